What follows belongs to an exercise in optimizing a design on an open flow for small area, a short achievable clock period and few clock cycles per item; a production flow would make more cautious choices.
In this exercise RTL edits were held to simulation tests only and were not proved equivalent to the original.
The runs stand in the order in which they began. Some may have run side by side, so a run need not build on the results above it, and the first need not be the original design.
Some runs may be left out. An edit can pass the tests and still lose a function that they never use.
In runs 6 to 8 the design's own scripts or RTL, not TritonCTS, make the clock network.
The clock input has no modelled driver; a real chip could not lean on it and would need a root buffer or a full tree.

==> design/flow/design.v <==
module bg_div #(
    parameter NW = 32,
    parameter DW = 16
) (
    input  wire          clk,
    input  wire          start,
    input  wire [NW-1:0] num,
    input  wire [DW-1:0] den,
    output reg  [NW-1:0] quot,
    output reg           busy
);
    reg [DW-1:0]  rem;
    reg [NW-1:0]  nsh;
    reg [DW-1:0]  dreg;
    reg [7:0]     cnt;
    wire [DW:0]   trial = {rem, nsh[NW-1]};
    wire          ge    = trial >= {1'b0, dreg};
    wire [DW:0]   diff  = trial - {1'b0, dreg};
    always @(posedge clk) begin
        if (start) begin
            rem  <= {DW{1'b0}};
            nsh  <= num;
            dreg <= den;
            quot <= {NW{1'b0}};
            cnt  <= NW[7:0];
            busy <= 1'b1;
        end else if (busy) begin
            rem  <= ge ? diff[DW-1:0] : trial[DW-1:0];
            nsh  <= {nsh[NW-2:0], 1'b0};
            quot <= {quot[NW-2:0], ge};
            cnt  <= cnt - 8'd1;
            if (cnt == 8'd1)
                busy <= 1'b0;
        end
    end
endmodule
module bg_isqrt #(
    parameter XW = 44
) (
    input  wire            clk,
    input  wire            start,
    input  wire [XW-1:0]   x,
    output reg  [XW/2-1:0] root,
    output reg             busy
);
    reg [XW-1:0]   xsh;
    reg [XW/2+1:0] rem;
    reg [7:0]      cnt;
    wire [XW/2+3:0] trial = {rem, xsh[XW-1:XW-2]};
    wire [XW/2+3:0] sub   = {2'b00, root, 2'b01};
    wire            ge    = trial >= sub;
    wire [XW/2+3:0] diff  = trial - sub;
    always @(posedge clk) begin
        if (start) begin
            xsh  <= x;
            rem  <= {(XW/2+2){1'b0}};
            root <= {(XW/2){1'b0}};
            cnt  <= XW/2;
            busy <= 1'b1;
        end else if (busy) begin
            rem  <= ge ? diff[XW/2+1:0] : trial[XW/2+1:0];
            root <= {root[XW/2-2:0], ge};
            xsh  <= {xsh[XW-3:0], 2'b00};
            cnt  <= cnt - 8'd1;
            if (cnt == 8'd1)
                busy <= 1'b0;
        end
    end
endmodule
module echo_background (
    input  wire        clk,
    input  wire        rst,
    input  wire        in_valid,
    output wire        in_ready,
    input  wire [19:0] bin,
    input  wire [1:0]  size,        
    input  wire [4:0]  seg_k,       
    input  wire [9:0]  mult,        
    input  wire [9:0]  floor_cnt,   
    output reg         out_valid,
    input  wire        out_ready,
    output reg  [23:0] b16,
    output reg  [24:0] t16
);
    localparam S_IN = 3'd0, S_SEL = 3'd1, S_DIV = 3'd2, S_SQRT = 3'd3,
               S_FIN = 3'd4, S_OUT = 3'd5;
    reg [2:0]  state;
    reg [1:0]  r_size;
    reg [4:0]  r_k;
    reg [9:0]  r_mult;
    reg [9:0]  r_floor;
    reg [10:0] bin_cnt;
    reg [25:0] acc;
    reg [25:0] sums [0:31];
    wire [1:0]  cur_size = (bin_cnt == 11'd0) ? size : r_size;
    wire [10:0] seg_mask = (11'd8 << cur_size) - 11'd1;
    wire [10:0] last_bin = (11'd256 << cur_size) - 11'd1;
    wire [4:0]  seg_idx  = bin_cnt >> (3 + cur_size);
    wire        seg_end  = (bin_cnt & seg_mask) == seg_mask;
    wire [25:0] acc_next = acc + {6'b0, bin};
    assign in_ready = (state == S_IN);
    reg [31:0] used;
    reg [4:0]  scan;
    reg [4:0]  pass;
    reg [25:0] best;
    reg [4:0]  best_idx;
    reg        best_ok;
    reg [29:0] total;
    wire [25:0] cand     = sums[scan];
    wire        take     = !used[scan] && (!best_ok || cand < best);
    wire [25:0] new_best = take ? cand : best;
    wire [4:0]  new_idx  = take ? scan : best_idx;
    wire [10:0] seglen   = 11'd8 << r_size;
    wire [10:0] den      = r_k * seglen;
    reg         div_start, sqrt_start;
    wire [33:0] quot;
    wire [21:0] root;
    wire        div_busy, sqrt_busy;
    wire [43:0] sq_arg   = r_mult * r_mult * quot[23:0];
    bg_div #(.NW(34), .DW(11)) u_div (
        .clk(clk), .start(div_start), .num({total, 4'b0}), .den(den),
        .quot(quot), .busy(div_busy));
    bg_isqrt #(.XW(44)) u_sqrt (
        .clk(clk), .start(sqrt_start), .x(sq_arg),
        .root(root), .busy(sqrt_busy));
    integer i;
    always @(posedge clk) begin
        if (rst) begin
            state      <= S_IN;
            out_valid  <= 1'b0;
            bin_cnt    <= 11'd0;
            acc        <= 26'd0;
            div_start  <= 1'b0;
            sqrt_start <= 1'b0;
        end else begin
            div_start  <= 1'b0;
            sqrt_start <= 1'b0;
            case (state)
                S_IN: if (in_valid) begin
                    if (bin_cnt == 11'd0) begin
                        r_size  <= size;
                        r_k     <= (seg_k == 5'd0) ? 5'd1 : (seg_k > 5'd16) ? 5'd16 : seg_k;
                        r_mult  <= mult;
                        r_floor <= floor_cnt;
                    end
                    if (seg_end) begin
                        sums[seg_idx] <= acc_next;
                        acc <= 26'd0;
                    end else begin
                        acc <= acc_next;
                    end
                    if (bin_cnt == last_bin) begin
                        bin_cnt  <= 11'd0;
                        used     <= 32'd0;
                        scan     <= 5'd0;
                        pass     <= 5'd0;
                        best_ok  <= 1'b0;
                        total    <= 30'd0;
                        state    <= S_SEL;
                    end else begin
                        bin_cnt <= bin_cnt + 11'd1;
                    end
                end
                S_SEL: begin
                    if (scan == 5'd31) begin
                        used[new_idx] <= 1'b1;
                        total   <= total + {4'b0, new_best};
                        best_ok <= 1'b0;
                        scan    <= 5'd0;
                        if (pass + 5'd1 == r_k) begin
                            div_start <= 1'b1;
                            state     <= S_DIV;
                        end
                        pass <= pass + 5'd1;
                    end else begin
                        best     <= new_best;
                        best_idx <= new_idx;
                        best_ok  <= best_ok | take;
                        scan     <= scan + 5'd1;
                    end
                end
                S_DIV: if (!div_start && !div_busy) begin
                    sqrt_start <= 1'b1;
                    state      <= S_SQRT;
                end
                S_SQRT: if (!sqrt_start && !sqrt_busy)
                    state <= S_FIN;
                S_FIN: begin
                    b16       <= quot[23:0];
                    t16       <= {1'b0, quot[23:0]} + {11'b0, r_floor, 4'b0}
                                 + {5'b0, root[21:2]};
                    out_valid <= 1'b1;
                    state     <= S_OUT;
                end
                S_OUT: if (out_ready) begin
                    out_valid <= 1'b0;
                    state     <= S_IN;
                end
                default: state <= S_IN;
            endcase
        end
    end
endmodule
==> design/flow/run.sh <==
#!/bin/bash
# synth_recipe.tcl (not shown) runs the flow's synth.tcl, then flattens the netlist and writes it again
# the make line also repeats each setting of config.mk as NAME=value (left out here)
make -C /OpenROAD-flow-scripts/flow DESIGN_CONFIG=/design/flow/config.mk WORK_HOME=/design/flow/orfs CLKGATE_MAP_FILE= SYNTH_SCRIPT=/design/flow/synth_recipe.tcl finish
==> design/flow/config.mk <==
export PLATFORM = sky130hd
export DESIGN_NAME = echo_background
export DESIGN_NICKNAME = echo_background
export VERILOG_FILES = /design/flow/design.v
export SDC_FILE = /design/flow/constraint.sdc
export NUM_CORES = 4
export LEC_CHECK = 0
export CAP_MARGIN = 20
export CORE_MARGIN = 2
export CORE_UTILIZATION = 40
export SLEW_MARGIN = 20
==> design/flow/constraint.sdc <==
create_clock -name core_clock -period 12.0 [get_ports {clk}]
set_input_delay 2.4000 -clock core_clock [delete_from_list [all_inputs] [get_ports {clk}]]
set_output_delay 2.4000 -clock core_clock [all_outputs]
set_load 0.01 [all_outputs]
==> impl_metrics.prom, run 1 <==
# TYPE chip_impl_metric gauge
chip_impl_info{name="run_status",value="no timing/DRC/antenna violations"} 1
chip_impl_metric{name="synthMuxAreaShare",unit="%"} 10.68
chip_impl_metric{name="final_nets",unit=""} 6720
chip_impl_metric{name="timing_hold_violations_final",unit=""} 0
chip_impl_metric{name="tightestPinTransition",unit="ns"} 1.162
chip_impl_metric{name="slew_headroom",unit="%"} 21.83
chip_impl_metric{name="synth_compound_area_share",unit="%"} 6.450
chip_impl_metric{name="drtPass1Iterations",unit=""} 6
chip_impl_metric{name="first_global_vias",unit=""} 46550
chip_impl_metric{name="grt_util_met3",unit="%"} 2.590
chip_impl_metric{name="gp_congestion",unit=""} 0.8416
chip_impl_metric{name="clock-skew-final",unit="ns"} 0.05265
chip_impl_metric{name="synth_xor_xnor_area_share",unit="%"} 2.081
chip_impl_metric{name="post-route-min-period",unit="ns"} 11.50
chip_impl_metric{name="grt_start_max_net_pins",unit=""} 80
chip_impl_metric{name="timing.critical_path.required",unit="ns"} 12.50
chip_impl_metric{name="routed_wire_length_per_instance",unit="um"} 21.30
chip_impl_info{name="end_kind",value="register"} 1
chip_impl_metric{name="grt_util_met2",unit="%"} 32.66
chip_impl_metric{name="cts_hold_repair.buffers",unit=""} 0
chip_impl_info{name="cp_common_cell",value="fa_1"} 1
chip_impl_metric{name="clock_path_buffers",unit=""} 3
chip_impl_metric{name="synth-edff-count",unit=""} 1094
chip_impl_info{name="grt_busiest_layer",value="met2"} 1
chip_impl_metric{name="postSynth.asyncResetShare",unit="%"} 0
chip_impl_info{name="clock_tree_from_tritoncts",value="built"} 1
chip_impl_info{name="crit-reg2reg-launch",value="r_mult[3]"} 1
chip_impl_metric{name="synthDominantCellAreaShare",unit="%"} 44.34
chip_impl_metric{name="drt-total-wl",unit="um"} 179500
chip_impl_info{name="timing_worst_setup_path_type",value="reg -> reg"} 1
chip_impl_metric{name="drt_iter0_markers",unit=""} 3807
chip_impl_metric{name="antenna_found_initial",unit=""} 1
chip_impl_metric{name="grt.met1_usage",unit="%"} 26.32
chip_impl_metric{name="numCtsBuffers",unit=""} 130
chip_impl_metric{name="crit_arrival",unit="ns"} 12.01
chip_impl_metric{name="die_w",unit="um"} 434.4
chip_impl_metric{name="post_route_fraction_of_the_period_consumed_by_the_critical_path",unit="%"} 95.87
chip_impl_metric{name="worst_path_largest_cell_delay",unit="ns"} 0.54
chip_impl_metric{name="post_synth_and_or_nand_nor_area_fraction",unit="%"} 9.670
chip_impl_metric{name="gr-usage-all-layers",unit="%"} 19.33
chip_impl_metric{name="final_core_util",unit="%"} 45.66
chip_impl_metric{name="yosysWarningCount",unit=""} 3
chip_impl_metric{name="drcViolationCount",unit=""} 0
chip_impl_info{name="netlist.top_cell.by_area",value="edfxtp_1"} 1
chip_impl_metric{name="clock.fmax",unit="GHz"} 0.08692
chip_impl_metric{name="postSynthAreaPerCell",unit="um^2"} 12.83
chip_impl_metric{name="netlist-cell-type-count",unit=""} 83
chip_impl_metric{name="io_buffer_count",unit=""} 101
chip_impl_metric{name="timing.hold.worst_path_depth",unit=""} 2
chip_impl_metric{name="ys_ff_latch",unit=""} 1241
chip_impl_metric{name="first_pass_grt_wire_length",unit="um"} 281100
chip_impl_metric{name="initial_cell_density_of_the_core",unit="%"} 40.38
chip_impl_metric{name="postSynthCellCount",unit=""} 5774
chip_impl_metric{name="clock_tree.htree_level_count",unit=""} 4
chip_impl_metric{name="dp.final_hpwl",unit="um"} 118900
chip_impl_metric{name="syn_to_final_growth",unit="%"} 13.08
chip_impl_metric{name="die_y",unit="um"} 434.4
chip_impl_metric{name="syn_std_cell_area",unit="mm^2"} 0.07409
chip_impl_info{name="timing.hold.worst.start",value="acc[0]"} 1
chip_impl_metric{name="ioPinCount",unit=""} 102
chip_impl_metric{name="placement_rows",unit=""} 157
chip_impl_info{name="critical-path-slowest-cell",value="edfxtp_1"} 1
chip_impl_info{name="cts.root.buffer_cell",value="clkbuf_16"} 1
chip_impl_metric{name="clock_insertion_delay_worst_skew",unit="ns"} 0.78
chip_impl_info{name="worst_setup_path_startpoint",value="r_mult[3]"} 1
chip_impl_metric{name="route.detailed.vias_per_inst",unit=""} 5.429
chip_impl_info{name="hp-class",value="reg -> reg"} 1
chip_impl_metric{name="post_synth_fa_ha_maj_area_fraction",unit="%"} 18.11
chip_impl_info{name="combinational_family_with_the_most_area_after_synthesis",value="adder cells"} 1
chip_impl_metric{name="setup_violations",unit=""} 0
chip_impl_metric{name="design.core.area",unit="mm^2"} 0.1835
chip_impl_info{name="critical_path.startpoint_type",value="register"} 1
chip_impl_metric{name="timing_max_transition_violations_final",unit=""} 0
chip_impl_metric{name="vias",unit=""} 45750
chip_impl_metric{name="dieArea",unit="mm^2"} 0.1887
chip_impl_metric{name="grt_overflow_total",unit=""} 0
chip_impl_info{name="primary_flip_flop_cell_chosen_by_synthesis_mapping",value="edfxtp_1"} 1
chip_impl_info{name="post_synth_main_area_contributors",value="edfxtp_1 44%, fa_1 12%, mux4_2 7.9%"} 1
chip_impl_metric{name="clkSlewWorstSetupHoldPaths",unit="ns"} 0.06
chip_impl_metric{name="proportion_of_synthesized_chip_area_in_sequential_cells",unit="%"} 48.31
chip_impl_metric{name="final_layout_size_suffix_gt1_share",unit="%"} 14.67
chip_impl_metric{name="worst_r2r_path_depth",unit=""} 38
chip_impl_metric{name="cap_violations",unit=""} 0
chip_impl_metric{name="cts.sink_count",unit=""} 1241
chip_impl_metric{name="postRouteAntennaNets",unit=""} 0
chip_impl_metric{name="cp_max_fo",unit=""} 15
cells in the mapped netlist, drive strengths merged (9+ instances only):
library cell	number
edfxtp	1094
inv	605
nand2	482
fa	434
ha	378
nor2	307
clkbuf	272
mux4	260
and2	165
a21oi	149
dfxtp	147
o21ai	140
xnor2	119
mux2	100
nand3	93
mux2i	91
nor3	83
nand2b	70
nor2b	64
a21o	62
and3	58
xor2	57
buf	41
a211oi	36
o311ai	36
nand4	35
nand3b	33
a311oi	28
a31oi	28
o211ai	27
or3	23
o21a	22
a22o	20
o31ai	18
o22ai	17
nor4	16
o21bai	12
a22oi	11
or2	11
a211o	10
o221ai	10
a21boi	9
o311a	9
worst max-delay path, delay by kind of cell, from the launching register on:
kind | cells | cell delay (ns)
adders and majority gates | 14 | 6.27
and+or+nand+nor | 10 | 1.88
AOI/OAI and AO/OA | 6 | 1.28
buffers and inverters | 6 | 0.83
DFF | 1 | 0.54
muxes | 1 | 0.26
xor gates and xnor gates | 1 | 0.14
logic make-up after synthesis:
logic type,count (synthesis)
mux,451
flops,1241
simple gates,1474
fa+ha+maj,812
buf+inv,918
compound gates,702
xor+xnor,176
path summary, 6_finish.rpt:
path                            slack (ns)              to
worst max-delay path                  0.50  u_sqrt.xsh[38]
worst min register to register        0.46          acc[0]
worst min-delay path                  0.46          acc[0]
worst max register to register        0.50  u_sqrt.xsh[38]
flip-flops by register name (all words and copies together) (netlist names), 11 cells and up, named ones only:
register and flops:
acc 26, b16 24, best 26, bin_cnt 11, sums 832, t16 25, total 30, u_div.nsh 30
u_div.quot 24, u_div.rem 11, u_sqrt.rem 24, u_sqrt.root 22, u_sqrt.xsh 44, used 32
cell type report:
cell class	instances	area [um^2]
multi-input combinational	3615	35740
clock inverter	66	932.1
fill	16320	99700
inverter	605	2271
clock buffer	172	3577
tap	2464	3083
antenna	1	2.502
timing repair buffer	264	2352
sequential	1241	35820
routing by layer:
metal / part of all wire [%] / routed length [um] / vias to the layer above
li1: - / - / 20890
met1: 43 / 77870 / 23430
met4: 2.3 / 4045 / 0
met5: 0 / 0 / -
met3: 4.8 / 8570 / 236
met2: 50 / 89030 / 1197
what timing repair did:
| item | in CTS | in global routing |
|---|---|---|
| endpoints found under the setup margin | 0 | 15 |
| endpoints found under the hold margin | 0 | 0 |
| gates resized for setup | 0 | 64 |
| setup buffers | 0 | 11 |
per-stage QoR:
stage	hold slack (ns)	TNS, ns	area [um^2]	instances	setup slack [ns]
3_3_place_gp	0.4447	0	78680	8174	0.1734
6_report	0.4571	0	83780	8428	0.4951
5_1_grt	0.4885	-0.02187	83780	8428	-0.02187
4_1_cts	0.4594	0	83300	8413	0.01068
2_1_floorplan	0.4064	0	74090	5774	0.3831
3_5_place_dp	0.4513	0	78790	8175	0.1629
cells in the final DEF, fill, tap and decap left out, types with 95 or more instances in the layout:
cell             instances
a21oi_1                147
and2_1                 162
buf_4                  150
clkbuf_16              133
clkdlybuf4s50_1        100
dfxtp_1                138
edfxtp_1              1094
fa_1                   431
ha_1                   374
inv_1                  604
mux2_2                  95
mux4_2                 260
nand2_1                477
nor2_1                 270
o21ai_0                131
xnor2_1                 96
Testbench counts, summed over its fixed seeds: cycles 71,008, histograms 96.
Power of run 1 is left out: the tool's default activity adds up to more than one toggle a clock period on the data nets, which glitch-free logic cannot reach.
==> run 2, diff against run 1 <==
==> design/flow/design.v (replaced) <==
module echo_background (
    input  wire        clk,
    input  wire        rst,
    input  wire        in_valid,
    output wire        in_ready,
    input  wire [19:0] bin,
    input  wire [1:0]  size,        
    input  wire [4:0]  seg_k,       
    input  wire [9:0]  mult,        
    input  wire [9:0]  floor_cnt,   
    output reg         out_valid,
    input  wire        out_ready,
    output reg  [23:0] b16,
    output reg  [24:0] t16
);
    localparam [25:0] INF = 26'h3FFFFFF;    
    reg [10:0] bin_cnt;         
    reg [1:0]  cur_size;        
    reg [4:0]  cur_k;
    reg        f_segend;        
    reg        f_seg0end;       
    reg        f_last;          
    reg        s2_busy;         
    assign in_ready = !(f_last && s2_busy);
    wire take = in_valid && in_ready;
    wire [10:0] nxt      = bin_cnt + 11'd1;
    wire [10:0] seg_mask = (11'd8 << cur_size) - 11'd1;
    wire [10:0] last_bin = (11'd256 << cur_size) - 11'd1;
    wire [4:0]  k_eff    = (seg_k == 5'd0) ? 5'd1 : (seg_k > 5'd16) ? 5'd16 : seg_k;
    reg [19:0] d_bin;
    reg        d_segend, d_first, d_last;
    reg [25:0] acc;
    wire [25:0] acc_next = acc + {6'b0, d_bin};
    reg        tgl;             
    reg [25:0] ring [0:15];
    reg [25:0] ca;
    reg [3:0]  cnta;
    reg        acta, firsta;
    wire [25:0] ea  = firsta ? (({1'b0, cnta} < cur_k) ? INF : 26'd0) : ring[15];
    wire        lta = ca < ea;
    wire [25:0] wa  = lta ? ca : ea;
    wire [25:0] xa  = lta ? ea : ca;
    reg [25:0] cb;
    reg [3:0]  cntb;
    reg        actb, lastb;
    wire [25:0] eb  = ring[7];
    wire        ltb = cb < eb;
    wire [25:0] wb  = ltb ? cb : eb;
    wire [25:0] xb  = ltb ? eb : cb;
    integer i;
    always @(posedge clk) begin
        for (i = 1; i < 16; i = i + 1)
            if (i != 8) ring[i] <= ring[i-1];
        ring[0] <= acta ? wa : ring[15];
        ring[8] <= actb ? wb : ring[7];
    end
    localparam B_IDLE = 3'd0, B_SUM = 3'd1, B_DIV = 3'd2, B_MUL = 3'd3,
               B_SQRT = 3'd4, B_FIN = 3'd5, B_OUT = 3'd6;
    reg [2:0]  bst;
    reg [4:0]  s2_k;
    reg [1:0]  s2_size;
    reg        acc_on, acc_fin;
    reg [30:0] A;               
    reg [3:0]  R;               
    reg [4:0]  dcnt;
    reg [43:0] P;               
    reg [19:0] MC;              
    reg [4:0]  pcnt;
    reg        sq_phase;        
    reg [23:0] SR;              
    reg [21:0] RT;              
    reg [4:0]  scnt;
    wire [4:0]  dtrial = {R, A[30]};
    wire        dge    = dtrial >= s2_k;
    wire [4:0]  ddiff  = dtrial - s2_k;
    wire [20:0] psum   = {1'b0, P[43:24]} + (P[0] ? {1'b0, MC} : 21'd0);
    wire [25:0] strial = {SR, P[43:42]};
    wire [25:0] ssub   = {2'b00, RT, 2'b01};
    wire        sge    = strial >= ssub;
    wire [25:0] sdiff  = strial - ssub;
    reg         m2_run;         
    always @(posedge clk) begin
        if (rst) begin
            bin_cnt   <= 11'd0;
            f_segend  <= 1'b0;
            f_seg0end <= 1'b0;
            f_last    <= 1'b0;
            d_bin     <= 20'd0;
            d_segend  <= 1'b0;
            d_first   <= 1'b0;
            d_last    <= 1'b0;
            acc       <= 26'd0;
            tgl       <= 1'b0;
            acta      <= 1'b0;
            actb      <= 1'b0;
            s2_busy   <= 1'b0;
            bst       <= B_IDLE;
            acc_on    <= 1'b0;
            acc_fin   <= 1'b0;
            m2_run    <= 1'b0;
            out_valid <= 1'b0;
        end else begin
            d_bin    <= take ? bin : 20'd0;
            d_segend <= take && f_segend;
            d_first  <= take && f_seg0end;
            d_last   <= take && f_last;
            if (take) begin
                if (bin_cnt == 11'd0) begin
                    cur_size <= size;
                    cur_k    <= k_eff;
                end
                bin_cnt   <= f_last ? 11'd0 : nxt;
                f_segend  <= (nxt & seg_mask) == seg_mask;
                f_seg0end <= nxt == seg_mask;
                f_last    <= nxt == last_bin;
            end
            if (d_segend) begin
                acc <= 26'd0;
                tgl <= !tgl;
            end else begin
                acc <= acc_next;
            end
            if (acta) begin
                ca   <= xa;
                cnta <= cnta + 4'd1;
                if (cnta == 4'd15) acta <= 1'b0;
            end
            if (d_segend && !tgl) begin
                ca     <= acc_next;
                cnta   <= 4'd0;
                acta   <= 1'b1;
                firsta <= d_first;
            end
            if (actb) begin
                cb   <= xb;
                cntb <= cntb + 4'd1;
                if (cntb == 4'd15) actb <= 1'b0;
            end
            if (d_segend && tgl) begin
                cb    <= acc_next;
                cntb  <= 4'd0;
                actb  <= 1'b1;
                lastb <= d_last;
            end
            acc_on  <= actb && lastb;
            acc_fin <= actb && lastb && (cntb == 4'd15);
            if (acc_on)
                A <= A + {ring[8], 1'b0};
            if (m2_run) begin
                P    <= {psum, P[23:1]};
                pcnt <= pcnt - 5'd1;
                if (pcnt == 5'd1) m2_run <= 1'b0;
            end
            case (bst)
                B_IDLE: if (take && f_last) begin
                    s2_busy <= 1'b1;
                    s2_k    <= cur_k;
                    s2_size <= size;
                    A       <= 31'd0;
                    P       <= {34'd0, mult};
                    MC      <= {10'd0, mult};
                    pcnt    <= 5'd10;
                    m2_run  <= 1'b1;
                    t16     <= {11'd0, floor_cnt, 4'd0};
                    bst     <= B_SUM;
                end
                B_SUM: if (acc_fin) begin
                    R    <= 4'd0;
                    dcnt <= 5'd31 - {3'd0, s2_size};
                    bst  <= B_DIV;
                end
                B_DIV: begin
                    R    <= dge ? ddiff[3:0] : dtrial[3:0];
                    A    <= {A[29:0], dge};
                    dcnt <= dcnt - 5'd1;
                    if (dcnt == 5'd1) begin
                        bst <= B_MUL;
                        MC  <= P[33:14];
                        P   <= {20'd0, A[22:0], dge};
                        b16 <= {A[22:0], dge};
                        t16 <= t16 + {1'b0, A[22:0], dge};
                        pcnt <= 5'd24;
                    end
                end
                B_MUL: begin
                    P    <= {psum, P[23:1]};
                    pcnt <= pcnt - 5'd1;
                    if (pcnt == 5'd1) begin
                        bst  <= B_SQRT;
                        SR   <= 24'd0;
                        RT   <= 22'd0;
                        scnt <= 5'd22;
                    end
                end
                B_SQRT: begin
                    SR   <= sge ? sdiff[23:0] : strial[23:0];
                    RT   <= {RT[20:0], sge};
                    P    <= {P[41:0], 2'b00};
                    scnt <= scnt - 5'd1;
                    if (scnt == 5'd1) bst <= B_FIN;
                end
                B_FIN: begin
                    t16       <= t16 + {5'd0, RT[21:2]};
                    out_valid <= 1'b1;
                    bst       <= B_OUT;
                end
                B_OUT: if (out_ready) begin
                    out_valid <= 1'b0;
                    s2_busy   <= 1'b0;
                    bst       <= B_IDLE;
                end
                default: bst <= B_IDLE;
            endcase
        end
    end
endmodule
==> run 2 against run 1 <==
Net effect:
- global-route usage decreased by 0.67 points
- first-iteration DRC count shrank 48%
- die area decreased by 56%
- clock skew is 0.015 ns lower
- hold slack got worse by 0.14 ns
- worst setup slack better by 6.3 ns
- non-clock buffer count fell by 133
- fmax rose by 120%
- sequential cell count down 466
- via count is 51% lower
- final area down 56%
- still clean on timing, DRC and antenna
==> impl_metrics.prom, run 2 <==
# TYPE chip_impl_metric gauge
chip_impl_info{name="run_status",value="no timing/DRC/antenna violations"} 1
chip_impl_metric{name="dp.final_hpwl",unit="um"} 54610
chip_impl_metric{name="timing_max_transition_violations_final",unit=""} 0
chip_impl_info{name="netlist.top_cell.by_area",value="dfxtp_1"} 1
chip_impl_metric{name="vias",unit=""} 22370
chip_impl_metric{name="drt_iter0_markers",unit=""} 1984
chip_impl_info{name="clock_tree_from_tritoncts",value="built"} 1
chip_impl_metric{name="postRouteAntennaNets",unit=""} 0
chip_impl_metric{name="final_layout_size_suffix_gt1_share",unit="%"} 7.339
chip_impl_metric{name="postSynth.asyncResetShare",unit="%"} 0
chip_impl_metric{name="ff_latch_area",unit="mm^2"} 0.01837
chip_impl_metric{name="dpl_worst_slack",unit="ns"} 6.203
chip_impl_metric{name="syn_std_cell_area",unit="mm^2"} 0.03221
chip_impl_metric{name="slew_headroom",unit="%"} 26.00
chip_impl_metric{name="first_global_vias",unit=""} 22080
chip_impl_metric{name="clkSlewWorstSetupHoldPaths",unit="ns"} 0.06
chip_impl_metric{name="grt_overflow_total",unit=""} 0
chip_impl_metric{name="timing_hold_violations_final",unit=""} 0
chip_impl_metric{name="initial_cell_density_of_the_core",unit="%"} 40.18
chip_impl_metric{name="drcViolationCount",unit=""} 0
chip_impl_metric{name="cap_violations",unit=""} 0
chip_impl_info{name="timing_worst_setup_path_type",value="reg -> reg"} 1
chip_impl_metric{name="placement_rows",unit=""} 104
chip_impl_metric{name="first_pass_grt_wire_length",unit="um"} 122000
chip_impl_metric{name="routed_wl_met3",unit="um"} 4552
chip_impl_info{name="hp-class",value="reg -> reg"} 1
chip_impl_metric{name="cp_max_fo",unit=""} 10
chip_impl_metric{name="postSynthAreaPerCell",unit="um^2"} 10.82
chip_impl_metric{name="routed_wire_length_per_instance",unit="um"} 18.54
chip_impl_info{name="max_used_layer",value="met4"} 1
chip_impl_metric{name="antenna_found_initial",unit=""} 0
chip_impl_metric{name="post-route-min-period",unit="ns"} 5.200
chip_impl_metric{name="crit_arrival",unit="ns"} 5.56
chip_impl_metric{name="tightestPinTransition",unit="ns"} 1.107
chip_impl_metric{name="filler_cells_inserted",unit=""} 7451
chip_impl_metric{name="clock-skew-final",unit="ns"} 0.03796
chip_impl_metric{name="setup_violations",unit=""} 0
chip_impl_metric{name="io_buffer_count",unit=""} 101
chip_impl_metric{name="post_cts_resize_count",unit=""} 0
chip_impl_metric{name="fin_ws",unit="ns"} 6.800
chip_impl_metric{name="numCtsBuffers",unit=""} 79
chip_impl_metric{name="die_y",unit="um"} 287.8
chip_impl_info{name="synth_common_cells",value="490 x dfxtp_1, 285 x edfxtp_1, 253 x nor2_1, 224 x nand2_1, 194 x a21oi_1"} 1
chip_impl_metric{name="cts_hold_repair.buffers",unit=""} 0
chip_impl_metric{name="netlist-cell-type-count",unit=""} 83
chip_impl_metric{name="gr-usage-all-layers",unit="%"} 18.65
chip_impl_metric{name="final_nets",unit=""} 3319
chip_impl_metric{name="clock_tree.htree_level_count",unit=""} 3
chip_impl_metric{name="synthDominantCellAreaShare",unit="%"} 30.45
chip_impl_info{name="rsz0062_at_grt",value="no"} 1
chip_impl_metric{name="wl_met1",unit="um"} 35930
chip_impl_metric{name="area_of_the_multi_input_gates",unit="mm^2"} 0.01287
chip_impl_metric{name="ys_ff_latch",unit=""} 775
chip_impl_metric{name="die_w",unit="um"} 287.8
chip_impl_metric{name="ioPinCount",unit=""} 102
chip_impl_metric{name="setup-tns-final",unit="ns"} 0
chip_impl_metric{name="timing.critical_path.required",unit="ns"} 12.36
chip_impl_metric{name="clock_path_buffers",unit=""} 3
chip_impl_metric{name="design.core.area",unit="mm^2"} 0.08016
chip_impl_metric{name="grt_start_max_net_pins",unit=""} 81
chip_impl_info{name="critical_path.startpoint_type",value="register"} 1
chip_impl_metric{name="yosysWarningCount",unit=""} 2
chip_impl_info{name="yosysMostFrequentCell",value="dfxtp_1"} 1
chip_impl_metric{name="drt-total-wl",unit="um"} 77760
chip_impl_info{name="largestRegisters",value="ring x416, P x44, A x31"} 1
chip_impl_metric{name="gp_congestion",unit=""} 0.8735
chip_impl_metric{name="postSynthCellCount",unit=""} 2977
chip_impl_info{name="cts.root.buffer_cell",value="clkbuf_16"} 1
chip_impl_metric{name="synth-edff-count",unit=""} 285
chip_impl_metric{name="post_route_fraction_of_the_period_consumed_by_the_critical_path",unit="%"} 43.33
chip_impl_info{name="primary_flip_flop_cell_chosen_by_synthesis_mapping",value="dfxtp_1"} 1
chip_impl_metric{name="proportion_of_synthesized_chip_area_in_sequential_cells",unit="%"} 57.03
chip_impl_metric{name="clock.fmax",unit="GHz"} 0.1923
chip_impl_metric{name="cts.sink_count",unit=""} 775
chip_impl_metric{name="dieArea",unit="mm^2"} 0.08281
chip_impl_info{name="end_kind",value="register"} 1
chip_impl_metric{name="drtPass1Iterations",unit=""} 7
chip_impl_metric{name="met2WireLength",unit="um"} 35020
chip_impl_metric{name="postCtsSetupRepairBufs",unit=""} 0
chip_impl_metric{name="clock_insertion_delay_worst_skew",unit="ns"} 0.64
chip_impl_metric{name="largest_register_ffs",unit=""} 416
chip_impl_info{name="layout.cells.most_common",value="dfxtp_1"} 1
chip_impl_info{name="max_flop_register",value="ring"} 1
chip_impl_info{name="layout_common_cells",value="488 x dfxtp_1, 285 x edfxtp_1, 251 x nor2_1, 224 x nand2_1, 193 x ha_1"} 1
chip_impl_metric{name="route.detailed.vias_per_inst",unit=""} 5.333
chip_impl_metric{name="syn_to_final_growth",unit="%"} 15.03
chip_impl_info{name="post_synth_main_area_contributors",value="dfxtp_1 30%, edfxtp_1 27%, ha_1 7.5%"} 1
run 2: cell types whose count changed after synthesis, moves of 53 or more:
cell,delta
nor2_1,-53
fa_1,-429
inv_1,-453
clkbuf_1,-182
o21ai_0,+57
ha_1,-185
and2_1,-115
dfxtp_1,+343
edfxtp_1,-809
mux2_2,-64
mux4_2,-260
nand2_1,-258
xnor2_1,-53
run 2: final timing paths:
check	startpoint	end	slack, ns	cells after the start
max	A[30]	t16[22]	6.80	20
min	ring[0][21]	ring[1][21]	0.31	0
max reg2reg	A[30]	t16[22]	6.80	20
min reg2reg	ring[0][21]	ring[1][21]	0.31	0
run 2: layer usage:
metal,up-vias,GRT usage (%)
li1,10860,-
met1,10770,25.60
met2,618,29.45
met3,128,3.265
met4,0,6.956
met5,-,0
run 2: critical path, cell delays in order (launching register included):
cell,delay [ns]
edfxtp_1,0.43
inv_1,0.09
ha_1,0.19
inv_1,0.05
a21o_1,0.17
a21oi_1,0.20
a21boi_0,0.12
o21ai_0,0.16
nand2b_1,0.31
mux2_2,0.43
ha_1,0.24
fa_1,0.43
a211o_1,0.34
a211oi_2,0.24
o21ai_1,0.15
a221o_2,0.47
a2111oi_4,0.39
o21bai_1,0.12
a21oi_1,0.19
xor2_1,0.16
nor2_1,0.05
run 2: cells by family after synthesis:
logic type	count (synthesis)	synth area share, %
adder cells (fa/ha/maj)	198	7.808
AND/OR/NAND/NOR	809	11.68
AO/OA/AOI/OAI	721	14.35
XOR/XNOR	120	3.263
buffers and inverters	273	3.255
multiplexers	80	2.607
flip-flops	775	57.03
other	1	0.01164
run 2: area by class of cell:
cell class                      count  area share, %
Sequential cell                   775          49.58
Multi-Input combinational cell   1930          34.73
Clock buffer                      104          6.096
Tap cell                         1060          3.580
Timing Repair Buffer              131          3.377
Inverter                          153          1.557
Clock inverter                     41          1.071
Antenna cell                        1       0.006754
run 2: per-stage QoR:
step / cell area [um^2] / std cells / utilization, % / hold slack [ns]
finish: 37050 / 4195 / 46.22 / 0.3123
global route: 37050 / 4194 / 46.22 / 0.3273
CTS: 37010 / 4193 / 46.17 / 0.3123
detailed placement: 34350 / 4048 / 42.86 / 0.3121
global placement: 34350 / 4048 / 42.86 / 0.3095
floorplan: 32210 / 2978 / - / 0.3096
Testbench counts for the RTL of run 2, summed over its fixed seeds: cycles 40,453, histograms 96.
Power of run 2 is not shown: the default activity estimate is doubtful for this run.
==> run 3, diff against run 2 <==
==> design/flow/design.v (replaced) <==
module echo_background (
    input  wire        clk,
    input  wire        rst,
    input  wire        in_valid,
    output wire        in_ready,
    input  wire [19:0] bin,
    input  wire [1:0]  size,        
    input  wire [4:0]  seg_k,       
    input  wire [9:0]  mult,        
    input  wire [9:0]  floor_cnt,   
    output reg         out_valid,
    input  wire        out_ready,
    output reg  [23:0] b16,
    output reg  [24:0] t16
);
    localparam [25:0] INF = 26'h3FFFFFF;    
    reg [10:0] bin_cnt;         
    reg [1:0]  cur_size;        
    reg [4:0]  cur_k;
    reg        f_segend;        
    reg        f_seg0end;       
    reg        f_last;          
    reg        s2_busy;         
    assign in_ready = !(f_last && s2_busy);
    wire take = in_valid && in_ready;
    wire [10:0] nxt      = bin_cnt + 11'd1;
    wire [10:0] seg_mask = (11'd8 << cur_size) - 11'd1;
    wire [10:0] last_bin = (11'd256 << cur_size) - 11'd1;
    wire [4:0]  k_eff    = (seg_k == 5'd0) ? 5'd1 : (seg_k > 5'd16) ? 5'd16 : seg_k;
    reg [19:0] d_bin;
    reg        d_segend, d_first, d_last;
    reg [25:0] acc;
    wire [25:0] acc_next = acc + {6'b0, d_bin};
    reg        tgl;             
    reg [25:0] ring [0:15];
    reg [25:0] ca;
    reg [3:0]  cnta;
    reg        acta, firsta, inita;
    wire [25:0] ea  = firsta ? {26{inita}} : ring[15];
    wire        lta = acta && (ca < ea);
    reg [25:0] cb;
    reg [3:0]  cntb;
    reg        actb, lastb;
    wire [25:0] eb  = ring[7];
    wire        ltb = actb && (cb < eb);
    integer i;
    always @(posedge clk) begin
        for (i = 1; i < 16; i = i + 1)
            if (i != 8) ring[i] <= ring[i-1];
        ring[0] <= lta ? ca : ea;
        ring[8] <= ltb ? cb : eb;
    end
    localparam B_IDLE = 3'd0, B_SUM = 3'd1, B_DIV = 3'd2, B_MUL0 = 3'd3,
               B_MUL = 3'd4, B_SQRT = 3'd5, B_FIN = 3'd6, B_OUT = 3'd7;
    reg [2:0]  bst;
    reg [4:0]  s2_k;
    reg [1:0]  s2_size;
    reg [9:0]  s2_mult;
    reg        acc_on, acc_fin;
    reg [4:0]  cnt;
    reg [30:0] A;               
    reg [3:0]  R;               
    reg [19:0] H;               
    reg [19:0] MC;              
    reg [21:0] SR;              
    wire [4:0]  dtrial = {R, A[30]};
    wire        dge    = dtrial >= s2_k;
    wire [4:0]  ddiff  = dtrial - s2_k;
    wire [20:0] psum   = {1'b0, H} + (A[0] ? {1'b0, MC} : 21'd0);
    wire [23:0] strial = {SR, H[19:18]};
    wire [23:0] ssub   = {2'b00, MC, 2'b01};
    wire        sge    = strial >= ssub;
    wire [23:0] sdiff  = strial - ssub;
    wire        mbit   = s2_mult[cnt[3:0] - 4'd1];
    always @(posedge clk) begin
        if (rst) begin
            bin_cnt   <= 11'd0;
            f_segend  <= 1'b0;
            f_seg0end <= 1'b0;
            f_last    <= 1'b0;
            d_bin     <= 20'd0;
            d_segend  <= 1'b0;
            d_first   <= 1'b0;
            d_last    <= 1'b0;
            acc       <= 26'd0;
            tgl       <= 1'b0;
            acta      <= 1'b0;
            actb      <= 1'b0;
            firsta    <= 1'b0;
            s2_busy   <= 1'b0;
            bst       <= B_IDLE;
            acc_on    <= 1'b0;
            acc_fin   <= 1'b0;
            out_valid <= 1'b0;
        end else begin
            d_bin    <= take ? bin : 20'd0;
            d_segend <= take && f_segend;
            d_first  <= take && f_seg0end;
            d_last   <= take && f_last;
            if (bin_cnt == 11'd0) begin    
                cur_size <= size;
                cur_k    <= k_eff;
            end
            if (take) begin
                bin_cnt   <= f_last ? 11'd0 : nxt;
                f_segend  <= (nxt & seg_mask) == seg_mask;
                f_seg0end <= nxt == seg_mask;
                f_last    <= nxt == last_bin;
            end
            if (d_segend) begin
                acc <= 26'd0;
                tgl <= !tgl;
            end else begin
                acc <= acc_next;
            end
            if (lta) ca <= ea;
            if (acta) begin
                cnta  <= cnta + 4'd1;
                inita <= {1'b0, cnta + 4'd1} < cur_k;
                if (cnta == 4'd15) begin
                    acta   <= 1'b0;
                    firsta <= 1'b0;
                end
            end
            if (d_segend && !tgl) begin
                ca     <= acc_next;
                cnta   <= 4'd0;
                inita  <= 1'b1;
                acta   <= 1'b1;
                firsta <= d_first;
            end
            if (ltb) cb <= eb;
            if (actb) begin
                cntb <= cntb + 4'd1;
                if (cntb == 4'd15) actb <= 1'b0;
            end
            if (d_segend && tgl) begin
                cb    <= acc_next;
                cntb  <= 4'd0;
                actb  <= 1'b1;
                lastb <= d_last;
            end
            acc_on  <= actb && lastb;
            acc_fin <= actb && lastb && (cntb == 4'd15);
            case (bst)
                B_IDLE: begin
                    s2_k    <= cur_k;
                    s2_size <= size;
                    s2_mult <= mult;
                    t16     <= {11'd0, floor_cnt, 4'd0};
                    A       <= 31'd0;
                    MC      <= 20'd0;
                    cnt     <= 5'd10;
                    if (take && f_last) begin
                        s2_busy <= 1'b1;
                        bst     <= B_SUM;
                    end
                end
                B_SUM: begin
                    if (acc_on)
                        A <= A + {ring[8], 1'b0};
                    if (cnt != 5'd0) begin    
                        MC  <= {MC[18:0], 1'b0} + (mbit ? {10'd0, s2_mult} : 20'd0);
                        cnt <= cnt - 5'd1;
                    end
                    if (acc_fin) begin
                        R   <= 4'd0;
                        cnt <= 5'd31 - {3'd0, s2_size};
                        bst <= B_DIV;
                    end
                end
                B_DIV: begin
                    R   <= dge ? ddiff[3:0] : dtrial[3:0];
                    A   <= {A[29:0], dge};
                    cnt <= cnt - 5'd1;
                    if (cnt == 5'd1) bst <= B_MUL0;
                end
                B_MUL0: begin
                    b16 <= A[23:0];
                    t16 <= t16 + {1'b0, A[23:0]};
                    H   <= 20'd0;
                    cnt <= 5'd24;
                    bst <= B_MUL;
                end
                B_MUL: begin
                    H        <= psum[20:1];
                    A[23:0]  <= {psum[0], A[23:1]};
                    cnt      <= cnt - 5'd1;
                    if (cnt == 5'd1) begin
                        SR  <= 22'd0;
                        MC  <= 20'd0;
                        cnt <= 5'd20;
                        bst <= B_SQRT;
                    end
                end
                B_SQRT: begin
                    SR       <= sge ? sdiff[21:0] : strial[21:0];
                    MC       <= {MC[18:0], sge};
                    H        <= {H[17:0], A[23:22]};
                    A[23:0]  <= {A[21:0], 2'b00};
                    cnt      <= cnt - 5'd1;
                    if (cnt == 5'd1) bst <= B_FIN;
                end
                B_FIN: begin
                    t16       <= t16 + {5'd0, MC};
                    out_valid <= 1'b1;
                    bst       <= B_OUT;
                end
                B_OUT: if (out_ready) begin
                    out_valid <= 1'b0;
                    s2_busy   <= 1'b0;
                    bst       <= B_IDLE;
                end
                default: bst <= B_IDLE;
            endcase
        end
    end
endmodule
==> run 3 against run 2 <==
Net effect:
- global-route usage fell by 0.96 points
- first-iteration DRC count fell by 35%
- still clean
- critical path depth fell by 3
- routed wire length fell by 12%
- hold slack got worse by 0.0089 ns
- die area fell by 7.6%
- clock skew barely moved
==> impl_metrics.prom, run 3 <==
# TYPE chip_impl_metric gauge
chip_impl_metric{name="vias",unit=""} 19590
chip_impl_metric{name="drt_iter0_markers",unit=""} 1292
chip_impl_metric{name="postCtsSetupRepairBufs",unit=""} 0
chip_impl_metric{name="placed_cells_incl_taps",unit=""} 3656
chip_impl_metric{name="setup_violations",unit=""} 0
chip_impl_metric{name="final_nets",unit=""} 3031
chip_impl_info{name="synth_common_cells",value="490 x dfxtp_1, 237 x edfxtp_1, 229 x nor2_1, 197 x ha_1, 187 x a21oi_1"} 1
chip_impl_metric{name="holdWs",unit="ns"} 0.3033
chip_impl_info{name="netlist.top_cell.by_area",value="dfxtp_1"} 1
chip_impl_metric{name="cp_max_fo",unit=""} 46
chip_impl_metric{name="io_buffer_count",unit=""} 101
chip_impl_metric{name="first_global_vias",unit=""} 19350
chip_impl_info{name="timing.hold.worst.start",value="ring[10][1]"} 1
chip_impl_metric{name="post_cts_resize_count",unit=""} 0
chip_impl_info{name="crit-reg2reg-launch",value="bst[1]"} 1
chip_impl_metric{name="setup-tns-final",unit="ns"} 0
chip_impl_metric{name="crit_arrival",unit="ns"} 5.70
chip_impl_metric{name="design.core.area",unit="mm^2"} 0.07321
chip_impl_metric{name="clock.fmax",unit="GHz"} 0.1876
chip_impl_metric{name="tightestPinTransition",unit="ns"} 0.9837
chip_impl_metric{name="antenna_found_initial",unit=""} 0
chip_impl_info{name="worstReg2RegEnd",value="t16[24]"} 1
chip_impl_metric{name="numCtsBuffers",unit=""} 78
chip_impl_metric{name="dp.final_hpwl",unit="um"} 49180
chip_impl_metric{name="slew_headroom",unit="%"} 33.92
chip_impl_metric{name="clock_tree.htree_level_count",unit=""} 3
chip_impl_info{name="min_delay_worst_endpoint",value="ring[11][1]"} 1
chip_impl_metric{name="timing.critical_path.required",unit="ns"} 12.37
chip_impl_info{name="post_synth_main_area_contributors",value="dfxtp_1 33%, edfxtp_1 24%, ha_1 8.3%"} 1
chip_impl_metric{name="largest_register_ffs",unit=""} 416
chip_impl_metric{name="first_pass_grt_wire_length",unit="um"} 107900
chip_impl_metric{name="syn_std_cell_area",unit="mm^2"} 0.02972
chip_impl_info{name="layout.cells.most_common",value="dfxtp_1"} 1
chip_impl_metric{name="die_w",unit="um"} 276.6
chip_impl_info{name="cts.root.buffer_cell",value="clkbuf_16"} 1
chip_impl_metric{name="ioPinCount",unit=""} 102
chip_impl_info{name="max_flop_register",value="ring"} 1
chip_impl_metric{name="gr-usage-all-layers",unit="%"} 17.69
chip_impl_metric{name="cap_violations",unit=""} 0
chip_impl_metric{name="drtPass1Iterations",unit=""} 7
chip_impl_metric{name="timing.hold.worst_path_depth",unit=""} 0
chip_impl_metric{name="drt-total-wl",unit="um"} 68480
chip_impl_metric{name="clock_insertion_delay_worst_skew",unit="ns"} 0.64
chip_impl_metric{name="ff_latch_area",unit="mm^2"} 0.01693
chip_impl_info{name="hp-class",value="reg -> reg"} 1
chip_impl_metric{name="initial_cell_density_of_the_core",unit="%"} 40.59
chip_impl_metric{name="netlist-cell-type-count",unit=""} 81
chip_impl_metric{name="cts.sink_count",unit=""} 727
chip_impl_metric{name="synth-edff-count",unit=""} 237
chip_impl_metric{name="ys_ff_latch",unit=""} 727
chip_impl_metric{name="timing_hold_violations_final",unit=""} 0
chip_impl_metric{name="proportion_of_synthesized_chip_area_in_sequential_cells",unit="%"} 56.96
chip_impl_metric{name="postSynth.asyncResetShare",unit="%"} 0
chip_impl_info{name="primary_flip_flop_cell_chosen_by_synthesis_mapping",value="dfxtp_1"} 1
chip_impl_info{name="yosysMostFrequentCell",value="dfxtp_1"} 1
chip_impl_metric{name="post_route_fraction_of_the_period_consumed_by_the_critical_path",unit="%"} 44.43
chip_impl_info{name="end_kind",value="register"} 1
chip_impl_metric{name="dieArea",unit="mm^2"} 0.07649
chip_impl_metric{name="gp_congestion",unit=""} 0.8971
chip_impl_metric{name="worst_r2r_path_depth",unit=""} 17
chip_impl_metric{name="diodes",unit=""} 0
chip_impl_metric{name="route.detailed.vias_per_inst",unit=""} 5.153
chip_impl_metric{name="yosysWarningCount",unit=""} 2
chip_impl_metric{name="postSynthAreaPerCell",unit="um^2"} 11.19
chip_impl_metric{name="area_of_the_multi_input_gates",unit="mm^2"} 0.01200
chip_impl_info{name="largestRegisters",value="ring x416, A x31"} 1
chip_impl_metric{name="die_y",unit="um"} 276.6
chip_impl_metric{name="clock_path_buffers",unit=""} 3
chip_impl_info{name="timing_worst_setup_path_type",value="reg -> reg"} 1
chip_impl_metric{name="postSynthCellCount",unit=""} 2655
chip_impl_info{name="layout_common_cells",value="489 x dfxtp_1, 237 x edfxtp_1, 228 x nor2_1, 197 x ha_1, 183 x a21oi_1"} 1
chip_impl_info{name="clock_tree_from_tritoncts",value="built"} 1
chip_impl_info{name="rsz0062_at_grt",value="no"} 1
chip_impl_metric{name="postRouteAntennaNets",unit=""} 0
chip_impl_metric{name="final_layout_size_suffix_gt1_share",unit="%"} 8.374
chip_impl_metric{name="placement_rows",unit=""} 99
chip_impl_metric{name="grt_overflow_total",unit=""} 0
chip_impl_metric{name="syn_to_final_growth",unit="%"} 15.95
chip_impl_metric{name="regToRegSetupSlack",unit="ns"} 6.67
chip_impl_metric{name="clkSlewWorstSetupHoldPaths",unit="ns"} 0.06
chip_impl_metric{name="timing_max_transition_violations_final",unit=""} 0
chip_impl_metric{name="synthDominantCellAreaShare",unit="%"} 33.01
chip_impl_metric{name="cts_hold_repair.buffers",unit=""} 0
chip_impl_metric{name="grt_start_max_net_pins",unit=""} 57
chip_impl_metric{name="routed_wire_length_per_instance",unit="um"} 18.02
chip_impl_metric{name="filler_cells_inserted",unit=""} 6574
chip_impl_metric{name="post-route-min-period",unit="ns"} 5.332
chip_impl_info{name="run_status",value="no timing/DRC/antenna violations"} 1
chip_impl_metric{name="clock-skew-final",unit="ns"} 0.03806
chip_impl_metric{name="finalNonFillerCells",unit=""} 3801
chip_impl_metric{name="drcViolationCount",unit=""} 0
chip_impl_info{name="critical_path.startpoint_type",value="register"} 1
[run 3: cell count changes after synthesis, sizes merged, moves of 25 or more]
cell	change
and3	-26
clkbuf	-25
edfxtp	-48
nand2	-50
nand3	-26
o21ai	-68
[run 3: stage by stage]
step	setup WS [ns]	instance area, um^2	util [%]
after global placement	6.914	31780	43.42
after CTS	6.776	34450	47.06
final	6.668	34460	47.07
after detailed placement	6.768	31790	43.42
after global routing	6.268	34460	47.07
after floorplan	7.050	29720	-
[run 3: worst max-delay path by stage]
stage,startpoint,cells after the start,end
finish,bst[1],17,t16[24]
global route,bst[1],17,t16[24]
CTS,bst[1],17,t16[24]
detailed placement,bst[1],17,t16[24]
global placement,bst[1],17,t16[24]
floorplan,rst,3,b16[0]
[run 3: area by class of cell]
class	instances	area share, %
clock inverter	47	1.482
tap	959	3.482
timing repair buffer	125	3.443
sequential	727	49.13
multi-input combinational	1716	34.82
inverter	129	1.405
clock buffer	98	6.242
[run 3: critical path, stage by stage (launching register included)]
cell and delay [ns]:
dfxtp_1 0.85, inv_2 0.27, nor2_1 0.61, nand2_1 0.12, buf_4 0.28, nand2_1 0.11, o21ai_0 0.10, ha_1 0.23
fa_1 0.41, a21o_1 0.23, a31oi_1 0.24, o21bai_1 0.18, a211oi_1 0.43, a21oi_1 0.24, a221oi_2 0.39, o22ai_1 0.15
xnor2_1 0.17, nor2_1 0.05
[run 3: per-layer routing]
layer,GRT usage [%],vias to the layer above,wire length [um]
li1,-,9662,-
met1,24.18,9398,32780
met2,28.60,421,31140
met3,2.594,104,2694
met4,6.221,0,1865
met5,0,-,0
[run 3: kinds of logic (layout without fill, tap and decap cells)]
logic type | after synthesis | count (layout) | synth area share [%]
fa+ha+maj | 203 | 203 | 8.699
mux | 106 | 106 | 4.088
xor+xnor | 138 | 138 | 4.067
flops | 727 | 727 | 56.96
compound gates | 590 | 590 | 12.67
simple gates | 677 | 677 | 10.62
other cells | 1 | 2 | 0.01262
buf+inv | 213 | 399 | 2.876
Testbench counts for the RTL of run 3, summed over its fixed seeds: cycles 40,445, histograms 96.
Power of run 3 is not shown: the default activity estimate is doubtful for this run.
==> run 4, diff against run 3 <==
==> design/flow/design.v (replaced) <==
module echo_background (
    input  wire        clk,
    input  wire        rst,
    input  wire        in_valid,
    output wire        in_ready,
    input  wire [19:0] bin,
    input  wire [1:0]  size,        
    input  wire [4:0]  seg_k,       
    input  wire [9:0]  mult,        
    input  wire [9:0]  floor_cnt,   
    output reg         out_valid,
    input  wire        out_ready,
    output reg  [23:0] b16,
    output reg  [24:0] t16
);
    localparam [25:0] INF = 26'h3FFFFFF;    
    localparam B_IDLE = 3'd0, B_SUM = 3'd1, B_DIV = 3'd2, B_MUL0 = 3'd3,
               B_MUL = 3'd4, B_SQRT = 3'd5, B_FIN = 3'd6, B_OUT = 3'd7;
    reg [2:0]  bst;             
    reg [4:0]  cnt;             
    reg [10:0] bin_cnt;         
    reg [1:0]  cur_size;        
    reg [4:0]  cur_k;
    reg        f_segend;        
    reg        f_seg0end;       
    reg        f_last;          
    reg        rdy;             
    assign in_ready = rdy;
    wire take = in_valid && rdy;
    wire [10:0] nxt      = bin_cnt + 11'd1;
    wire [10:0] seg_mask = (11'd8 << cur_size) - 11'd1;
    wire [10:0] last_bin = (11'd256 << cur_size) - 11'd1;
    wire        f_last_n = take ? (nxt == last_bin) : f_last;
    wire        busy_n   = (bst == B_IDLE) ? (take && f_last) : !(bst == B_OUT && out_ready);
    wire [4:0]  k_eff    = (seg_k == 5'd0) ? 5'd1 : (seg_k > 5'd16) ? 5'd16 : seg_k;
    reg [19:0] d_bin;
    reg        d_segend, d_first, d_last;
    reg [25:0] acc;
    wire [25:0] acc_next = acc + {6'b0, d_bin};
    reg        tgl;             
    reg [25:0] ring [0:15];
    reg [25:0] ca;
    reg [3:0]  cnta;
    reg        acta, firsta, inita;
    wire [25:0] ea  = firsta ? {26{inita}} : ring[15];
    wire        lta = acta && (ca < ea);
    wire        lda = d_segend && !tgl;
    reg [25:0] cb;
    reg [3:0]  cntb;
    reg        actb, lastb;
    wire [25:0] eb  = ring[7];
    wire        ltb = actb && (cb < eb);
    wire        ldb = d_segend && tgl;
    reg [4:0]  s2_k;
    reg [1:0]  s2_size;
    reg [9:0]  s2_mult;         
    reg        acc_on, acc_fin;
    reg [30:0] A;               
    reg [3:0]  R;               
    reg [19:0] H;               
    reg [19:0] MC;              
    reg [21:0] SR;              
    wire [4:0]  dtrial = {R, A[30]};
    wire [5:0]  ddiff  = {1'b0, dtrial} - {1'b0, s2_k};
    wire        dge    = !ddiff[5];
    wire        pbit   = (bst == B_SUM) ? s2_mult[0] : A[0];
    wire [20:0] psum   = {1'b0, H} + (pbit ? {1'b0, MC} : 21'd0);
    wire [23:0] strial = {SR, H[19:18]};
    wire [23:0] ssub   = {2'b00, MC, 2'b01};
    wire [24:0] sdiff  = {1'b0, strial} - {1'b0, ssub};
    wire        sge    = !sdiff[24];
    always @(posedge clk) begin
        if (rst) begin
            bin_cnt   <= 11'd0;
            f_segend  <= 1'b0;
            f_seg0end <= 1'b0;
            f_last    <= 1'b0;
            d_segend  <= 1'b0;
            d_first   <= 1'b0;
            d_last    <= 1'b0;
            tgl       <= 1'b0;
            acta      <= 1'b0;
            actb      <= 1'b0;
            firsta    <= 1'b0;
            rdy       <= 1'b1;
            bst       <= B_IDLE;
            acc_on    <= 1'b0;
            acc_fin   <= 1'b0;
            out_valid <= 1'b0;
        end else begin
            rdy      <= !(f_last_n && busy_n);
            d_segend <= take && f_segend;
            d_first  <= take && f_seg0end;
            d_last   <= take && f_last;
            if (take) begin
                bin_cnt   <= f_last ? 11'd0 : nxt;
                f_segend  <= (nxt & seg_mask) == seg_mask;
                f_seg0end <= nxt == seg_mask;
                f_last    <= nxt == last_bin;
            end
            if (d_segend) tgl <= !tgl;
            if (acta && cnta == 4'd15) begin
                acta   <= 1'b0;
                firsta <= 1'b0;
            end
            if (lda) begin
                acta   <= 1'b1;
                firsta <= d_first;
            end
            if (actb && cntb == 4'd15) actb <= 1'b0;
            if (ldb) actb <= 1'b1;
            acc_on  <= actb && lastb;
            acc_fin <= actb && lastb && (cntb == 4'd15);
            case (bst)
                B_IDLE: if (take && f_last) bst <= B_SUM;
                B_SUM:  if (acc_fin) bst <= B_DIV;
                B_DIV:  if (cnt == 5'd1) bst <= B_MUL0;
                B_MUL0: bst <= B_MUL;
                B_MUL:  if (cnt == 5'd1) bst <= B_SQRT;
                B_SQRT: if (cnt == 5'd1) bst <= B_FIN;
                B_FIN:  begin
                    out_valid <= 1'b1;
                    bst       <= B_OUT;
                end
                B_OUT:  if (out_ready) begin
                    out_valid <= 1'b0;
                    bst       <= B_IDLE;
                end
                default: bst <= B_IDLE;
            endcase
        end
    end
    integer i;
    always @(posedge clk) begin
        for (i = 1; i < 16; i = i + 1)
            if (i != 8) ring[i] <= ring[i-1];
        ring[0] <= lta ? ca : ea;
        ring[8] <= ltb ? cb : eb;
        if (bin_cnt == 11'd0) begin    
            cur_size <= size;
            cur_k    <= k_eff;
        end
        d_bin <= take ? bin : 20'd0;
        acc   <= (d_segend || rst) ? 26'd0 : acc_next;
        if (lda) begin
            ca    <= acc_next;
            cnta  <= 4'd0;
            inita <= 1'b1;
        end else begin
            if (lta) ca <= ea;
            cnta  <= cnta + 4'd1;
            inita <= {1'b0, cnta + 4'd1} < cur_k;
        end
        if (ldb) begin
            cb    <= acc_next;
            cntb  <= 4'd0;
            lastb <= d_last;
        end else begin
            if (ltb) cb <= eb;
            cntb <= cntb + 4'd1;
        end
        case (bst)
            B_IDLE: begin
                s2_k    <= cur_k;
                s2_size <= size;
                s2_mult <= mult;
                t16     <= {11'd0, floor_cnt, 4'd0};
                A       <= 31'd0;
                MC      <= {10'd0, mult};
                H       <= 20'd0;
                cnt     <= 5'd10;
            end
            B_SUM: begin
                if (acc_on)
                    A <= A + {ring[8], 1'b0};
                if (cnt != 5'd0) begin    
                    H       <= psum[20:1];
                    s2_mult <= {psum[0], s2_mult[9:1]};
                    cnt     <= cnt - 5'd1;
                end
                if (acc_fin) begin
                    R   <= 4'd0;
                    cnt <= 5'd31 - {3'd0, s2_size};
                end
            end
            B_DIV: begin
                R   <= dge ? ddiff[3:0] : dtrial[3:0];
                A   <= {A[29:0], dge};
                cnt <= cnt - 5'd1;
            end
            B_MUL0: begin
                b16 <= A[23:0];
                t16 <= t16 + {1'b0, A[23:0]};
                MC  <= {H[9:0], s2_mult};
                H   <= 20'd0;
                cnt <= 5'd24;
            end
            B_MUL: begin
                H       <= psum[20:1];
                A[23:0] <= {psum[0], A[23:1]};
                cnt     <= cnt - 5'd1;
                if (cnt == 5'd1) begin
                    SR  <= 22'd0;
                    MC  <= 20'd0;
                    cnt <= 5'd20;
                end
            end
            B_SQRT: begin
                SR      <= sge ? sdiff[21:0] : strial[21:0];
                MC      <= {MC[18:0], sge};
                H       <= {H[17:0], A[23:22]};
                A[23:0] <= {A[21:0], 2'b00};
                cnt     <= cnt - 5'd1;
            end
            B_FIN: t16 <= t16 + {5'd0, MC};
            default: ;
        endcase
    end
endmodule
==> design/flow/flow/run.sh (new file) <==
#!/bin/bash
set -euo pipefail
bash standard.sh SETUP_SLACK_MARGIN=8.4 finish > make_finish.log 2>&1
==> design/flow/standard.sh (new file) <==
#!/bin/bash
# synth_recipe.tcl (not shown) runs the flow's synth.tcl, then flattens the netlist and writes it again
# the make line also repeats each setting of config.mk as NAME=value (left out here)
make -C /OpenROAD-flow-scripts/flow DESIGN_CONFIG=/design/flow/config.mk WORK_HOME=/design/flow/orfs CLKGATE_MAP_FILE= SYNTH_SCRIPT=/design/flow/synth_recipe.tcl "${@:-finish}"
removed: design/flow/run.sh
==> run 4 against run 3 <==
Net effect:
- non-clock buffer count up 45
- first-iteration DRC count up 7.0%
- register-to-register slack better by 1.8 ns
- count of clock-buffer cells in the layout up 4
- fmax up 46%
- sequential cell count unchanged
- final area down 1.4%
- routed wire length down 2.7%
- utilization up 0.37 points
- sequential share of layout area up 0.48 points
- via count down 0.71%
- highest routed layer is now met5
==> impl_metrics.prom, run 4 <==
# TYPE chip_impl_metric gauge
chip_impl_info{name="run_status",value="no timing/DRC/antenna violations"} 1
chip_impl_info{name="largestRegisters",value="ring x416, A x31"} 1
chip_impl_metric{name="first_global_vias",unit=""} 19040
chip_impl_metric{name="final_nets",unit=""} 2997
chip_impl_metric{name="antenna_found_initial",unit=""} 1
chip_impl_metric{name="post_route_fraction_of_the_period_consumed_by_the_critical_path",unit="%"} 30.36
chip_impl_info{name="timing_worst_setup_path_type",value="reg -> out"} 1
chip_impl_info{name="layout_common_cells",value="494 x dfxtp_1, 228 x edfxtp_1, 193 x nand2_1, 187 x ha_1, 182 x nor2_1"} 1
chip_impl_metric{name="cts_hold_repair.buffers",unit=""} 0
chip_impl_info{name="hp-class",value="reg -> reg"} 1
chip_impl_metric{name="grt_overflow_total",unit=""} 0
chip_impl_metric{name="postSynth.asyncResetShare",unit="%"} 0
chip_impl_metric{name="clock_tree.htree_level_count",unit=""} 3
chip_impl_metric{name="holdWs",unit="ns"} 0.3188
chip_impl_metric{name="numCtsBuffers",unit=""} 76
chip_impl_metric{name="clkSlewWorstSetupHoldPaths",unit="ns"} 0.06
chip_impl_info{name="post_synth_main_area_contributors",value="dfxtp_1 34%, edfxtp_1 24%, ha_1 8.2%"} 1
chip_impl_metric{name="crit_arrival",unit="ns"} 1.24
chip_impl_metric{name="final_layout_size_suffix_gt1_share",unit="%"} 13.47
chip_impl_metric{name="setup-tns-final",unit="ns"} 0
chip_impl_metric{name="largest_register_ffs",unit=""} 416
chip_impl_info{name="critPathTopFamily",value="flip-flops"} 1
chip_impl_info{name="synth_common_cells",value="499 x dfxtp_1, 228 x edfxtp_1, 197 x nand2_1, 190 x ha_1, 182 x nor2_1"} 1
chip_impl_metric{name="setup_violations",unit=""} 0
chip_impl_info{name="yosysMostFrequentCell",value="dfxtp_1"} 1
chip_impl_info{name="end_kind",value="output port"} 1
chip_impl_metric{name="synth_compound_area_share",unit="%"} 13.45
chip_impl_metric{name="die_w",unit="um"} 273.3
chip_impl_metric{name="drcViolationCount",unit=""} 0
chip_impl_metric{name="timing_max_transition_violations_final",unit=""} 0
chip_impl_info{name="clock_tree_from_tritoncts",value="built"} 1
chip_impl_metric{name="postRouteAntennaNets",unit=""} 0
chip_impl_info{name="crit-reg2reg-launch",value="bst[1]"} 1
chip_impl_info{name="critical_path.startpoint_type",value="register"} 1
chip_impl_metric{name="vias",unit=""} 19450
chip_impl_info{name="timing.hold.worst.start",value="ring[0][18]"} 1
chip_impl_metric{name="postSynthCellCount",unit=""} 2590
chip_impl_info{name="combinational_family_with_the_most_area_after_synthesis",value="compound AO/OA/AOI/OAI gates"} 1
chip_impl_metric{name="cts.sink_count",unit=""} 727
chip_impl_metric{name="clock_path_buffers",unit=""} 3
chip_impl_metric{name="clock.fmax",unit="GHz"} 0.2745
chip_impl_metric{name="routed_wire_length_per_instance",unit="um"} 17.71
chip_impl_metric{name="crit_buf_inv",unit=""} 1
chip_impl_metric{name="syn_std_cell_area",unit="mm^2"} 0.02902
chip_impl_metric{name="dp.final_hpwl",unit="um"} 45440
chip_impl_metric{name="dieArea",unit="mm^2"} 0.07471
chip_impl_metric{name="slew_headroom",unit="%"} 35.06
chip_impl_metric{name="tightestPinTransition",unit="ns"} 0.9496
chip_impl_metric{name="diodes",unit=""} 0
chip_impl_info{name="netlist.top_cell.by_area",value="dfxtp_1"} 1
chip_impl_metric{name="synthDominantCellAreaShare",unit="%"} 34.43
chip_impl_metric{name="filler_cells_inserted",unit=""} 6533
chip_impl_info{name="max_flop_register",value="ring"} 1
chip_impl_metric{name="proportion_of_synthesized_chip_area_in_sequential_cells",unit="%"} 58.03
chip_impl_metric{name="io_buffer_count",unit=""} 101
chip_impl_metric{name="gr-usage-all-layers",unit="%"} 17.52
chip_impl_metric{name="clock_insertion_delay_worst_skew",unit="ns"} 0.62
chip_impl_metric{name="post_synth_and_or_nand_nor_area_fraction",unit="%"} 10.35
chip_impl_metric{name="route.detailed.vias_per_inst",unit=""} 5.166
chip_impl_metric{name="grt_start_max_net_pins",unit=""} 56
chip_impl_info{name="rsz0062_at_grt",value="yes"} 1
chip_impl_metric{name="ys_ff_latch",unit=""} 727
chip_impl_info{name="worst_setup_path_startpoint",value="t16[18]"} 1
chip_impl_metric{name="die_y",unit="um"} 273.3
chip_impl_metric{name="cp_max_fo",unit=""} 2
chip_impl_metric{name="timing_hold_violations_final",unit=""} 0
chip_impl_info{name="layout.cells.most_common",value="dfxtp_1"} 1
chip_impl_metric{name="yosysWarningCount",unit=""} 2
chip_impl_metric{name="drtPass1Iterations",unit=""} 6
chip_impl_metric{name="clock-skew-final",unit="ns"} 0.02294
chip_impl_metric{name="synth-edff-count",unit=""} 228
chip_impl_metric{name="design.core.area",unit="mm^2"} 0.07161
chip_impl_metric{name="netlist-cell-type-count",unit=""} 91
chip_impl_metric{name="placement_rows",unit=""} 98
chip_impl_info{name="timing.critical_path.cells",value="buf_2"} 1
chip_impl_metric{name="postSynthAreaPerCell",unit="um^2"} 11.20
chip_impl_info{name="primary_flip_flop_cell_chosen_by_synthesis_mapping",value="dfxtp_1"} 1
chip_impl_info{name="critical-path-slowest-cell",value="edfxtp_1"} 1
chip_impl_metric{name="syn_to_final_growth",unit="%"} 17.07
chip_impl_info{name="cts.root.buffer_cell",value="clkbuf_16"} 1
chip_impl_metric{name="post_synth_fa_ha_maj_area_fraction",unit="%"} 8.538
chip_impl_metric{name="worst_path_largest_cell_delay",unit="ns"} 0.44
chip_impl_metric{name="timing.critical_path.required",unit="ns"} 9.60
chip_impl_metric{name="gp_congestion",unit=""} 0.8645
chip_impl_metric{name="ioPinCount",unit=""} 102
chip_impl_metric{name="cap_violations",unit=""} 0
chip_impl_metric{name="post-route-min-period",unit="ns"} 3.643
chip_impl_metric{name="first_pass_grt_wire_length",unit="um"} 103700
chip_impl_metric{name="synthMuxAreaShare",unit="%"} 2.859
chip_impl_metric{name="drt-total-wl",unit="um"} 66660
chip_impl_metric{name="synth_xor_xnor_area_share",unit="%"} 3.502
chip_impl_metric{name="drt_iter0_markers",unit=""} 1382
chip_impl_metric{name="initial_cell_density_of_the_core",unit="%"} 40.52
==> run 4: area by class of cell <==
| class | instances | area, um^2 | share of cell area (%) |
|---|---|---|---|
| tap | 950 | 1189 | 3.499 |
| multi-input combinational | 1628 | 11510 | 33.89 |
| sequential | 727 | 16850 | 49.60 |
| clock inverter | 39 | 312.8 | 0.9208 |
| clock buffer | 102 | 2248 | 6.619 |
| inverter | 148 | 555.5 | 1.635 |
| timing repair buffer | 170 | 1301 | 3.831 |
==> run 4: metrics by stage <==
stage,util [%],worst slack (ns),instance area [um^2],instances
floorplan,-,8.400,29050,2591
global placement,43.37,6.572,31060,3575
detailed placement,43.38,6.528,31060,3575
CTS,47.03,8.009,33680,3745
global route,47.44,8.293,33970,3764
finish,47.44,8.357,33970,3764
==> run 4: logic make-up after synthesis <==
family,Yosys count
flip-flops,727
AND/OR/NAND/NOR,635
AO/OA/AOI/OAI,601
buffers and inverters,238
adder cells (fa/ha/maj),195
XOR/XNOR,116
multiplexers,77
other,1
==> run 4: final timing paths <==
kind                       to  slack [ns]  cells past startpoint
setup / recovery      t16[18]        8.36                      1
hold / removal    ring[1][18]        0.32                      0
setup reg to reg        H[18]        8.46                     16
hold reg to reg   ring[1][18]        0.32                      0
==> run 4: metal layers <==
metal  global-route usage (%)  vias up  share of wire [%]
met5                        0        -              0.017
met4                    6.572        2                3.1
met3                    2.649      119                4.1
met2                    28.47      391                 47
met1                    23.62     9369                 46
li1                         -     9565                  -
==> run 4: what timing repair did <==
action | in CTS | in global routing
resized for setup | 234 | 33
pin swaps | 5 | 6
setup endpoints to repair | 134 | 134
setup buffers | 28 | 17
gates cloned | 1 | 2
Testbench counts for the RTL of run 4, summed over its fixed seeds: cycles 40,445, histograms 96.
Power of run 4 is not shown: the default activity estimate is doubtful for this run.
==> run 5, diff against run 4 <==
--- a/design/flow/design.v
+++ b/design/flow/design.v
@@ -22,3 +22,2 @@
     reg [1:0]  cur_size;        
-    reg [4:0]  cur_k;
     reg        f_segend;        
@@ -34,3 +33,4 @@
     wire        busy_n   = (bst == B_IDLE) ? (take && f_last) : !(bst == B_OUT && out_ready);
-    wire [4:0]  k_eff    = (seg_k == 5'd0) ? 5'd1 : (seg_k > 5'd16) ? 5'd16 : seg_k;
+    reg  [4:0]  cur_seg_k;      
+    wire [4:0]  cur_k    = (cur_seg_k == 5'd0) ? 5'd1 : (cur_seg_k > 5'd16) ? 5'd16 : cur_seg_k;
     reg [19:0] d_bin;
@@ -88,3 +88,2 @@
             acc_fin   <= 1'b0;
-            out_valid <= 1'b0;
         end else begin
@@ -120,10 +119,4 @@
                 B_SQRT: if (cnt == 5'd1) bst <= B_FIN;
-                B_FIN:  begin
-                    out_valid <= 1'b1;
-                    bst       <= B_OUT;
-                end
-                B_OUT:  if (out_ready) begin
-                    out_valid <= 1'b0;
-                    bst       <= B_IDLE;
-                end
+                B_FIN:  bst <= B_OUT;
+                B_OUT:  if (out_ready) bst <= B_IDLE;
                 default: bst <= B_IDLE;
@@ -131,2 +124,14 @@
         end
+    end
+    wire        t_idle = bst == B_IDLE;
+    wire        t_mul0 = bst == B_MUL0;
+    wire        t_fin  = bst == B_FIN;
+    wire        t_hold = !(t_idle || t_mul0 || t_fin);
+    wire [24:0] t_add  = t16 + (t_mul0 ? {1'b0, A[23:0]} : {5'd0, MC});
+    always @(posedge clk) begin
+        out_valid <= !rst && (t_fin || (out_valid && !out_ready));
+        b16 <= ({24{t_mul0}} & A[23:0]) | ({24{!t_mul0}} & b16);
+        t16 <= ({25{t_idle}} & {11'd0, floor_cnt, 4'd0})
+             | ({25{t_mul0 || t_fin}} & t_add)
+             | ({25{t_hold}} & t16);
     end
@@ -140,3 +145,3 @@
             cur_size <= size;
-            cur_k    <= k_eff;
+            cur_seg_k <= seg_k;
         end
@@ -166,3 +171,2 @@
                 s2_mult <= mult;
-                t16     <= {11'd0, floor_cnt, 4'd0};
                 A       <= 31'd0;
@@ -191,4 +195,2 @@
             B_MUL0: begin
-                b16 <= A[23:0];
-                t16 <= t16 + {1'b0, A[23:0]};
                 MC  <= {H[9:0], s2_mult};
@@ -214,3 +216,2 @@
             end
-            B_FIN: t16 <= t16 + {5'd0, MC};
             default: ;
==> design/flow/flow/run.sh (replaced) <==
#!/bin/bash
# The standard layout (standard.sh: the same synthesis, floorplan, place,
# route and finish) with two changes that keep the SDC and its 12 ns clock:
#  - repair_timing is asked for a setup margin, so the resizer works the
#    paths down to about 3.6 ns instead of stopping at 12 ns;
#  - the clock tree clusters up to 30 flip-flops (60 um) per leaf buffer and
#    inserts no dummy loads, which halves the clock buffers.
set -euo pipefail
bash standard.sh SETUP_SLACK_MARGIN=8.4 \
  "CTS_ARGS=-sink_clustering_enable -repair_clock_nets -sink_clustering_size 30 -sink_clustering_max_diameter 60 -dont_use_dummy_load" \
  finish > make_finish.log 2>&1
==> run 5 against run 4 <==
Net effect:
- now fails the layout checks on max-capacitance violations, max-slew violations
- non-clock buffer count shrank 6
- count of clock-buffer cells in the layout decreased by 50
- sequential share of layout area grew 1.2 points
- routed wire length up 3.3%
- critical path depth unchanged
- clock skew is 0.11 ns higher
- worst setup slack got worse by 0.013 ns
- cell count shrank 2.0%
- hold slack got worse by 0.055 ns
- final area is 3.5% lower
- global-route usage is 0.38 points higher
- largest cell class unchanged
==> impl_metrics.prom, run 5 <==
# TYPE chip_impl_metric gauge
chip_impl_info{name="run_status",value="failed layout checks"} 1
chip_impl_info{name="violatedChecks",value="max-capacitance violations, max-slew violations"} 1
chip_impl_metric{name="initial_cell_density_of_the_core",unit="%"} 40.48
chip_impl_metric{name="first_pass_grt_wire_length",unit="um"} 105800
chip_impl_metric{name="first_global_vias",unit=""} 18920
chip_impl_info{name="primary_flip_flop_cell_chosen_by_synthesis_mapping",value="dfxtp_1"} 1
chip_impl_metric{name="die_w",unit="um"} 273.2
chip_impl_metric{name="synth-edff-count",unit=""} 203
chip_impl_metric{name="worstSetupPathDepth",unit=""} 1
chip_impl_metric{name="io_buffer_count",unit=""} 101
chip_impl_metric{name="crit_arrival",unit="ns"} 1.26
chip_impl_info{name="timing.critical_path.cells",value="buf_2"} 1
chip_impl_metric{name="cts_hold_repair.buffers",unit=""} 0
chip_impl_metric{name="final_layout_size_suffix_gt1_share",unit="%"} 10.63
chip_impl_metric{name="worst_path_largest_cell_delay",unit="ns"} 0.47
chip_impl_metric{name="syn_to_final_growth",unit="%"} 13.15
chip_impl_metric{name="postSynthCellCount",unit=""} 2622
chip_impl_metric{name="clock_insertion_delay_worst_skew",unit="ns"} 0.65
chip_impl_metric{name="placement_rows",unit=""} 98
chip_impl_metric{name="route.detailed.vias_per_inst",unit=""} 5.312
chip_impl_metric{name="clock-skew-final",unit="ns"} 0.1299
chip_impl_metric{name="numCtsBuffers",unit=""} 52
chip_impl_metric{name="die_y",unit="um"} 273.2
chip_impl_info{name="max_flop_register",value="ring"} 1
chip_impl_metric{name="post-route-min-period",unit="ns"} 3.655
chip_impl_metric{name="postSynthAreaPerCell",unit="um^2"} 11.05
chip_impl_metric{name="dieArea",unit="mm^2"} 0.07463
chip_impl_metric{name="final_nets",unit=""} 2980
chip_impl_info{name="clock_tree_from_tritoncts",value="built"} 1
chip_impl_metric{name="drcViolationCount",unit=""} 0
chip_impl_info{name="largestRegisters",value="ring x416, A x31"} 1
chip_impl_info{name="end_kind",value="output port"} 1
chip_impl_info{name="rsz0062_at_grt",value="yes"} 1
chip_impl_info{name="layout_common_cells",value="493 x dfxtp_1, 203 x edfxtp_1, 199 x nand2_1, 184 x ha_1, 168 x nor2_1"} 1
chip_impl_metric{name="post_route_fraction_of_the_period_consumed_by_the_critical_path",unit="%"} 30.46
chip_impl_metric{name="largest_register_ffs",unit=""} 416
chip_impl_metric{name="ys_ff_latch",unit=""} 727
chip_impl_metric{name="cp_max_fo",unit=""} 1
chip_impl_metric{name="ioPinCount",unit=""} 102
chip_impl_info{name="cts.root.buffer_cell",value="clkbuf_16"} 1
chip_impl_metric{name="design.core.area",unit="mm^2"} 0.07161
chip_impl_metric{name="drtPass1Iterations",unit=""} 7
chip_impl_metric{name="grt_start_max_net_pins",unit=""} 70
chip_impl_info{name="synth_common_cells",value="524 x dfxtp_1, 203 x edfxtp_1, 202 x nand2_1, 185 x ha_1, 173 x nor2_1"} 1
chip_impl_metric{name="drt_iter0_markers",unit=""} 1361
chip_impl_metric{name="diodes",unit=""} 0
chip_impl_metric{name="cap_violations",unit=""} 1
chip_impl_metric{name="yosysWarningCount",unit=""} 2
chip_impl_info{name="critical_path.startpoint_type",value="register"} 1
chip_impl_metric{name="clock_tree.htree_level_count",unit=""} 2
chip_impl_info{name="critical-path-slowest-cell",value="edfxtp_1"} 1
chip_impl_metric{name="setup_violations",unit=""} 0
chip_impl_metric{name="antenna_found_initial",unit=""} 0
chip_impl_metric{name="setup-tns-final",unit="ns"} 0
chip_impl_metric{name="dpl_worst_slack",unit="ns"} 7.124
chip_impl_metric{name="syn_std_cell_area",unit="mm^2"} 0.02898
chip_impl_info{name="critPathTopFamily",value="flip-flops"} 1
chip_impl_info{name="hp-class",value="reg -> reg"} 1
chip_impl_metric{name="tightestPinTransition",unit="ns"} 1.555
chip_impl_metric{name="clock.fmax",unit="GHz"} 0.2736
chip_impl_metric{name="crit_buf_inv",unit=""} 1
chip_impl_info{name="timing_worst_setup_path_type",value="reg -> out"} 1
chip_impl_metric{name="timing.critical_path.required",unit="ns"} 9.60
chip_impl_info{name="netlist.top_cell.by_area",value="dfxtp_1"} 1
chip_impl_metric{name="synthDominantCellAreaShare",unit="%"} 36.19
chip_impl_metric{name="postSynth.asyncResetShare",unit="%"} 0
chip_impl_metric{name="clock_path_buffers",unit=""} 3
chip_impl_metric{name="vias",unit=""} 19590
chip_impl_metric{name="slew_headroom",unit="%"} -6.357
chip_impl_metric{name="grt_overflow_total",unit=""} 0
chip_impl_metric{name="gp_congestion",unit=""} 0.8870
chip_impl_metric{name="drt-total-wl",unit="um"} 68850
chip_impl_info{name="post_synth_main_area_contributors",value="dfxtp_1 36%, edfxtp_1 21%, ha_1 8.0%"} 1
chip_impl_metric{name="worst_r2r_path_depth",unit=""} 18
chip_impl_metric{name="filler_cells_inserted",unit=""} 6618
chip_impl_metric{name="dp.final_hpwl",unit="um"} 47730
chip_impl_info{name="yosysMostFrequentCell",value="dfxtp_1"} 1
chip_impl_metric{name="timing_hold_violations_final",unit=""} 0
chip_impl_metric{name="cts.sink_count",unit=""} 727
chip_impl_metric{name="clkSlewWorstSetupHoldPaths",unit="ns"} 0.09
chip_impl_info{name="layout.cells.most_common",value="dfxtp_1"} 1
chip_impl_metric{name="timing_max_transition_violations_final",unit=""} 5
chip_impl_metric{name="proportion_of_synthesized_chip_area_in_sequential_cells",unit="%"} 57.22
chip_impl_metric{name="netlist-cell-type-count",unit=""} 84
chip_impl_metric{name="postRouteAntennaNets",unit=""} 0
chip_impl_metric{name="routed_wire_length_per_instance",unit="um"} 18.67
chip_impl_metric{name="fin_ws",unit="ns"} 8.345
chip_impl_metric{name="gr-usage-all-layers",unit="%"} 17.90
chip_impl_metric{name="timing.hold.worst_path_depth",unit=""} 0
[run 5: repair_timing]
action | CTS | global route
cloned | 3 | 2
resized for setup | 257 | 39
endpoints found under the setup margin | 132 | 82
setup buffers | 19 | 16
pin swaps | 8 | 17
[run 5: kinds of logic (layout without fill, tap and decap cells)]
family	after synthesis	after routing	synth area share, %
buf+inv	228	341	3.095
compound gates	607	608	13.23
other cells	1	2	0.01294
simple gates	652	652	10.68
fa+ha+maj	190	190	8.332
mux	100	100	3.889
xor+xnor	117	117	3.535
flops	727	727	57.22
[run 5: layer usage]
metal	track usage, %	vias to the layer above	routed length [um]
li1	-	9530	-
met3	2.579	103	3575
met2	28.94	520	31150
met5	0	-	0
met4	4.817	0	1615
met1	25.07	9434	32500
[run 5: stage by stage]
step / utilization, % / instance area, um^2 / hold WS, ns / std cells
final: 45.80 / 32800 / 0.2635 / 3687
after detailed placement: 43.26 / 30970 / 0.3121 / 3595
after floorplan: - / 29020 / 0.3096 / 2623
after global routing: 45.80 / 32800 / 0.2814 / 3687
after global placement: 43.26 / 30970 / 0.3097 / 3595
after CTS: 45.44 / 32540 / 0.2653 / 3669
[run 5: final cells by class]
class | instances | area (um^2) | share of cell area [%]
inverters | 125 | 471.7 | 1.438
repair buffers | 164 | 1449 | 4.418
well taps | 950 | 1189 | 3.624
flip-flops and latches | 727 | 16650 | 50.78
clock buffers | 52 | 1301 | 3.968
multi-input cells | 1669 | 11730 | 35.77
[run 5: worst paths after layout]
check	startpoint	to	slack, ns
worst min-delay path	ring[9][6]	ring[10][6]	0.26
worst min register to register	ring[9][6]	ring[10][6]	0.26
worst max register to register	bst[0]	H[18]	8.47
worst max-delay path	register	b16[23]	8.34
Testbench counts for the RTL of run 5, summed over its fixed seeds: cycles 40,445, histograms 96.
Power of run 5 is not shown: the default activity estimate is doubtful for this run.
==> run 6, diff against run 5 <==
--- a/design/flow/design.v
+++ b/design/flow/design.v
@@ -31,4 +31,6 @@
     wire [10:0] last_bin = (11'd256 << cur_size) - 11'd1;
-    wire        f_last_n = take ? (nxt == last_bin) : f_last;
-    wire        busy_n   = (bst == B_IDLE) ? (take && f_last) : !(bst == B_OUT && out_ready);
+    wire        nxt_last = (nxt == last_bin) && !f_last;
+    wire        rdy_n    = !((take ? nxt_last : f_last) && (bst != B_IDLE)
+                             && !((bst == B_OUT) && out_ready));
+    reg         rst_d;           
     reg  [4:0]  cur_seg_k;      
@@ -66,3 +68,4 @@
     wire        pbit   = (bst == B_SUM) ? s2_mult[0] : A[0];
-    wire [20:0] psum   = {1'b0, H} + (pbit ? {1'b0, MC} : 21'd0);
+    wire [20:0] hsum   = {1'b0, H} + {1'b0, MC};
+    wire [20:0] psum   = pbit ? hsum : {1'b0, H};
     wire [23:0] strial = {SR, H[19:18]};
@@ -89,3 +92,3 @@
         end else begin
-            rdy      <= !(f_last_n && busy_n);
+            rdy      <= rdy_n;
             d_segend <= take && f_segend;
@@ -148,3 +151,4 @@
         d_bin <= take ? bin : 20'd0;
-        acc   <= (d_segend || rst) ? 26'd0 : acc_next;
+        rst_d <= rst;
+        acc   <= (d_segend || rst_d) ? 26'd0 : acc_next;
         if (lda) begin
==> design/flow/flow/run.sh (replaced) <==
#!/bin/bash
# The standard layout (standard.sh: the same synthesis, floorplan, place,
# route and finish), with the SDC and its 12 ns clock unchanged, and two
# changes:
#  - repair_timing is asked for a setup margin, so the resizer works the
#    paths down to about 3.45 ns instead of stopping at 12 ns;
#  - the clock tree is built by flow/cts_tree.tcl (sourced as the PRE_CTS
#    hook): two levels of clkbuf_16, 4 roots fed by the clock port and 32
#    leaf buffers of about 23 flip-flops each, balanced by construction.
set -euo pipefail
here=$(pwd)
bash standard.sh SETUP_SLACK_MARGIN=8.55 PRE_CTS_TCL="$here/flow/cts_tree.tcl" \
  finish > make_finish.log 2>&1
==> design/flow/flow/cts_tree.tcl (new file) <==
# Clock tree built here in place of TritonCTS (sourced as the PRE_CTS hook of
# ORFS's cts.tcl; it replaces the clock_tree_synthesis command that cts.tcl
# then calls). The flip-flops are split by recursive bisection of their
# placement into 32 groups; each group gets one clkbuf_16 at its centre. The
# first two bisection levels give 4 quadrants; each quadrant gets a clkbuf_16
# root at the centre of its leaf buffers, fed from the clock port. Every
# flip-flop sees the same two buffers between the clock port and its pin.

proc cts_tree_split { pts depth } {
  # pts: list of {x y iterm}; returns a nested list of groups, 2^depth leaves
  if { $depth == 0 } { return [list $pts] }
  set xs {}; set ys {}
  foreach p $pts { lappend xs [lindex $p 0]; lappend ys [lindex $p 1] }
  set xs [lsort -integer $xs]; set ys [lsort -integer $ys]
  set dx [expr {[lindex $xs end] - [lindex $xs 0]}]
  set dy [expr {[lindex $ys end] - [lindex $ys 0]}]
  set k [expr {$dx >= $dy ? 0 : 1}]
  set s [lsort -integer -index $k $pts]
  set h [expr {[llength $s] / 2}]
  return [concat [cts_tree_split [lrange $s 0 [expr {$h - 1}]] [expr {$depth - 1}]] \
                 [cts_tree_split [lrange $s $h end] [expr {$depth - 1}]]]
}

proc cts_tree_centre { pts } {
  set sx 0; set sy 0
  foreach p $pts { set sx [expr {$sx + [lindex $p 0]}]; set sy [expr {$sy + [lindex $p 1]}] }
  set n [llength $pts]
  return [list [expr {$sx / $n}] [expr {$sy / $n}]]
}

proc cts_tree_buffer { block master name x y innet outname } {
  set inst [odb::dbInst_create $block $master $name]
  set site 460
  set x [expr {($x / $site) * $site}]
  $inst setLocation $x $y
  $inst setPlacementStatus PLACED
  set out [odb::dbNet_create $block $outname]
  $out setSigType CLOCK
  [$inst findITerm A] connect $innet
  [$inst findITerm X] connect $out
  return $out
}

proc cts_tree_build { } {
  set block [ord::get_db_block]
  set master [[ord::get_db] findMaster sky130_fd_sc_hd__clkbuf_16]
  set clk [$block findNet clk]
  set pts {}
  foreach it [$clk getITerms] {
    set inst [$it getInst]
    set loc [$inst getLocation]
    set w [[$inst getMaster] getWidth]
    set hgt [[$inst getMaster] getHeight]
    lappend pts [list [expr {[lindex $loc 0] + $w / 2}] [expr {[lindex $loc 1] + $hgt / 2}] $it]
  }
  set leaves [cts_tree_split $pts 5]
  set nl 0
  for {set q 0} {$q < 4} {incr q} {
    set group [lrange $leaves [expr {$q * 8}] [expr {$q * 8 + 7}]]
    set cs {}
    foreach g $group { lappend cs [cts_tree_centre $g] }
    set rc [cts_tree_centre $cs]
    set rnet [cts_tree_buffer $block $master clkbuf_root_$q [lindex $rc 0] [lindex $rc 1] $clk clknet_root_$q]
    foreach g $group c $cs {
      set lnet [cts_tree_buffer $block $master clkbuf_leaf_$nl [lindex $c 0] [lindex $c 1] $rnet clknet_leaf_$nl]
      foreach p $g {
        set it [lindex $p 2]
        $it disconnect
        $it connect $lnet
      }
      incr nl
    }
  }
  global_connect
  set_propagated_clock [all_clocks]
  puts "cts_tree: 4 roots, $nl leaf buffers, [llength $pts] sinks"
}

rename clock_tree_synthesis cts_tree_unused
proc clock_tree_synthesis { args } { cts_tree_build }
==> run 6 against run 5 <==
Net effect:
- the run now finishes clean
- first-iteration DRC count down 0.59%
- cell count increased by 1.6%
- register-to-register slack improved by 0.18 ns
- worst setup slack better by 0.22 ns
- fmax grew 6.5%
- die area up 1.3%
- critical path depth is the same
- global-route usage is 0.35 points higher
- utilization down 0.88 points
- critical path type unchanged
==> impl_metrics.prom, run 6 <==
# TYPE chip_impl_metric gauge
chip_impl_info{name="run_status",value="no timing/DRC/antenna violations"} 1
chip_impl_metric{name="drcViolationCount",unit=""} 0
chip_impl_metric{name="gp_congestion",unit=""} 0.9368
chip_impl_metric{name="dieArea",unit="mm^2"} 0.07556
chip_impl_metric{name="tightestPinTransition",unit="ns"} 1.045
chip_impl_info{name="layout.cells.most_common",value="dfxtp_1"} 1
chip_impl_info{name="max_flop_register",value="ring"} 1
chip_impl_metric{name="largest_register_ffs",unit=""} 416
chip_impl_metric{name="worst_path_largest_cell_delay",unit="ns"} 0.38
chip_impl_metric{name="design.core.area",unit="mm^2"} 0.07283
chip_impl_metric{name="synth-edff-count",unit=""} 203
chip_impl_metric{name="crit_arrival",unit="ns"} 1.03
chip_impl_metric{name="drt_iter0_markers",unit=""} 1353
chip_impl_metric{name="vias",unit=""} 19900
chip_impl_metric{name="cap_violations",unit=""} 0
chip_impl_metric{name="die_w",unit="um"} 274.9
chip_impl_metric{name="initial_cell_density_of_the_core",unit="%"} 40.30
chip_impl_info{name="timing.critical_path.cells",value="clkdlybuf4s15_1"} 1
chip_impl_metric{name="crit_buf_inv",unit=""} 1
chip_impl_metric{name="postSynthAreaPerCell",unit="um^2"} 10.87
chip_impl_metric{name="post-route-min-period",unit="ns"} 3.431
chip_impl_info{name="worst_setup_path_startpoint",value="t16[3]"} 1
chip_impl_metric{name="die_y",unit="um"} 274.9
chip_impl_metric{name="first_global_vias",unit=""} 19070
chip_impl_metric{name="netlist-cell-type-count",unit=""} 79
chip_impl_metric{name="placement_rows",unit=""} 99
chip_impl_info{name="largestRegisters",value="ring x416, A x31"} 1
chip_impl_info{name="layout_common_cells",value="498 x dfxtp_1, 206 x nand2_1, 203 x edfxtp_1, 189 x a21oi_1"} 1
chip_impl_metric{name="regToRegSetupSlack",unit="ns"} 8.65
chip_impl_info{name="crit-reg2reg-launch",value="A[4]"} 1
chip_impl_metric{name="grt_overflow_total",unit=""} 0
chip_impl_metric{name="ys_ff_latch",unit=""} 728
chip_impl_metric{name="dp.final_hpwl",unit="um"} 50080
chip_impl_metric{name="timing_hold_violations_final",unit=""} 0
chip_impl_metric{name="postRouteAntennaNets",unit=""} 0
chip_impl_metric{name="gr-usage-all-layers",unit="%"} 18.24
chip_impl_metric{name="io_buffer_count",unit=""} 101
chip_impl_info{name="critical-path-slowest-cell",value="dfxtp_2"} 1
chip_impl_metric{name="fin_ws",unit="ns"} 8.569
chip_impl_metric{name="drt-total-wl",unit="um"} 71330
chip_impl_metric{name="postSynthCellCount",unit=""} 2701
chip_impl_metric{name="clock_insertion_delay_worst_skew",unit="ns"} 0.40
chip_impl_info{name="post_synth_main_area_contributors",value="dfxtp_1 36%, edfxtp_1 21%, ha_1 7.9%"} 1
chip_impl_metric{name="grt_start_max_net_pins",unit=""} 57
chip_impl_metric{name="yosysWarningCount",unit=""} 2
chip_impl_info{name="worst_setup_path_endpoint",value="t16[3]"} 1
chip_impl_info{name="timing_worst_setup_path_type",value="reg -> out"} 1
chip_impl_metric{name="cts_hold_repair.buffers",unit=""} 0
chip_impl_metric{name="clock-skew-final",unit="ns"} 0.04600
chip_impl_metric{name="proportion_of_synthesized_chip_area_in_sequential_cells",unit="%"} 56.57
chip_impl_metric{name="post_route_fraction_of_the_period_consumed_by_the_critical_path",unit="%"} 28.60
chip_impl_metric{name="drtPass1Iterations",unit=""} 5
chip_impl_info{name="primary_flip_flop_cell_chosen_by_synthesis_mapping",value="dfxtp_1"} 1
chip_impl_metric{name="ioPinCount",unit=""} 102
chip_impl_metric{name="cp_max_fo",unit=""} 3
chip_impl_info{name="synth_common_cells",value="525 x dfxtp_1, 209 x nand2_1, 203 x edfxtp_1, 194 x a21oi_1"} 1
chip_impl_metric{name="synthDominantCellAreaShare",unit="%"} 35.81
chip_impl_metric{name="dpl_worst_slack",unit="ns"} 7.553
chip_impl_info{name="critPathTopFamily",value="flip-flops"} 1
chip_impl_metric{name="final_nets",unit=""} 3029
chip_impl_info{name="hp-class",value="reg -> reg"} 1
chip_impl_metric{name="postSynth.asyncResetShare",unit="%"} 0
chip_impl_metric{name="syn_std_cell_area",unit="mm^2"} 0.02935
chip_impl_metric{name="first_pass_grt_wire_length",unit="um"} 109800
chip_impl_metric{name="routed_wire_length_per_instance",unit="um"} 19.04
chip_impl_metric{name="slew_headroom",unit="%"} 30.32
chip_impl_info{name="yosysMostFrequentCell",value="dfxtp_1"} 1
chip_impl_info{name="rsz0062_at_grt",value="yes"} 1
chip_impl_metric{name="final_core_util",unit="%"} 44.92
chip_impl_info{name="end_kind",value="output port"} 1
chip_impl_info{name="netlist.top_cell.by_area",value="dfxtp_1"} 1
chip_impl_metric{name="clkSlewWorstSetupHoldPaths",unit="ns"} 0.10
chip_impl_metric{name="timing_max_transition_violations_final",unit=""} 0
chip_impl_metric{name="antenna_found_initial",unit=""} 4
chip_impl_metric{name="setup-tns-final",unit="ns"} 0
chip_impl_metric{name="route.detailed.vias_per_inst",unit=""} 5.310
chip_impl_metric{name="syn_to_final_growth",unit="%"} 11.46
chip_impl_metric{name="final_layout_size_suffix_gt1_share",unit="%"} 8.579
chip_impl_info{name="worstReg2RegEnd",value="A[26]"} 1
chip_impl_metric{name="worst_r2r_path_depth",unit=""} 8
chip_impl_metric{name="setup_violations",unit=""} 0
chip_impl_metric{name="timing.critical_path.required",unit="ns"} 9.60
chip_impl_metric{name="clock.fmax",unit="GHz"} 0.2914
chip_impl_metric{name="worstSetupPathDepth",unit=""} 1
chip_impl_info{name="critical_path.startpoint_type",value="register"} 1
==> run 6: cell count changes after synthesis, moves of 8 or more <==
cell	delta
mux2_2	+25
o21ai_0	+15
a22o_1	-13
mux2_4	-19
a21oi_1	+33
nand3_1	+8
xnor2_1	+10
a21o_1	+20
a22oi_1	+11
nor2_1	+12
==> run 6: per-layer routing <==
metal	part of all wire [%]	global-route usage [%]	up-vias	wire, um
met4	2.2	3.656	4	1588
li1	-	-	9733	-
met1	47	25.92	9549	33610
met2	46	30.12	517	32530
met5	0.034	0	-	24
met3	5.0	2.060	95	3576
==> run 6: what timing repair did <==
item,CTS,global route
pin swaps,5,15
endpoints found under the setup margin,169,75
gates resized for setup,175,42
cloned,9,0
setup buffers,17,6
==> run 6: cell families (layout without fill, tap and decap cells) <==
| group | Yosys count | after routing | synth area share, % |
|---|---|---|---|
| muxes | 102 | 102 | 3.683 |
| xor gates and xnor gates | 126 | 126 | 3.760 |
| AOI/OAI and AO/OA | 665 | 666 | 14.21 |
| other | 1 | 4 | 0.01278 |
| and+or+nand+nor | 658 | 659 | 10.44 |
| DFF | 728 | 728 | 56.57 |
| buffers and inverters | 231 | 313 | 3.099 |
| adders and majority gates | 190 | 190 | 8.227 |
==> run 6: worst min-delay path by stage <==
stage | from | slack, ns | cells past startpoint | end
floorplan | ring[9][0] | 0.31 | 0 | ring[10][0]
global placement | ring[3][15] | 0.31 | 0 | ring[4][15]
detailed placement | ring[1][0] | 0.31 | 0 | ring[2][0]
CTS | ring[1][24] | 0.32 | 0 | ring[2][24]
global route | ring[3][23] | 0.33 | 0 | ring[4][23]
finish | ring[3][23] | 0.31 | 0 | ring[4][23]
==> run 6: cell type report <==
class | instances | area, um^2
well taps | 959 | 1200
repair buffers | 149 | 1463
fillers | 6838 | 40120
flip-flops and latches | 728 | 16650
plain buffers | 36 | 900.9
repair inverters | 1 | 7.507
inverters | 127 | 480.5
multi-input cells | 1745 | 12010
diodes | 2 | 5.005
==> run 6: through the flow <==
stage / instance area [um^2] / hold slack, ns / std cells
finish: 32720 / 0.3137 / 3747
global placement: 31310 / 0.3103 / 3677
global route: 32710 / 0.3252 / 3745
CTS: 32610 / 0.3228 / 3739
detailed placement: 31310 / 0.3121 / 3677
floorplan: 29380 / 0.3096 / 2702
Testbench counts for the RTL of run 6, summed over its fixed seeds: cycles 40,445, histograms 96.
Power of run 6 is not shown: the default activity estimate is doubtful for this run.
==> run 7, diff against run 6 <==
--- a/design/flow/config.mk
+++ b/design/flow/config.mk
@@ -9,3 +9,3 @@
 export CORE_MARGIN = 2
-export CORE_UTILIZATION = 40
+export CORE_UTILIZATION = 60
 export SLEW_MARGIN = 20
==> run 7 against run 6 <==
Net effect:
- sequential cell count unchanged
- hold slack better by 0.0070 ns
- sequential share of layout area increased by 0.57 points
- global-route usage grew 8.7 points
- die area shrank 33%
==> impl_metrics.prom, run 7 <==
# TYPE chip_impl_metric gauge
chip_impl_info{name="run_status",value="no timing/DRC/antenna violations"} 1
chip_impl_info{name="timing_worst_setup_path_type",value="reg -> out"} 1
chip_impl_metric{name="yosysWarningCount",unit=""} 2
chip_impl_info{name="hp-class",value="reg -> reg"} 1
chip_impl_info{name="end_kind",value="output port"} 1
chip_impl_info{name="primary_flip_flop_cell_chosen_by_synthesis_mapping",value="dfxtp_1"} 1
chip_impl_metric{name="dp.final_hpwl",unit="um"} 49760
chip_impl_metric{name="synth-edff-count",unit=""} 203
chip_impl_metric{name="ff_latch_area",unit="mm^2"} 0.01666
chip_impl_metric{name="postSynth.asyncResetShare",unit="%"} 0
chip_impl_metric{name="die_w",unit="um"} 225.2
chip_impl_metric{name="netlist-cell-type-count",unit=""} 79
chip_impl_info{name="yosysMostFrequentCell",value="dfxtp_1"} 1
chip_impl_metric{name="ys_ff_latch",unit=""} 728
chip_impl_metric{name="largest_register_ffs",unit=""} 416
chip_impl_metric{name="final_layout_size_suffix_gt1_share",unit="%"} 8.563
chip_impl_info{name="largestRegisters",value="ring x416, A x31"} 1
chip_impl_info{name="synth_common_cells",value="525 x dfxtp_1, 209 x nand2_1, 203 x edfxtp_1, 194 x a21oi_1"} 1
chip_impl_metric{name="drt_iter0_markers",unit=""} 1572
chip_impl_metric{name="placedInstanceArea",unit="mm^2"} 0.03091
chip_impl_metric{name="syn_std_cell_area",unit="mm^2"} 0.02935
chip_impl_metric{name="post_route_fraction_of_the_period_consumed_by_the_critical_path",unit="%"} 28.68
chip_impl_metric{name="dieArea",unit="mm^2"} 0.05071
chip_impl_metric{name="postSynthAreaPerCell",unit="um^2"} 10.87
chip_impl_metric{name="postRouteAntennaNets",unit=""} 0
chip_impl_metric{name="slew_headroom",unit="%"} 29.28
chip_impl_metric{name="synthDominantCellAreaShare",unit="%"} 35.81
chip_impl_metric{name="setup_violations",unit=""} 0
chip_impl_info{name="layout.cells.most_common",value="dfxtp_1"} 1
chip_impl_metric{name="clock-skew-final",unit="ns"} 0.03760
chip_impl_metric{name="post-route-min-period",unit="ns"} 3.441
chip_impl_info{name="critPathTopFamily",value="flip-flops"} 1
chip_impl_metric{name="worst_path_largest_cell_delay",unit="ns"} 0.47
chip_impl_metric{name="antenna_found_initial",unit=""} 6
chip_impl_metric{name="syn_to_final_growth",unit="%"} 10.27
chip_impl_metric{name="final_core_util",unit="%"} 66.54
chip_impl_info{name="critical-path-slowest-cell",value="edfxtp_1"} 1
chip_impl_metric{name="timing_max_transition_violations_final",unit=""} 0
chip_impl_metric{name="final_nets",unit=""} 3034
chip_impl_metric{name="initial_cell_density_of_the_core",unit="%"} 60.34
chip_impl_info{name="rsz0062_at_grt",value="yes"} 1
chip_impl_metric{name="cp_max_fo",unit=""} 1
chip_impl_info{name="netlist.top_cell.by_area",value="dfxtp_1"} 1
chip_impl_info{name="max_flop_register",value="ring"} 1
chip_impl_metric{name="first_global_vias",unit=""} 19160
chip_impl_metric{name="gr-usage-all-layers",unit="%"} 26.90
chip_impl_metric{name="cap_violations",unit=""} 0
chip_impl_metric{name="tightestPinTransition",unit="ns"} 1.061
chip_impl_metric{name="die_y",unit="um"} 225.2
chip_impl_metric{name="drcViolationCount",unit=""} 0
chip_impl_metric{name="design.core.area",unit="mm^2"} 0.04865
chip_impl_metric{name="crit_buf_inv",unit=""} 1
chip_impl_metric{name="clkSlewWorstSetupHoldPaths",unit="ns"} 0.09
chip_impl_metric{name="drt-total-wl",unit="um"} 70200
chip_impl_metric{name="proportion_of_synthesized_chip_area_in_sequential_cells",unit="%"} 56.57
chip_impl_metric{name="drtPass1Iterations",unit=""} 5
chip_impl_metric{name="vias",unit=""} 20160
chip_impl_metric{name="cts_hold_repair.buffers",unit=""} 0
chip_impl_metric{name="placement_rows",unit=""} 81
chip_impl_metric{name="clock.fmax",unit="GHz"} 0.2906
chip_impl_metric{name="setup-tns-final",unit="ns"} 0
chip_impl_metric{name="route.detailed.vias_per_inst",unit=""} 5.905
chip_impl_metric{name="gp_congestion",unit=""} 0.9371
chip_impl_metric{name="routed_wire_length_per_instance",unit="um"} 20.56
chip_impl_metric{name="final_std_cell_area_no_fill",unit="mm^2"} 0.03237
chip_impl_metric{name="ioPinCount",unit=""} 102
chip_impl_metric{name="postSynthCellCount",unit=""} 2701
chip_impl_metric{name="grt_start_max_net_pins",unit=""} 56
chip_impl_metric{name="timing_hold_violations_final",unit=""} 0
chip_impl_metric{name="grt_overflow_total",unit=""} 0
chip_impl_info{name="post_synth_main_area_contributors",value="dfxtp_1 36%, edfxtp_1 21%, ha_1 7.9%"} 1
chip_impl_info{name="critical_path.startpoint_type",value="register"} 1
chip_impl_metric{name="filler_cells_inserted",unit=""} 3813
chip_impl_metric{name="first_pass_grt_wire_length",unit="um"} 107200
chip_impl_metric{name="crit_arrival",unit="ns"} 1.04
chip_impl_metric{name="area_of_the_multi_input_gates",unit="mm^2"} 0.01198
chip_impl_metric{name="timing.critical_path.required",unit="ns"} 9.60
chip_impl_info{name="layout_common_cells",value="497 x dfxtp_1, 208 x nand2_1, 203 x edfxtp_1, 190 x a21oi_1, 184 x nor2_1"} 1
chip_impl_metric{name="clock_insertion_delay_worst_skew",unit="ns"} 0.40
chip_impl_metric{name="io_buffer_count",unit=""} 101
chip_impl_info{name="timing.critical_path.cells",value="buf_2"} 1
-- run 7: cells by family after synthesis --
family / share of synthesized area, %
compound gates: 14.21
mux: 3.683
flops: 56.57
buf+inv: 3.099
xor+xnor: 3.760
simple gates: 10.44
other cells: 0.01278
fa+ha+maj: 8.227
-- run 7: area by class of cell --
class | instances | share of cell area [%]
timing repair buffer | 154 | 4.801
tap | 622 | 2.404
timing repair inverter | 1 | 0.02319
multi-input combinational | 1745 | 37.02
antenna | 1 | 0.007731
sequential | 728 | 51.47
inverter | 127 | 1.484
buffer | 36 | 2.783
-- run 7: timing repair --
action,CTS,global route
pin swaps,4,8
setup endpoints to repair,149,84
setup buffers,16,10
gates resized for setup,183,35
cloned,8,2
-- run 7: worst paths after layout --
path,endpoint,from,cells past startpoint,slack [ns]
setup reg to reg,t16[24],bst[0],16,8.65
hold reg to reg,ring[3][24],ring[2][24],0,0.32
setup / recovery,b16[6],register,1,8.56
hold / removal,ring[3][24],ring[2][24],0,0.32
-- run 7: per-layer routing --
metal	GRT usage (%)	routed length [um]
met5	0	27
met4	7.050	2061
met3	2.751	4113
met2	41.52	30750
met1	40.52	33240
-- run 7: through the flow --
step	hold WS, ns	instances	setup slack [ns]
detailed placement	0.3121	3341	7.138
global route	0.3285	3413	8.514
floorplan	0.3096	2702	8.433
global placement	0.3096	3341	7.290
finish	0.3208	3414	8.559
CTS	0.3177	3401	8.409
Power of run 7 is not shown: the default activity estimate is doubtful for this run.
==> run 8, diff against run 7 <==
--- a/design/flow/design.v
+++ b/design/flow/design.v
@@ -31,5 +31,6 @@
     wire [10:0] last_bin = (11'd256 << cur_size) - 11'd1;
-    wire        nxt_last = (nxt == last_bin) && !f_last;
-    wire        rdy_n    = !((take ? nxt_last : f_last) && (bst != B_IDLE)
-                             && !((bst == B_OUT) && out_ready));
+    wire        busy     = bst != B_IDLE;
+    wire        last_t   = (nxt == last_bin) && !f_last && busy;    
+    wire        last_h   = f_last && busy;                          
+    wire        rdy_n    = !((take ? last_t : last_h) && !((bst == B_OUT) && out_ready));
     reg         rst_d;           
@@ -38,5 +39,6 @@
     reg [19:0] d_bin;
+    reg        d_take;
     reg        d_segend, d_first, d_last;
     reg [25:0] acc;
-    wire [25:0] acc_next = acc + {6'b0, d_bin};
+    wire [25:0] acc_next = acc + {6'b0, d_take ? d_bin : 20'd0};
     reg        tgl;             
@@ -93,2 +95,3 @@
             rdy      <= rdy_n;
+            sel_q    <= (bst == B_DIV) && (cnt == 5'd1);
             d_segend <= take && f_segend;
@@ -132,6 +135,7 @@
     wire        t_hold = !(t_idle || t_mul0 || t_fin);
-    wire [24:0] t_add  = t16 + (t_mul0 ? {1'b0, A[23:0]} : {5'd0, MC});
+    reg         sel_q;           
+    wire [24:0] t_add  = t16 + (sel_q ? {1'b0, A[23:0]} : {5'd0, MC});
     always @(posedge clk) begin
         out_valid <= !rst && (t_fin || (out_valid && !out_ready));
-        b16 <= ({24{t_mul0}} & A[23:0]) | ({24{!t_mul0}} & b16);
+        b16 <= ({24{t_mul0}} & A[23:0]) | ({24{t_hold || t_fin}} & b16);    
         t16 <= ({25{t_idle}} & {11'd0, floor_cnt, 4'd0})
@@ -150,3 +154,4 @@
         end
-        d_bin <= take ? bin : 20'd0;
+        d_bin  <= bin;
+        d_take <= take;
         rst_d <= rst;
--- a/design/flow/flow/run.sh
+++ b/design/flow/flow/run.sh
@@ -5,3 +5,3 @@
 #  - repair_timing is asked for a setup margin, so the resizer works the
-#    paths down to about 3.45 ns instead of stopping at 12 ns;
+#    paths down to about 3.4 ns instead of stopping at 12 ns;
 #  - the clock tree is built by flow/cts_tree.tcl (sourced as the PRE_CTS
@@ -11,3 +11,3 @@
 here=$(pwd)
-bash standard.sh SETUP_SLACK_MARGIN=8.55 PRE_CTS_TCL="$here/flow/cts_tree.tcl" \
+bash standard.sh SETUP_SLACK_MARGIN=8.6 PRE_CTS_TCL="$here/flow/cts_tree.tcl" \
   finish > make_finish.log 2>&1
==> run 8 against run 7 <==
Net effect:
- first-iteration DRC count down 19%
- worst setup slack gained 0.065 ns
- sequential cell count increased by 2
- sequential share of layout area is 0.67 points lower
- final area rose by 0.35%
- die area is 0.55% lower
- area after synthesis down 0.56%
- critical endpoint is now t16[13]
- routed wire length is 1.7% lower
- clock skew decreased by 0.0011 ns
- cell count up 0.85%
- via count did not move
==> impl_metrics.prom, run 8 <==
# TYPE chip_impl_metric gauge
chip_impl_info{name="timing.hold.worst.start",value="ring[9][13]"} 1
chip_impl_metric{name="final_layout_size_suffix_gt1_share",unit="%"} 11.49
chip_impl_metric{name="postSynthCellCount",unit=""} 2716
chip_impl_info{name="run_status",value="no timing/DRC/antenna violations"} 1
chip_impl_info{name="max_flop_register",value="ring"} 1
chip_impl_metric{name="vias",unit=""} 20160
chip_impl_metric{name="route.detailed.vias_per_inst",unit=""} 5.855
chip_impl_metric{name="filler_cells_inserted",unit=""} 3702
chip_impl_metric{name="placement_rows",unit=""} 80
chip_impl_metric{name="regToRegSetupSlack",unit="ns"} 8.69
chip_impl_metric{name="holdWs",unit="ns"} 0.3059
chip_impl_metric{name="clkSlewWorstSetupHoldPaths",unit="ns"} 0.10
chip_impl_metric{name="tightestPinTransition",unit="ns"} 1.077
chip_impl_metric{name="design.core.area",unit="mm^2"} 0.04785
chip_impl_metric{name="postRouteAntennaNets",unit=""} 0
chip_impl_info{name="end_kind",value="output port"} 1
chip_impl_metric{name="proportion_of_synthesized_chip_area_in_sequential_cells",unit="%"} 56.24
chip_impl_metric{name="placedInstanceArea",unit="mm^2"} 0.03078
chip_impl_metric{name="netlist-cell-type-count",unit=""} 74
chip_impl_metric{name="initial_cell_density_of_the_core",unit="%"} 61.00
chip_impl_info{name="timing.critical_path.cells",value="clkdlybuf4s15_2"} 1
chip_impl_metric{name="gp_congestion",unit=""} 0.9225
chip_impl_metric{name="dieArea",unit="mm^2"} 0.05043
chip_impl_metric{name="syn_to_final_growth",unit="%"} 11.29
chip_impl_metric{name="synthDominantCellAreaShare",unit="%"} 37.72
chip_impl_metric{name="first_pass_grt_wire_length",unit="um"} 107800
chip_impl_metric{name="routed_wire_length_per_instance",unit="um"} 20.03
chip_impl_metric{name="synth-edff-count",unit=""} 180
chip_impl_metric{name="timing_max_transition_violations_final",unit=""} 0
chip_impl_metric{name="die_w",unit="um"} 224.6
chip_impl_metric{name="clock.fmax",unit="GHz"} 0.2961
chip_impl_metric{name="syn_std_cell_area",unit="mm^2"} 0.02919
chip_impl_metric{name="dp.final_hpwl",unit="um"} 49150
chip_impl_metric{name="final_core_util",unit="%"} 67.89
chip_impl_metric{name="largest_register_ffs",unit=""} 416
chip_impl_info{name="crit-reg2reg-launch",value="sel_q"} 1
chip_impl_info{name="post_synth_main_area_contributors",value="dfxtp_1 38%, edfxtp_1 19%, ha_1 7.9%"} 1
chip_impl_metric{name="timing.critical_path.required",unit="ns"} 9.60
chip_impl_metric{name="grt_start_max_net_pins",unit=""} 68
chip_impl_metric{name="drcViolationCount",unit=""} 0
chip_impl_metric{name="diodes",unit=""} 0
chip_impl_metric{name="cp_max_fo",unit=""} 3
chip_impl_metric{name="ioPinCount",unit=""} 102
chip_impl_info{name="layout_common_cells",value="502 x dfxtp_1, 213 x nand2_1, 190 x nor2_1, 182 x ha_1, 180 x edfxtp_1"} 1
chip_impl_metric{name="final_std_cell_area_no_fill",unit="mm^2"} 0.03248
chip_impl_info{name="yosysMostFrequentCell",value="dfxtp_1"} 1
chip_impl_metric{name="gr-usage-all-layers",unit="%"} 26.69
chip_impl_metric{name="cap_violations",unit=""} 0
chip_impl_metric{name="yosysWarningCount",unit=""} 2
chip_impl_metric{name="postSynth.asyncResetShare",unit="%"} 0
chip_impl_metric{name="post_route_fraction_of_the_period_consumed_by_the_critical_path",unit="%"} 28.14
chip_impl_info{name="hp-class",value="reg -> reg"} 1
chip_impl_metric{name="setup_violations",unit=""} 0
chip_impl_metric{name="postSynthAreaPerCell",unit="um^2"} 10.75
chip_impl_info{name="critical-path-slowest-cell",value="dfxtp_2"} 1
chip_impl_metric{name="antenna_found_initial",unit=""} 1
chip_impl_metric{name="worst_path_largest_cell_delay",unit="ns"} 0.36
chip_impl_metric{name="drt-total-wl",unit="um"} 68980
chip_impl_metric{name="timing_hold_violations_final",unit=""} 0
chip_impl_metric{name="clock-skew-final",unit="ns"} 0.03649
chip_impl_metric{name="die_y",unit="um"} 224.6
chip_impl_info{name="layout.cells.most_common",value="dfxtp_1"} 1
chip_impl_metric{name="setup-tns-final",unit="ns"} 0
chip_impl_metric{name="final_nets",unit=""} 3070
chip_impl_metric{name="clock_insertion_delay_worst_skew",unit="ns"} 0.40
chip_impl_metric{name="io_buffer_count",unit=""} 101
chip_impl_info{name="critPathTopFamily",value="flip-flops"} 1
chip_impl_metric{name="drtPass1Iterations",unit=""} 5
chip_impl_metric{name="ys_ff_latch",unit=""} 730
chip_impl_info{name="min_delay_worst_endpoint",value="ring[10][13]"} 1
chip_impl_metric{name="slew_headroom",unit="%"} 28.19
chip_impl_metric{name="first_global_vias",unit=""} 19820
chip_impl_metric{name="post-route-min-period",unit="ns"} 3.377
chip_impl_metric{name="grt_overflow_total",unit=""} 0
chip_impl_metric{name="drt_iter0_markers",unit=""} 1275
chip_impl_info{name="timing_worst_setup_path_type",value="reg -> out"} 1
chip_impl_metric{name="timing.hold.worst_path_depth",unit=""} 0
chip_impl_metric{name="crit_arrival",unit="ns"} 0.98
chip_impl_metric{name="worst_r2r_path_depth",unit=""} 13
chip_impl_info{name="rsz0062_at_grt",value="yes"} 1
chip_impl_info{name="critical_path.startpoint_type",value="register"} 1
chip_impl_metric{name="crit_buf_inv",unit=""} 1
chip_impl_info{name="largestRegisters",value="ring x416, A x31"} 1
chip_impl_info{name="primary_flip_flop_cell_chosen_by_synthesis_mapping",value="dfxtp_1"} 1
chip_impl_info{name="synth_common_cells",value="550 x dfxtp_1, 216 x nand2_1, 194 x nor2_1, 185 x o21ai_0, 184 x ha_1"} 1
chip_impl_info{name="worstReg2RegEnd",value="t16[20]"} 1
chip_impl_info{name="netlist.top_cell.by_area",value="dfxtp_1"} 1
==> run 8: per-stage QoR <==
| step | std cells | worst slack, ns |
|---|---|---|
| after global routing | 3443 | 8.569 |
| after global placement | 3348 | 7.717 |
| after detailed placement | 3348 | 7.732 |
| after floorplan | 2717 | 8.621 |
| after CTS | 3420 | 8.599 |
| final | 3443 | 8.623 |
==> run 8: worst max path at each step <==
stage	startpoint	endpoint	slack, ns	cells past startpoint
6_report	t16[13]	t16[13]	8.62	1
5_1_grt	sel_q	t16[12]	8.57	15
4_1_cts	firsta	ring[0][4]	8.60	14
3_5_place_dp	in_valid	rdy	7.73	9
3_3_place_gp	in_valid	rdy	7.72	9
2_1_floorplan	in_valid	rdy	8.62	8
==> run 8: cells by family (layout without fill, tap and decap cells) <==
| family | Yosys count | in the layout | share of synthesized area, % |
|---|---|---|---|
| AND/OR/NAND/NOR | 676 | 678 | 10.85 |
| buffers and inverters | 236 | 344 | 3.069 |
| XOR/XNOR | 118 | 118 | 3.541 |
| other | 1 | 2 | 0.01285 |
| multiplexers | 114 | 114 | 4.094 |
| adder cells (fa/ha/maj) | 189 | 189 | 8.230 |
| AO/OA/AOI/OAI | 652 | 653 | 13.97 |
| flip-flops | 730 | 730 | 56.24 |
==> run 8: layer usage <==
metal  vias up  track usage, %  share of wire [%]
met2       526           45.92                 48
met3       143           2.260                4.2
li1       9779               -                  -
met4         2           8.417                3.3
met5         -               0              0.023
met1      9709           35.89                 45
==> run 8: what timing repair did <==
action,4_1_cts,5_1_grt
pin swaps,9,17
hold buffers,0,0
hold endpoints to repair,0,0
cloned,4,0
endpoints found under the setup margin,193,144
resized for setup,236,65
setup buffers,32,23
==> run 8: layout make-up <==
cell class | instances | area (um^2) | share of cell area, %
Timing Repair Buffer | 179 | 1567 | 4.823
Tap cell | 615 | 769.5 | 2.369
Inverter | 129 | 484.2 | 1.491
Buffer | 36 | 900.9 | 2.773
Sequential cell | 730 | 16500 | 50.80
Multi-Input combinational cell | 1754 | 12260 | 37.75
Testbench counts for the RTL of run 8, summed over its fixed seeds: cycles 40,445, histograms 96.
Power of run 8 is not shown: the default activity estimate is doubtful for this run.

## what the ideal ports hide
Ports are ideal in the flow. The routed layouts listed here were re-timed in OpenROAD.
Step 1, drivers: a clkbuf_16 drives clk and a buf_2 each remaining input, both assumed.
Step 2, shift: input delay + t, output delay - t, t = (earliest + latest rising clock arrival at the registers) / 2. This alone moves slack from input paths to output paths.
Slacks: ideal ports / drivers / drivers and shift; pairs: ideal ports / drivers.
run | t, ns | slack for setup (ns) | hold WS [ns] | worst setup path after step 2
run 1 | 0.839 | 0.495 / 0.495 / 0.495 | 0.457 / 0.457 / 0.457 | register to register
run 2 | 0.688 | 6.800 / 6.800 / 6.114 | 0.312 / 0.312 / 0.312 | input to register
run 3 | 0.686 | 6.668 / 6.668 / 6.668 | 0.303 / 0.303 / 0.303 | register to register
run 4 | 0.671 | 8.357 / 8.298 / 7.907 | 0.319 / 0.319 / 0.319 | input to register
run 5 | 0.651 | 8.345 / 8.283 / 7.995 | 0.264 / 0.264 / 0.264 | input to register
run 6 | 0.506 | 8.569 / 8.443 / 8.264 | 0.314 / 0.314 / 0.314 | input to register
run 7 | 0.494 | 8.559 / 8.442 / 8.270 | 0.321 / 0.321 / 0.321 | input to register
run 8 | 0.500 | 8.623 / 8.502 / 8.293 | 0.306 / 0.306 / 0.306 | input to register
The setup slack of run 2, which loses most, moves by 0.000 ns with the drivers and by -0.686 ns with both steps.
